What follows belongs to an exercise in optimizing a design on an open flow for small area; a production flow would make more cautious choices.
In this exercise RTL edits were held to simulation tests only and were not proved equivalent to the original.
The runs stand in the order in which they began. Some may have run side by side, so a run need not build on the results above it, and the first need not be the original design.
The series may have gaps, and a smaller design here may also do less where the tests do not look.
Power figures rest on the tool's default switching activity, not on a simulated workload.

[flow/run.sh]
#!/bin/bash
# synth_recipe.tcl (not shown) runs the flow's synth.tcl, then flattens the netlist and writes it again
# the make line also repeats each setting of config.mk as NAME=value (left out here)
make -C /OpenROAD-flow-scripts/flow DESIGN_CONFIG=/design/flow/config.mk WORK_HOME=/design/flow/orfs CLKGATE_MAP_FILE= SYNTH_SCRIPT=/design/flow/synth_recipe.tcl finish
[flow/config.mk]
export PLATFORM = sky130hd
export DESIGN_NAME = servo_law
export DESIGN_NICKNAME = servo_law
export VERILOG_FILES = /design/flow/design.v
export SDC_FILE = /design/flow/constraint.sdc
export NUM_CORES = 4
export LEC_CHECK = 0
export CAP_MARGIN = 20
export CORE_MARGIN = 2
export CORE_UTILIZATION = 40
export SLEW_MARGIN = 20
[flow/constraint.sdc]
create_clock -name core_clock -period 30.0 [get_ports {clk}]
set_input_delay 6.0000 -clock core_clock [delete_from_list [all_inputs] [get_ports {clk}]]
set_output_delay 6.0000 -clock core_clock [all_outputs]
set_load 0.01 [all_outputs]
[flow/design.v]
module servo_law (
    input  wire        clk,
    input  wire        rst,           
    input  wire [31:0] setpoint,      
    input  wire [5:0]  in_shift,
    input  wire [31:0] kp,
    input  wire [31:0] ki,
    input  wire [31:0] kd,
    input  wire [31:0] kf,
    input  wire [31:0] ff_in,
    input  wire [31:0] offset,
    input  wire [31:0] out_min,
    input  wire [31:0] out_max,
    input  wire [31:0] slew,
    input  wire [23:0] cmp_base,      
    input  wire [23:0] cmp_gain,      
    output wire        ready,
    input  wire        init,          
    input  wire [31:0] init_u,
    input  wire [31:0] init_i,
    input  wire        step,          
    input  wire        no_target,
    input  wire [31:0] meas,          
    output reg         done,
    output reg  [23:0] cmp,
    output reg  [31:0] u_out,
    output reg  [3:0]  flags          
);
    localparam [1:0] S_IDLE = 2'd0, S_PID = 2'd1, S_OUT = 2'd2, S_CMP = 2'd3;
    reg  [1:0]  state;
    reg  signed [31:0] u_st;
    reg  signed [31:0] i_st;
    reg  signed [31:0] eprev_st;
    reg                first_st;
    reg  signed [31:0] meas_q;
    reg                nt_q;
    reg  signed [31:0] e_q, p_q, inew_q, d_q, f_q;
    reg  signed [31:0] u_q;
    reg                sat_q, lim_q, slew_q;
    assign ready = (state == S_IDLE);
    wire signed [31:0] s_kp   = kp;
    wire signed [31:0] s_ki   = ki;
    wire signed [31:0] s_kd   = kd;
    wire signed [31:0] s_kf   = kf;
    wire signed [31:0] s_ff   = ff_in;
    wire signed [31:0] s_off  = offset;
    wire signed [31:0] s_min  = out_min;
    wire signed [31:0] s_max  = out_max;
    wire signed [31:0] s_slew = slew;
    wire signed [31:0] s_sp   = setpoint;
    wire signed [32:0] e_raw = s_sp - meas_q;
    wire signed [71:0] e_x   = e_raw;
    wire signed [71:0] e_sh  = e_x <<< 8;
    wire signed [71:0] e_rh  = (in_shift == 6'd0) ? 72'sd0 : (72'sd1 <<< (in_shift - 6'd1));
    wire signed [71:0] e_full = (e_sh + e_rh) >>> in_shift;
    wire               e_ov  = (e_full > 72'sd2147483647) || (e_full < -72'sd2147483648);
    wire signed [31:0] e_val = (e_full > 72'sd2147483647)  ? 32'sh7fffffff :
                               (e_full < -72'sd2147483648) ? 32'sh80000000 : e_full[31:0];
    wire signed [63:0] p_prod = s_kp * e_val;
    wire signed [63:0] p_rnd  = (p_prod + 64'sd8388608) >>> 24;
    wire               p_ov   = (p_rnd > 64'sd2147483647) || (p_rnd < -64'sd2147483648);
    wire signed [31:0] p_val  = (p_rnd > 64'sd2147483647)  ? 32'sh7fffffff :
                                (p_rnd < -64'sd2147483648) ? 32'sh80000000 : p_rnd[31:0];
    wire signed [63:0] i_prod = s_ki * e_val;
    wire signed [63:0] i_rnd  = (i_prod + 64'sd8388608) >>> 24;
    wire signed [63:0] i_sum  = i_rnd + i_st;
    wire signed [31:0] i_val  = (i_sum < s_min) ? s_min :
                                (i_sum > s_max) ? s_max : i_sum[31:0];
    wire signed [32:0] de     = e_val - eprev_st;
    wire signed [64:0] d_prod = s_kd * de;
    wire signed [64:0] d_rnd  = (d_prod + 65'sd8388608) >>> 24;
    wire               d_ov   = (d_rnd > 65'sd2147483647) || (d_rnd < -65'sd2147483648);
    wire signed [31:0] d_val  = (d_rnd > 65'sd2147483647)  ? 32'sh7fffffff :
                                (d_rnd < -65'sd2147483648) ? 32'sh80000000 : d_rnd[31:0];
    wire signed [63:0] f_prod = s_kf * s_ff;
    wire signed [63:0] f_rnd  = (f_prod + 64'sd8388608) >>> 24;
    wire               f_ov   = (f_rnd > 64'sd2147483647) || (f_rnd < -64'sd2147483648);
    wire signed [31:0] f_val  = (f_rnd > 64'sd2147483647)  ? 32'sh7fffffff :
                                (f_rnd < -64'sd2147483648) ? 32'sh80000000 : f_rnd[31:0];
    wire signed [34:0] v_sum = s_off + p_q + inew_q + d_q + f_q;
    wire               v_ov  = (v_sum > 35'sd2147483647) || (v_sum < -35'sd2147483648);
    wire signed [31:0] v_sat = (v_sum > 35'sd2147483647)  ? 32'sh7fffffff :
                               (v_sum < -35'sd2147483648) ? 32'sh80000000 : v_sum[31:0];
    wire               v_lim = (v_sat < s_min) || (v_sat > s_max);
    wire signed [31:0] v_cl  = (v_sat < s_min) ? s_min :
                               (v_sat > s_max) ? s_max : v_sat;
    wire signed [32:0] lo    = u_st - s_slew;
    wire signed [32:0] hi    = u_st + s_slew;
    wire               slew_on = (s_slew > 32'sd0);
    wire               v_slw = slew_on && ((v_cl < lo) || (v_cl > hi));
    wire signed [31:0] u_val = !slew_on   ? v_cl :
                               (v_cl < lo) ? lo[31:0] :
                               (v_cl > hi) ? hi[31:0] : v_cl;
    wire signed [32:0] dlt   = u_val - u_st;
    wire               dlt_ov = (dlt > 33'sd2147483647) || (dlt < -33'sd2147483648);
    wire signed [24:0] s_gain = {1'b0, cmp_gain};
    wire signed [24:0] s_base = {1'b0, cmp_base};
    wire signed [56:0] c_prod = u_q * s_gain;
    wire signed [56:0] c_rnd  = (c_prod + 57'sd8388608) >>> 24;
    wire signed [56:0] c_sum  = c_rnd + s_base;
    wire               c_ov   = (c_sum > 57'sd16777215) || (c_sum < 57'sd0);
    wire        [23:0] c_val  = (c_sum > 57'sd16777215) ? 24'hffffff :
                                (c_sum < 57'sd0)        ? 24'h000000 : c_sum[23:0];
    always @(posedge clk) begin
        if (rst) begin
            state    <= S_IDLE;
            done     <= 1'b0;
            u_st     <= 32'sd0;
            i_st     <= 32'sd0;
            eprev_st <= 32'sd0;
            first_st <= 1'b1;
        end else begin
            done <= 1'b0;
            case (state)
                S_IDLE: begin
                    if (step) begin
                        meas_q <= meas;
                        nt_q   <= no_target;
                        state  <= S_PID;
                    end else if (init) begin
                        u_st     <= init_u;
                        i_st     <= init_i;
                        eprev_st <= 32'sd0;
                        first_st <= 1'b1;
                    end
                end
                S_PID: begin
                    e_q    <= e_val;
                    p_q    <= p_val;
                    inew_q <= i_val;
                    d_q    <= first_st ? 32'sd0 : d_val;
                    f_q    <= f_val;
                    sat_q  <= e_ov | p_ov | (d_ov & ~first_st) | f_ov;
                    state  <= S_OUT;
                end
                S_OUT: begin
                    if (nt_q) begin
                        u_q    <= u_st;
                        sat_q  <= 1'b0;
                        lim_q  <= 1'b0;
                        slew_q <= 1'b0;
                    end else begin
                        u_q    <= u_val;
                        sat_q  <= sat_q | v_ov | dlt_ov;
                        lim_q  <= v_lim;
                        slew_q <= v_slw;
                    end
                    state <= S_CMP;
                end
                S_CMP: begin
                    cmp   <= c_val;
                    u_out <= u_q;
                    flags <= {nt_q, slew_q, lim_q, sat_q | c_ov};
                    done  <= 1'b1;
                    if (nt_q) begin
                        first_st <= 1'b1;
                    end else begin
                        u_st     <= u_q;
                        i_st     <= inew_q;
                        eprev_st <= e_q;
                        first_st <= 1'b0;
                    end
                    state <= S_IDLE;
                end
            endcase
        end
    end
endmodule
==> flow_summary.json, run 1 <==
{
  "run_status": "finished clean",
  "syn-mean-instance-area_sq_um": 8.99,
  "vias_per_cell": 5.30,
  "hold_violations": 0,
  "post_synth_main_area_contributors": "fa_1, inv_1, ha_1",
  "critical_path.slowest_cell": "fa_1",
  "max_slew_margin": 0.173,
  "holdBufCountCts": 0,
  "dominant_combinational_cell_family_by_area_after_synthesis": "adder cells",
  "worst-slew-pin-transition_ps": 1240,
  "critPathMostFrequentCell": "buf_4",
  "mappedNetlistArea_sq_um": 215000,
  "place.port_buffers": 536,
  "mappedNetlistNets": 31039,
  "final-setup-viol-count": 0,
  "r2r_start": "meas_q[1]$_DFFE_PP_",
  "post-synth-top-area-fraction": 0.490,
  "clock-skew-final_ps": 68.7,
  "criticalPathCategory": "input port to flip-flop",
  "drtAntennaViolNets": 0,
  "layout_min_cycle_time_ps": 28900,
  "globalRouteOverflowTotal": 0,
  "tritoncts_num_sinks": 388,
  "ys.warnings.count": 1,
  "cts_root_buffer": "clkbuf_16",
  "critical_path.max_fanout": 21,
  "r2r.worst_path.cells": 108,
  "final_cell_count_no_fill": 32256,
  "post_synth_num_cell_types": 118,
  "cts_tree": "done",
  "max_freq_ghz": 0.0346,
  "die_h_microns": 736,
  "cts_inserted_buffers": 50,
  "synthArstFlopShare": 0,
  "cts_buffer_depth": 3,
  "cts_max_level": 2,
  "initial_util": 0.401,
  "pin_count": 537,
  "final_cell_area_sq_um": 241000,
  "final.period_utilization": 0.963,
  "core_region_area_sq_um": 535000,
  "synth_top_cell_by_area": "fa_1",
  "die_width_microns": 736,
  "timing.critical_path.arrival_ps": 29380,
  "yosys.area_share.simple": 0.158,
  "placed_cells_incl_taps": 32083,
  "floorplan.die_area_sq_um": 542000,
  "vias": 171075,
  "drt_wl_total_mm": 766,
  "multiInputGateArea_sq_um": 181000,
  "synth_sequential_area_ratio": 0.0496,
  "most_used_flip_flop_cell_after_synthesis": "edfxtp_1",
  "register_area_sq_um": 10700,
  "fp-row-count": 269,
  "grt_setup_unrepaired": "no",
  "hp-start": "lim_q$_SDFFCE_PP0P_",
  "via_count_of_the_first_global_routing_pass": 181856,
  "cpLargestDelayFamily": "compound AO/OA/AOI/OAI gates",
  "drt_drc_violations_left": 0,
  "netlist_instances": 23883,
  "pin_count_of_the_biggest_net_entering_global_routing": 79,
  "synth-xor-area-share": 0.0188,
  "n_fill_cell": 52217,
  "timing.reg2reg.setup_slack_ps": 6310,
  "placement.cell_area_sq_um": 238000,
  "clk_pin_slew_worst_paths_ps": 70,
  "hold_depth": 0,
  "drt-wirelength-per-cell_microns": 23.8,
  "place_congestion": 1.00,
  "timing.final.max_slew_violations": 0,
  "synth_mux_area_frac": 0.0136,
  "critPathCaptureType": "flip-flop",
  "area.growth.synth_to_final_pct": 12.4,
  "number_of_buffer_and_inverter_stages_on_the_critical_path": 18,
  "clock_insertion_delay_worst_skew_ps": 760,
  "grt_antenna_before_repair": 121,
  "synth_edf_count": 288,
  "final_net_count": 32135,
  "share_of_final_layout_standard_cells_stronger_than_drive_strength_1": 0.0885,
  "r2r_end": "inew_q[13]$_DFFE_PP_",
  "drtPass1Iterations": 6,
  "maxCapViolations": 0,
  "synth_compound_gate_area_share": 0.0704,
  "stage_delay_of_the_slowest_cell_on_the_critical_path_ps": 570,
  "timing.hold.worst.class": "flip-flop to flip-flop",
  "dpl.hpwl_mm": 616,
  "synth_adder_area_share": 0.573,
  "grt_pass1_wl_mm": 1160,
  "min_to": "flags[1]$_DFFE_PP_",
  "drtIter0Drc": 13662,
  "start_kind": "input port",
  "timing.critical_path.required_ps": 30480,
  "grt_util_all_layers": 0.285,
  "ys_ff_latch": 388
}
[layer usage]
layer	share of wire	vias up	routed length, microns	track usage
li1	-	73870	-	-
met1	0.42	88785	321000	0.392
met3	0.094	1301	72300	0.0657
met4	0.042	84	32500	0.0962
met2	0.44	7035	340000	0.445
met5	0.00069	-	526	0
[cell type report]
type / instances / area share
clock buffers: 62 / 0.00567
inverters: 5386 / 0.0838
repair buffers: 2274 / 0.0786
diodes: 54 / 0.000560
multi-input cells: 16879 / 0.748
well taps: 7181 / 0.0373
flip-flops and latches: 388 / 0.0442
clock inverters: 32 / 0.00160
[kinds of logic (layout without fill, tap and decap cells)]
family | count (synthesis) | in the layout
buf+inv | 6616 | 7754
compound gates | 2302 | 2302
xor+xnor | 461 | 461
mux | 277 | 277
other cells | 2 | 56
fa+ha+maj | 6681 | 6681
simple gates | 7156 | 7156
flops | 388 | 388
[Yosys cell counts, types with 113 or more instances]
master and instances:
a211oi_1 140, a21o_1 247, a21oi_1 579, and2_1 1697, clkbuf_1 1170, edfxtp_1 288
fa_1 5250, ha_1 1431, inv_1 5384, mux2i_1 239, nand2_1 3549, nand2b_1 203
nand3_1 153, nand4_1 113, nor2_1 716, nor2b_1 263, nor3_1 194, o21ai_0 465
xnor2_1 325, xor2_1 136
[placed cells by master, fill, tap and decap left out, types with 61 or more instances in the layout]
cell | synthesis | layout
nor3_1 | 194 | 189
nand2_1 | 3549 | 3545
a21oi_1 | 579 | 562
o21ai_0 | 465 | 407
nand3_1 | 153 | 151
o211ai_1 | 65 | 65
o21ai_1 | 54 | 69
fa_1 | 5250 | 5249
and2_1 | 1697 | 1695
mux2i_1 | 239 | 238
a31oi_1 | 76 | 73
xnor2_1 | 325 | 304
and3_1 | 63 | 61
nor2b_1 | 263 | 260
nand4_1 | 113 | 113
buf_4 | 3 | 1672
nand2b_1 | 203 | 203
a211oi_1 | 140 | 130
clkdlybuf4s50_1 | 0 | 478
xor2_1 | 136 | 132
ha_1 | 1431 | 1430
o21a_1 | 94 | 93
nor2_1 | 716 | 697
inv_1 | 5384 | 5381
a21o_1 | 247 | 247
edfxtp_1 | 288 | 288
dfxtp_1 | 100 | 100
[worst max-delay path by stage]
stage	from	end	slack (ps)	cells past startpoint
after global routing	setpoint[1]	sat_q$_DFFE_PP_	20	118
after detailed placement	setpoint[1]	sat_q$_DFFE_PP_	-2550	112
after CTS	setpoint[1]	sat_q$_DFFE_PP_	30	115
after global placement	setpoint[1]	sat_q$_DFFE_PP_	-2390	112
after floorplan	setpoint[1]	sat_q$_DFFE_PP_	300	109
final	setpoint[1]	inew_q[13]$_DFFE_PP_	1100	108
[through the flow]
step | setup TNS [ps] | util | worst slack (ps) | hold WS [ps]
after floorplan | 0 | - | 299 | 400
after global placement | -77160 | 0.445 | -2390 | 402
after detailed placement | -90500 | 0.445 | -2550 | 423
after CTS | 0 | 0.449 | 34.3 | 429
after global routing | 0 | 0.450 | 18.8 | 438
final | 0 | 0.450 | 1100 | 431
[timing repair]
action | 4_1_cts | 5_1_grt
cloned | 0 | 3
pin swaps | 12 | 56
gates resized for setup | 72 | 155
endpoints found under the setup margin | 65 | 65
setup buffers | 5 | 16
Power of run 1 is not shown: default switching activity piles up to over one toggle a cycle in this logic, so the estimate is an artifact.
==> run 2, diff against run 1 <==
==> flow/design.v (replaced) <==
module servo_law (
    input  wire        clk,
    input  wire        rst,           
    input  wire [31:0] setpoint,      
    input  wire [5:0]  in_shift,
    input  wire [31:0] kp,
    input  wire [31:0] ki,
    input  wire [31:0] kd,
    input  wire [31:0] kf,
    input  wire [31:0] ff_in,
    input  wire [31:0] offset,
    input  wire [31:0] out_min,
    input  wire [31:0] out_max,
    input  wire [31:0] slew,
    input  wire [23:0] cmp_base,      
    input  wire [23:0] cmp_gain,      
    output wire        ready,
    input  wire        init,          
    input  wire [31:0] init_u,
    input  wire [31:0] init_i,
    input  wire        step,          
    input  wire        no_target,
    input  wire [31:0] meas,          
    output wire        done,
    output wire [23:0] cmp,
    output wire [31:0] u_out,
    output wire [3:0]  flags          
);
    localparam [4:0] P_IDLE = 5'd0,  P_SP   = 5'd1,  P_SH   = 5'd2,  P_ESAT = 5'd3,
                     P_DMUL = 5'd4,  P_DSAT = 5'd5,  P_PMUL = 5'd6,  P_PACC = 5'd7,
                     P_IMUL = 5'd8,  P_IADD = 5'd9,  P_ICL  = 5'd10, P_IST  = 5'd11,
                     P_FMUL = 5'd12, P_FS1  = 5'd13, P_FS2  = 5'd14, P_FS3  = 5'd15,
                     P_VSAT = 5'd16, P_VCL  = 5'd17, P_USUB = 5'd18, P_SCL  = 5'd19,
                     P_UADD = 5'd20, P_CMUL = 5'd21, P_CADD = 5'd22, P_DONE = 5'd23;
    localparam [4:0] Z_0 = 5'd0, Z_MEAS = 5'd1, Z_SP = 5'd2, Z_KD = 5'd3, Z_KP = 5'd4,
                     Z_KI = 5'd5, Z_KF = 5'd6, Z_GAIN = 5'd7, Z_M = 5'd8, Z_I = 5'd9,
                     Z_U = 5'd10, Z_MIN = 5'd11, Z_MAX = 5'd12, Z_SLEW = 5'd13,
                     Z_OFF = 5'd14, Z_BASE = 5'd15, Z_INIT = 5'd16;
    localparam [1:0] X_0 = 2'd0, X_ACC = 2'd1, X_SB = 2'd2, X_BIAS = 2'd3;
    reg  [4:0]  ph;
    reg  [5:0]  cnt;
    reg  [40:0] acc;
    reg  [32:0] m;
    reg  [31:0] u_st, i_st, ep;
    reg         first, nt, f_sat, f_lim, f_slw, fl;
    wire [5:0] cnt_inc = cnt + 6'd1;
    wire       last32  = (cnt[4:0] == 5'd31);
    wire       ovf = ~((&acc[40:31]) | ~(|acc[40:31]));
    wire       slew_on = ~slew[31] & (|slew[30:0]);
    reg  [1:0] xs;
    reg  [4:0] zs;
    reg        inv, cin;
    reg        mul;         
    reg        dig, neg;    
    wire       c_lo = (cnt[1:0] == 2'd0) | (cnt[1:0] == 2'd1);
    wire       sh_last = (cnt_inc == in_shift) | (cnt == 6'd40);
    always @* begin
        xs = X_ACC; zs = Z_0; inv = 1'b0; cin = 1'b0; mul = 1'b0;
        dig = 1'b0; neg = 1'b0;
        case (ph)
            P_IDLE: begin
                xs = X_0;
                if (rst) zs = Z_0;
                else if (step & no_target) zs = Z_U;
                else if (step) begin zs = Z_MEAS; inv = 1'b1; cin = 1'b1; end
                else if (init) zs = Z_INIT;
            end
            P_SP:   zs = Z_SP;
            P_SH:   begin mul = 1'b1; cin = sh_last; end
            P_ESAT, P_DSAT, P_VSAT: xs = X_SB;
            P_DMUL: begin
                mul = 1'b1; zs = Z_KD;
                if (cnt == 6'd0) xs = X_BIAS;
                dig = ~first & (m[0] ^ ep[0]);
                neg = ep[0] ^ last32;
            end
            P_PMUL, P_IMUL: begin
                mul = 1'b1; zs = (ph == P_PMUL) ? Z_KP : Z_KI;
                if (cnt == 6'd0) xs = X_BIAS;
                dig = ep[0]; neg = last32;
            end
            P_FMUL: begin
                mul = 1'b1; zs = Z_KF;
                if (cnt == 6'd0) xs = X_BIAS;
                dig = ff_in[cnt[4:0]]; neg = last32;
            end
            P_CMUL: begin
                mul = 1'b1; zs = Z_GAIN;
                if (cnt == 6'd0) xs = X_BIAS;
                dig = m[0]; neg = last32;
            end
            P_PACC, P_FS1: begin xs = X_SB; zs = Z_M; end
            P_IADD, P_FS2: zs = Z_I;
            P_IST:  zs = Z_0;
            P_FS3:  zs = Z_OFF;
            P_USUB: begin zs = Z_U; inv = 1'b1; cin = 1'b1; end
            P_UADD: zs = Z_U;
            P_CADD: zs = Z_BASE;
            P_ICL, P_VCL, P_SCL: begin
                if (cnt[0]) xs = X_0;
                if (ph == P_SCL) begin
                    zs = Z_SLEW;
                    inv = (cnt[1:0] == 2'd1) | (cnt[1:0] == 2'd2);
                    cin = (cnt[1:0] == 2'd1);
                end else begin
                    zs = c_lo ? Z_MIN : Z_MAX;
                    inv = (cnt[1:0] == 2'd0) | (cnt[1:0] == 2'd2);
                    cin = (cnt[1:0] == 2'd0);
                end
            end
            default: ;
        endcase
        if (mul) begin
            inv = dig & neg;
            cin = cin | (dig & neg);
            if (~dig) zs = Z_0;
        end
    end
    reg  [40:0] zraw;
    always @* begin
        case (zs)
            Z_MEAS: zraw = {{1{meas[31]}}, meas, 8'd0};
            Z_SP:   zraw = {{1{setpoint[31]}}, setpoint, 8'd0};
            Z_KD:   zraw = {{1{kd[31]}}, kd, 8'd0};
            Z_KP:   zraw = {{1{kp[31]}}, kp, 8'd0};
            Z_KI:   zraw = {{1{ki[31]}}, ki, 8'd0};
            Z_KF:   zraw = {{1{kf[31]}}, kf, 8'd0};
            Z_GAIN: zraw = {9'd0, cmp_gain, 8'd0};
            Z_M:    zraw = {{8{m[32]}}, m};
            Z_I:    zraw = {{9{i_st[31]}}, i_st};
            Z_U:    zraw = {{9{u_st[31]}}, u_st};
            Z_MIN:  zraw = {{9{out_min[31]}}, out_min};
            Z_MAX:  zraw = {{9{out_max[31]}}, out_max};
            Z_SLEW: zraw = {{9{slew[31]}}, slew};
            Z_OFF:  zraw = {{9{offset[31]}}, offset};
            Z_BASE: zraw = {17'd0, cmp_base};
            Z_INIT: zraw = {{9{init_i[31]}}, init_i};
            default: zraw = 41'd0;
        endcase
    end
    reg  [40:0] xv;
    always @* begin
        case (xs)
            X_ACC:  xv = acc;
            X_SB:   xv = ovf ? {{10{acc[40]}}, {31{~acc[40]}}} : acc;
            X_BIAS: xv = 41'd1 << 31;
            default: xv = 41'd0;
        endcase
    end
    wire [40:0] zv = zraw ^ {41{inv}};
    wire [40:0] y  = xv + zv + {40'd0, cin};
    wire cl_test = (ph == P_ICL || ph == P_VCL || ph == P_SCL) && !cnt[0];
    wire cl_load = (ph == P_ICL || ph == P_VCL || ph == P_SCL) && cnt[0];
    always @(posedge clk) begin
        if (rst) begin
            ph    <= P_IDLE;
            u_st  <= y[31:0];
            i_st  <= y[31:0];
            first <= 1'b1;
        end else begin
            case (ph)
                P_IDLE: begin
                    cnt <= 6'd0;
                    if (step) begin
                        nt    <= no_target;
                        f_sat <= 1'b0;
                        f_lim <= 1'b0;
                        f_slw <= 1'b0;
                        if (no_target) begin
                            m  <= y[32:0];
                            ph <= P_CMUL;
                        end else begin
                            acc <= y;
                            ph  <= P_SP;
                        end
                    end else if (init) begin
                        u_st  <= init_u;
                        i_st  <= y[31:0];
                        first <= 1'b1;
                    end
                end
                P_SP: begin
                    acc <= y;
                    ph  <= (in_shift == 6'd0) ? P_ESAT : P_SH;
                end
                P_SH: begin
                    acc <= {y[40], y[40:1]};
                    cnt <= cnt_inc;
                    if (sh_last) ph <= P_ESAT;
                end
                P_ESAT, P_DSAT: begin
                    m     <= y[32:0];
                    f_sat <= f_sat | ovf;
                    cnt   <= 6'd0;
                    ph    <= ph + 5'd1;
                end
                P_DMUL, P_PMUL, P_IMUL, P_FMUL, P_CMUL: begin
                    acc <= {y[40], y[40:1]};
                    cnt <= cnt_inc;
                    if (ph == P_DMUL) begin
                        ep <= {m[0], ep[31:1]};
                        m  <= {m[32], m[32:1]};
                    end else if (ph == P_PMUL || ph == P_IMUL) begin
                        ep <= {ep[0], ep[31:1]};
                    end else if (ph == P_CMUL) begin
                        m  <= {m[32], m[32:1]};
                    end
                    if (last32) begin
                        cnt <= 6'd0;
                        ph  <= ph + 5'd1;
                    end
                end
                P_PACC: begin
                    m     <= y[32:0];
                    f_sat <= f_sat | ovf;
                    ph    <= P_IMUL;
                end
                P_IADD, P_FS2, P_FS3, P_USUB, P_CADD: begin
                    acc <= y;
                    cnt <= 6'd0;
                    ph  <= ph + 5'd1;
                end
                P_FS1, P_VSAT: begin
                    acc   <= y;
                    f_sat <= f_sat | ovf;
                    cnt   <= 6'd0;
                    ph    <= ph + 5'd1;
                end
                P_IST: begin
                    i_st <= y[31:0];
                    cnt  <= 6'd0;
                    ph   <= P_FMUL;
                end
                P_ICL, P_VCL, P_SCL: begin
                    cnt <= cnt_inc;
                    if (cl_test) begin
                        fl <= (cnt[1] ^ y[40]) & (ph != P_SCL || slew_on);
                    end else if (fl) begin
                        acc <= y;
                        if (ph == P_VCL) f_lim <= 1'b1;
                        if (ph == P_SCL) f_slw <= 1'b1;
                    end
                    if (cnt[1:0] == 2'd3) ph <= ph + 5'd1;
                end
                P_UADD: begin
                    u_st  <= y[31:0];
                    m     <= y[32:0];
                    f_sat <= f_sat | ovf;
                    cnt   <= 6'd0;
                    ph    <= P_CMUL;
                end
                P_DONE: begin
                    first <= nt;
                    ph    <= P_IDLE;
                end
                default: ph <= P_IDLE;
            endcase
        end
    end
    assign ready = (ph == P_IDLE);
    assign done  = (ph == P_DONE);
    wire   c_ov  = acc[40] | (|acc[39:24]);
    assign cmp   = acc[40] ? 24'h000000 : (|acc[39:24]) ? 24'hffffff : acc[23:0];
    assign u_out = u_st;
    assign flags = {nt, f_slw, f_lim, f_sat | c_ov};
endmodule
==> run 2 against run 1 <==
Effect of this change:
- still clean
- count of clock-buffer cells in the layout is 45 lower
- synthesized cell count is 93% lower
- via count is 91% lower
- register-to-register slack better by 15000 ps
- wire length is 91% lower
- synthesized area is 93% lower
- maximum frequency is 120% higher
- setup slack better by 16000 ps
- flip-flop and latch count is 201 lower
- utilization is 13 points higher
- final area is 91% lower
- sequential share of layout area is 22 points higher
==> flow_summary.json, run 2 <==
{
  "run_status": "finished clean",
  "via_count_of_the_first_global_routing_pass": 15569,
  "postCtsSetupRepairBufs": 0,
  "layout_min_cycle_time_ps": 12970,
  "place.port_buffers": 536,
  "route.met3.wl_mm": 7.40,
  "vias_per_cell": 6.26,
  "worst_slack_ps": 17030,
  "drt_wl_total_mm": 71.0,
  "cts_root_buffer": "clkbuf_16",
  "dpl.hpwl_mm": 52.7,
  "critPathCaptureType": "flip-flop",
  "regMostFlops": "acc",
  "synthArstFlopShare": 0,
  "number_of_flip_flops_under_the_largest_register_name": 41,
  "synthTopCellsByCount": "nand2_1, edfxtp_1, nor2_1",
  "timing.final.max_slew_violations": 0,
  "critical_path.max_fanout": 16,
  "syn-mean-instance-area_sq_um": 9.35,
  "grt_util_all_layers": 0.362,
  "place_ws_ps": 16200,
  "multiInputGateArea_sq_um": 8590,
  "top_registers": "acc (41), m (33)",
  "cts_inserted_buffers": 17,
  "clock-skew-final_ps": 12.9,
  "max_freq_ghz": 0.0771,
  "cts_buffer_depth": 2,
  "share_of_final_layout_standard_cells_stronger_than_drive_strength_1": 0.0815,
  "die_h_microns": 195,
  "drt-wirelength-per-cell_microns": 28.2,
  "cts_tree": "done",
  "wl_met2_mm": 32.8,
  "final_net_count": 2564,
  "grt_antenna_before_repair": 1,
  "commonest_non_fill_non_tap_cell_in_the_layout": "clkdlybuf4s50_1",
  "hold_violations": 0,
  "antenna_cells": 0,
  "final.hold.worst_slack_ps": 417,
  "criticalPathCategory": "input port to flip-flop",
  "post-synth-top-count-cell": "nand2_1",
  "most_used_flip_flop_cell_after_synthesis": "edfxtp_1",
  "area.growth.synth_to_final_pct": 43.9,
  "mostFrequentLayoutCells": "clkdlybuf4s50_1, nand2_1, edfxtp_1",
  "grt_pass1_wl_mm": 102,
  "floorplan.die_area_sq_um": 38100,
  "holdBufCountCts": 0,
  "post_synth_num_cell_types": 84,
  "post_synth_main_area_contributors": "edfxtp_1, nand2_1, a222oi_1",
  "mappedNetlistArea_sq_um": 14600,
  "pin_count_of_the_biggest_net_entering_global_routing": 43,
  "cts_max_level": 4,
  "drtPass1Iterations": 10,
  "netlist_instances": 1566,
  "final-setup-viol-count": 0,
  "fp-row-count": 70,
  "mappedNetlistNets": 2093,
  "n_fill_cell": 3228,
  "drtIter0Drc": 1759,
  "met1_length_mm": 28.2,
  "post-synth-top-area-fraction": 0.371,
  "grt_setup_unrepaired": "no",
  "tritoncts_num_sinks": 187,
  "register_area_sq_um": 5560,
  "post_cts.resized_instances": 0,
  "clock_insertion_delay_worst_skew_ps": 450,
  "pin_count": 537,
  "timing.hold.worst.class": "flip-flop to flip-flop",
  "max_slew_margin": 0.273,
  "clk_pin_slew_worst_paths_ps": 70,
  "ys_ff_latch": 187,
  "r2r.worst_path.cells": 30,
  "drtAntennaViolNets": 0,
  "timing.critical_path.required_ps": 30300,
  "drt_drc_violations_left": 0,
  "core_region_area_sq_um": 36300,
  "vias": 15754,
  "start_kind": "input port",
  "final.setup.tns_ps": 0,
  "ys.warnings.count": 1,
  "initial_util": 0.403,
  "globalRouteOverflowTotal": 0,
  "hold_depth": 0,
  "place_congestion": 0.915,
  "final.period_utilization": 0.432,
  "synth_sequential_area_ratio": 0.379,
  "timing.critical_path.arrival_ps": 13280,
  "synth_edf_count": 181,
  "synth_top_cell_by_area": "edfxtp_1",
  "top_layer": "met5",
  "maxCapViolations": 0,
  "die_width_microns": 195,
  "worst-slew-pin-transition_ps": 1090
}
[run 2: cell types whose count changed after synthesis, moves of 201 or more]
cell,before,now
inv_1,5384,35
and2_1,1697,6
o21ai_0,465,63
fa_1,5250,2
a21o_1,247,46
ha_1,1431,50
nor2b_1,263,12
clkbuf_1,1170,75
xnor2_1,325,57
a21oi_1,579,75
nand2_1,3549,206
mux2i_1,239,19
nor2_1,716,135
[run 2: kinds of logic (layout without fill, tap and decap cells)]
family | Yosys count | in the layout | share of synthesized area
AO/OA/AOI/OAI | 492 | 492 | 0.255
XOR/XNOR | 94 | 94 | 0.0577
adder cells (fa/ha/maj) | 52 | 52 | 0.0455
buffers and inverters | 152 | 635 | 0.0454
flip-flops | 187 | 187 | 0.379
multiplexers | 65 | 65 | 0.0530
AND/OR/NAND/NOR | 524 | 524 | 0.164
[run 2: per-layer routing]
metal | vias up | global-route usage
met5 | - | 0
met4 | 2 | 0.127
met3 | 135 | 0.0978
met2 | 993 | 0.587
met1 | 7648 | 0.465
li1 | 6976 | -
[run 2: area by class of cell]
| class | count | share of cell area |
|---|---|---|
| Tap cell | 468 | 0.0278 |
| Multi-Input combinational cell | 1227 | 0.408 |
| Clock buffer | 17 | 0.0202 |
| Clock inverter | 14 | 0.00772 |
| Timing Repair Buffer | 568 | 0.266 |
| Inverter | 36 | 0.00641 |
| Sequential cell | 187 | 0.264 |
[run 2: final timing paths]
check | start | endpoint | slack (ps)
min | ep[16]$_DFFE_PP_ | ep[15]$_DFFE_PP_ | 420
min reg2reg | ep[16]$_DFFE_PP_ | ep[15]$_DFFE_PP_ | 420
max | rst | fl$_DFFE_PP_ | 17030
max reg2reg | ph[0]$_SDFFE_PP0P_ | fl$_DFFE_PP_ | 21790
[run 2: critical path, stage by stage]
cell and delay, ps:
clkdlybuf4s50_1 830, nor3_1 470, a211o_1 170, nand2b_1 340, nand3b_2 280, nor2_4 560, buf_4 400, a22o_1 200
a221oi_2 40, nand3_1 130, a221oi_2 50, xnor2_1 210, fa_1 270, inv_1 80, fa_1 450, nand2b_1 180
a21o_1 170, a21o_1 170, a2111oi_0 380, dlymetal6s2s_1 230, o211ai_1 230, a21boi_1 260, o21ai_0 200, o21ai_1 200
xor2_1 330, xnor3_1 270, a21oi_1 120
[run 2: stage by stage]
step	area, sq um	cells	util
after floorplan	14600	1566	-
after global placement	20500	2485	0.563
after detailed placement	20500	2485	0.563
after CTS	21000	2516	0.579
after global routing	21100	2517	0.580
final	21100	2517	0.580
Power of run 2 is not shown: the default activity estimate is doubtful for this run.
==> run 3, diff against run 2 <==
==> flow/design.v (replaced) <==
module servo_law (
    input  wire        clk,
    input  wire        rst,           
    input  wire [31:0] setpoint,      
    input  wire [5:0]  in_shift,
    input  wire [31:0] kp,
    input  wire [31:0] ki,
    input  wire [31:0] kd,
    input  wire [31:0] kf,
    input  wire [31:0] ff_in,
    input  wire [31:0] offset,
    input  wire [31:0] out_min,
    input  wire [31:0] out_max,
    input  wire [31:0] slew,
    input  wire [23:0] cmp_base,      
    input  wire [23:0] cmp_gain,      
    output wire        ready,
    input  wire        init,          
    input  wire [31:0] init_u,
    input  wire [31:0] init_i,
    input  wire        step,          
    input  wire        no_target,
    input  wire [31:0] meas,          
    output wire        done,
    output wire [23:0] cmp,
    output wire [31:0] u_out,
    output wire [3:0]  flags          
);
    localparam [4:0] P_IDLE = 5'd0,  P_SP   = 5'd1,  P_SH   = 5'd2,  P_ESAT = 5'd3,
                     P_DMUL = 5'd4,  P_DSAT = 5'd5,  P_PMUL = 5'd6,  P_PACC = 5'd7,
                     P_IMUL = 5'd8,  P_IADD = 5'd9,  P_ICL  = 5'd10, P_IST  = 5'd11,
                     P_FMUL = 5'd12, P_FS1  = 5'd13, P_FS2  = 5'd14, P_FS3  = 5'd15,
                     P_VSAT = 5'd16, P_VCL  = 5'd17, P_USUB = 5'd18, P_SCL  = 5'd19,
                     P_UADD = 5'd20, P_CMUL = 5'd21, P_CADD = 5'd22, P_DONE = 5'd23;
    localparam [4:0] Z_0 = 5'd0, Z_MEAS = 5'd1, Z_SP = 5'd2, Z_KD = 5'd3, Z_KP = 5'd4,
                     Z_KI = 5'd5, Z_KF = 5'd6, Z_GAIN = 5'd7, Z_M = 5'd8, Z_I = 5'd9,
                     Z_U = 5'd10, Z_MIN = 5'd11, Z_MAX = 5'd12, Z_SLEW = 5'd13,
                     Z_OFF = 5'd14, Z_BASE = 5'd15, Z_INIT = 5'd16;
    localparam [2:0] X_0 = 3'd0, X_ACC = 3'd1, X_SB = 3'd2, X_BIAS = 3'd3, X_MUL = 3'd4;
    reg  [4:0]  ph;
    reg  [5:0]  cnt;
    reg  [40:0] acc;
    reg  [32:0] m;
    reg  [31:0] u_st, i_st, ep;
    reg         first, nt, f_sat, f_lim, f_slw, fl;
    wire [5:0] cnt_inc = cnt + 6'd1;
    wire       last32  = (cnt[4:0] == 5'd31);
    wire       ovf = ~((&acc[40:31]) | ~(|acc[40:31]));
    wire [40:0] sb = ovf ? {{10{acc[40]}}, {31{~acc[40]}}} : acc;
    wire       slew_on = ~slew[31] & (|slew[30:0]);
    reg  [2:0] xs;
    reg  [4:0] zs;
    reg        inv, cin, c2;
    reg        mul;         
    reg        dig, neg;    
    wire       sh_last = (cnt_inc == in_shift) | (cnt == 6'd40);
    wire       is_cl   = (ph == P_ICL) | (ph == P_VCL) | (ph == P_SCL);
    always @* begin
        xs = X_ACC; zs = Z_0; inv = 1'b0; cin = 1'b0; c2 = 1'b0; mul = 1'b0;
        dig = 1'b0; neg = 1'b0;
        case (ph)
            P_IDLE: begin
                xs = X_0;
                if (rst) zs = Z_0;
                else if (step & no_target) zs = Z_U;
                else if (step) begin zs = Z_MEAS; inv = 1'b1; cin = 1'b1; end
                else if (init) zs = Z_INIT;
            end
            P_SP:   zs = Z_SP;
            P_SH:   begin mul = 1'b1; xs = X_MUL; cin = sh_last; end
            P_ESAT, P_DSAT, P_VSAT: xs = X_SB;
            P_DMUL: begin
                mul = 1'b1; zs = Z_KD;
                xs = (cnt == 6'd0) ? X_BIAS : X_MUL;
                dig = ~first & (m[0] ^ ep[0]);
                neg = ep[0] ^ last32;
            end
            P_PMUL, P_IMUL: begin
                mul = 1'b1; zs = (ph == P_PMUL) ? Z_KP : Z_KI;
                xs = (cnt == 6'd0) ? X_BIAS : X_MUL;
                dig = ep[0]; neg = last32;
            end
            P_FMUL: begin
                mul = 1'b1; zs = Z_KF;
                xs = (cnt == 6'd0) ? X_BIAS : X_MUL;
                dig = ff_in[cnt[4:0]]; neg = last32;
            end
            P_CMUL: begin
                mul = 1'b1; zs = Z_GAIN;
                xs = (cnt == 6'd0) ? X_BIAS : X_MUL;
                dig = m[0]; neg = last32;
            end
            P_PACC, P_FS1: begin xs = X_SB; zs = Z_M; end
            P_IADD, P_FS2: zs = Z_I;
            P_IST:  zs = Z_0;
            P_FS3:  zs = Z_OFF;
            P_USUB: begin zs = Z_U; inv = 1'b1; cin = 1'b1; end
            P_UADD: zs = Z_U;
            P_CADD: zs = Z_BASE;
            P_ICL, P_VCL, P_SCL: begin
                if (cnt[0] & fl) xs = X_0;
                if (ph == P_SCL) begin
                    zs  = Z_SLEW;
                    inv = (cnt[1:0] != 2'd0) & (cnt[1:0] != 2'd3);
                    cin = (cnt[1:0] == 2'd1);
                end else begin
                    zs  = cnt[1] ? Z_MAX : Z_MIN;
                    inv = ~cnt[0];
                    cin = (cnt[1:0] == 2'd0);
                end
                if (cnt[1:0] == 2'd3) begin cin = ~fl; c2 = ~fl; end
            end
            default: ;
        endcase
        if (mul) begin
            inv = dig & neg;
            cin = cin | (dig & neg);
            if (~dig) zs = Z_0;
        end
    end
    reg  [41:0] zraw;
    always @* begin
        case (zs)
            Z_MEAS: zraw = {meas[31], meas, 9'd0};
            Z_SP:   zraw = {setpoint[31], setpoint, 9'd0};
            Z_KD:   zraw = {{2{kd[31]}}, kd, 8'd0};
            Z_KP:   zraw = {{2{kp[31]}}, kp, 8'd0};
            Z_KI:   zraw = {{2{ki[31]}}, ki, 8'd0};
            Z_KF:   zraw = {{2{kf[31]}}, kf, 8'd0};
            Z_GAIN: zraw = {10'd0, cmp_gain, 8'd0};
            Z_M:    zraw = {{8{m[32]}}, m, 1'b0};
            Z_I:    zraw = {{9{i_st[31]}}, i_st, 1'b0};
            Z_U:    zraw = {{9{u_st[31]}}, u_st, 1'b0};
            Z_MIN:  zraw = {{9{out_min[31]}}, out_min, 1'b0};
            Z_MAX:  zraw = {{9{out_max[31]}}, out_max, 1'b0};
            Z_SLEW: zraw = {{9{slew[31]}}, slew, 1'b0};
            Z_OFF:  zraw = {{9{offset[31]}}, offset, 1'b0};
            Z_BASE: zraw = {17'd0, cmp_base, 1'b0};
            Z_INIT: zraw = {{9{init_i[31]}}, init_i, 1'b0};
            default: zraw = 42'd0;
        endcase
    end
    reg  [41:0] xv;
    always @* begin
        case (xs)
            X_ACC:  xv = {acc, c2};
            X_SB:   xv = {sb, c2};
            X_BIAS: xv = 42'd1 << 31;
            X_MUL:  xv = {acc[40], acc};
            default: xv = {41'd0, c2};
        endcase
    end
    wire [41:0] zv = zraw ^ {42{inv}};
    wire [41:0] y;
    wire [42:0] cy;
    assign cy[0] = cin;
    genvar gi;
    generate
        for (gi = 0; gi < 42; gi = gi + 1) begin : g_add
            wire hx = xv[gi] ^ zv[gi];
            assign y[gi]      = hx ^ cy[gi];
            assign cy[gi + 1] = (xv[gi] & zv[gi]) | (hx & cy[gi]);
        end
    endgenerate
    always @(posedge clk) begin
        acc <= y[41:1];
        if (rst) begin
            ph    <= P_IDLE;
            u_st  <= y[32:1];
            i_st  <= y[32:1];
            first <= 1'b1;
        end else begin
            case (ph)
                P_IDLE: begin
                    cnt <= 6'd0;
                    if (step) begin
                        nt    <= no_target;
                        f_sat <= 1'b0;
                        f_lim <= 1'b0;
                        f_slw <= 1'b0;
                        if (no_target) begin
                            m  <= y[33:1];
                            ph <= P_CMUL;
                        end else begin
                            ph <= P_SP;
                        end
                    end else if (init) begin
                        u_st  <= init_u;
                        i_st  <= y[32:1];
                        first <= 1'b1;
                    end
                end
                P_SP: begin
                    ph  <= (in_shift == 6'd0) ? P_ESAT : P_SH;
                end
                P_SH: begin
                    cnt <= cnt_inc;
                    if (sh_last) ph <= P_ESAT;
                end
                P_ESAT, P_DSAT: begin
                    m     <= y[33:1];
                    f_sat <= f_sat | ovf;
                    cnt   <= 6'd0;
                    ph    <= ph + 5'd1;
                end
                P_DMUL, P_PMUL, P_IMUL, P_FMUL, P_CMUL: begin
                    cnt <= cnt_inc;
                    if (ph == P_DMUL) begin
                        ep <= {m[0], ep[31:1]};
                        m  <= {m[32], m[32:1]};
                    end else if (ph == P_PMUL || ph == P_IMUL) begin
                        ep <= {ep[0], ep[31:1]};
                    end else if (ph == P_CMUL) begin
                        m  <= {m[32], m[32:1]};
                    end
                    if (last32) begin
                        cnt <= 6'd0;
                        ph  <= ph + 5'd1;
                    end
                end
                P_PACC: begin
                    m     <= y[33:1];
                    f_sat <= f_sat | ovf;
                    ph    <= P_IMUL;
                end
                P_IADD, P_FS2, P_FS3, P_USUB, P_CADD: begin
                    cnt <= 6'd0;
                    ph  <= ph + 5'd1;
                end
                P_FS1, P_VSAT: begin
                    f_sat <= f_sat | ovf;
                    cnt   <= 6'd0;
                    ph    <= ph + 5'd1;
                end
                P_IST: begin
                    i_st <= y[32:1];
                    cnt  <= 6'd0;
                    ph   <= P_FMUL;
                end
                P_ICL, P_VCL, P_SCL: begin
                    cnt <= cnt_inc;
                    if (~cnt[0]) begin
                        fl <= (cnt[1] ^ y[41]) & (ph != P_SCL || slew_on);
                    end else if (fl) begin
                        if (ph == P_VCL) f_lim <= 1'b1;
                        if (ph == P_SCL) f_slw <= 1'b1;
                    end
                    if (cnt[1:0] == 2'd3) ph <= ph + 5'd1;
                end
                P_UADD: begin
                    u_st  <= y[32:1];
                    m     <= y[33:1];
                    f_sat <= f_sat | ovf;
                    cnt   <= 6'd0;
                    ph    <= P_CMUL;
                end
                P_DONE: begin
                    first <= nt;
                    ph    <= P_IDLE;
                end
                default: ph <= P_IDLE;
            endcase
        end
    end
    assign ready = (ph == P_IDLE);
    assign done  = (ph == P_DONE);
    wire   c_ov  = acc[40] | (|acc[39:24]);
    assign cmp   = acc[40] ? 24'h000000 : (|acc[39:24]) ? 24'hffffff : acc[23:0];
    assign u_out = u_st;
    assign flags = {nt, f_slw, f_lim, f_sat | c_ov};
endmodule
--- a/flow/config.mk
+++ b/flow/config.mk
@@ -7,5 +7,7 @@
 export LEC_CHECK = 0
 export CAP_MARGIN = 20
 export CORE_MARGIN = 2
-export CORE_UTILIZATION = 40
+export CORE_UTILIZATION = 65
+export CTS_BUF_LIST = sky130_fd_sc_hd__clkbuf_2 sky130_fd_sc_hd__clkbuf_4
+export PLACE_DENSITY = 0.75
 export SLEW_MARGIN = 20
==> run 3 against run 2 <==
Effect of this change:
- the run now fails in I/O pin placement
- synthesized area is 5.6% lower
- synthesized cell count is 3.4% lower
==> flow_summary.json, run 3 <==
{
  "post_synth_main_area_contributors": "edfxtp_1, nand2_1, dfxtp_1",
  "ys.warnings.count": 1,
  "flow.stopped_at": "I/O pin placement",
  "run_status": "stopped before the end",
  "firstError": "[ERROR PPL-0024] Number of IO pins (537) exceeds maximum number of available positions (534). Increase the die perimeter from 599.24um to 730.32um.",
  "mappedNetlistArea_sq_um": 13800,
  "most_used_flip_flop_cell_after_synthesis": "edfxtp_1",
  "synthArstFlopShare": 0,
  "netlist_instances": 1512,
  "mappedNetlistNets": 2037,
  "fp-row-count": 53,
  "post-synth-top-count-cell": "nand2_1",
  "post-synth-top-area-fraction": 0.304,
  "die_h_microns": 150,
  "synthTopCellsByCount": "nand2_1, nor2_1, edfxtp_1",
  "synth_sequential_area_ratio": 0.372,
  "syn-mean-instance-area_sq_um": 9.14,
  "synth_edf_count": 140,
  "post_synth_num_cell_types": 78,
  "initial_util": 0.659,
  "die_width_microns": 150,
  "synth_top_cell_by_area": "edfxtp_1",
  "ys_ff_latch": 187
}
run 3: kinds of logic after synthesis:
kind of cell    after synthesis  synth area share
compound gates              401             0.210
flops                       187             0.372
fa+ha+maj                    50            0.0670
buf+inv                     135            0.0438
xor+xnor                     54            0.0352
mux                          96            0.0793
simple gates                589             0.192
==> run 4, diff against run 3 <==
==> flow/flow/run.sh (new file) <==
#!/bin/bash
# Standard ORFS layout, with the port buffers made of the smallest buffer
# cell instead of the one buffer_ports picks by default.
set -euo pipefail
export BUFFER_PORTS_ARGS="-buffer_cell sky130_fd_sc_hd__buf_1"
bash standard.sh > standard.log 2>&1
==> flow/standard.sh (new file) <==
#!/bin/bash
# synth_recipe.tcl (not shown) runs the flow's synth.tcl, then flattens the netlist and writes it again
# the make line also repeats each setting of config.mk as NAME=value (left out here)
make -C /OpenROAD-flow-scripts/flow DESIGN_CONFIG=/design/flow/config.mk WORK_HOME=/design/flow/orfs CLKGATE_MAP_FILE= SYNTH_SCRIPT=/design/flow/synth_recipe.tcl "${@:-finish}"
removed: flow/run.sh
==> run 4 against run 3 <==
Effect of this change:
- synthesized area did not move
- synthesized cell count is the same
- the run again fails in I/O pin placement
==> flow_summary.json, run 4 <==
{
  "die_h_microns": 150,
  "mappedNetlistNets": 2037,
  "synth_edf_count": 140,
  "ys_ff_latch": 187,
  "post-synth-top-count-cell": "nand2_1",
  "most_used_flip_flop_cell_after_synthesis": "edfxtp_1",
  "run_status": "stopped before the end",
  "synthArstFlopShare": 0,
  "syn-mean-instance-area_sq_um": 9.14,
  "die_width_microns": 150,
  "post_synth_num_cell_types": 78,
  "synthTopCellsByCount": "nand2_1, nor2_1, edfxtp_1",
  "flow.stopped_at": "I/O pin placement",
  "post-synth-top-area-fraction": 0.304,
  "synth_top_cell_by_area": "edfxtp_1",
  "mappedNetlistArea_sq_um": 13800,
  "post_synth_main_area_contributors": "edfxtp_1, nand2_1, dfxtp_1",
  "initial_util": 0.659,
  "firstError": "[ERROR PPL-0024] Number of IO pins (537) exceeds maximum number of available positions (534). Increase the die perimeter from 599.24um to 730.32um.",
  "netlist_instances": 1512,
  "fp-row-count": 53,
  "synth_sequential_area_ratio": 0.372,
  "ys.warnings.count": 1
}
[run 4: cell counts after synthesis]
Identical to the previous run, type by type.
[run 4: logic make-up after synthesis]
kind of cell / synth area share
multiplexers: 0.0793
AND/OR/NAND/NOR: 0.192
AO/OA/AOI/OAI: 0.210
XOR/XNOR: 0.0352
flip-flops: 0.372
adder cells (fa/ha/maj): 0.0670
buffers and inverters: 0.0438
==> run 5, diff against run 4 <==
==> flow/design.v (replaced) <==
module servo_law (
    input  wire        clk,
    input  wire        rst,           
    input  wire [31:0] setpoint,      
    input  wire [5:0]  in_shift,
    input  wire [31:0] kp,
    input  wire [31:0] ki,
    input  wire [31:0] kd,
    input  wire [31:0] kf,
    input  wire [31:0] ff_in,
    input  wire [31:0] offset,
    input  wire [31:0] out_min,
    input  wire [31:0] out_max,
    input  wire [31:0] slew,
    input  wire [23:0] cmp_base,      
    input  wire [23:0] cmp_gain,      
    output wire        ready,
    input  wire        init,          
    input  wire [31:0] init_u,
    input  wire [31:0] init_i,
    input  wire        step,          
    input  wire        no_target,
    input  wire [31:0] meas,          
    output wire        done,
    output wire [23:0] cmp,
    output wire [31:0] u_out,
    output wire [3:0]  flags          
);
    localparam [4:0] P_IDLE = 5'd0,  P_SP   = 5'd1,  P_SH   = 5'd2,  P_ESAT = 5'd3,
                     P_DMUL = 5'd4,  P_DSAT = 5'd5,  P_PMUL = 5'd6,  P_PACC = 5'd7,
                     P_IMUL = 5'd8,  P_IADD = 5'd9,  P_ICL  = 5'd10, P_FMUL = 5'd11,
                     P_FS1  = 5'd12, P_FS2  = 5'd13, P_FS3  = 5'd14, P_VSAT = 5'd15,
                     P_VCL  = 5'd16, P_USUB = 5'd17, P_SCL  = 5'd18, P_UADD = 5'd19,
                     P_CMUL = 5'd20, P_CADD = 5'd21, P_DONE = 5'd22;
    reg  [4:0]  ph;
    reg  [5:0]  cnt;
    reg  [40:0] acc;
    reg  [32:0] m;
    reg  [31:0] u_st, i_st, ep;
    reg         first, nt, f_sat, f_lim, f_slw, fl;
    wire ovf     = ~((&acc[40:31]) | ~(|acc[40:31]));
    wire slew_on = ~slew[31] & (|slew[30:0]);
    wire s_idle = (ph == P_IDLE), s_sp   = (ph == P_SP),   s_sh   = (ph == P_SH);
    wire s_esat = (ph == P_ESAT), s_dmul = (ph == P_DMUL), s_dsat = (ph == P_DSAT);
    wire s_pmul = (ph == P_PMUL), s_pacc = (ph == P_PACC), s_imul = (ph == P_IMUL);
    wire s_iadd = (ph == P_IADD), s_icl  = (ph == P_ICL),  s_fmul = (ph == P_FMUL);
    wire s_fs1  = (ph == P_FS1),  s_fs2  = (ph == P_FS2),  s_fs3  = (ph == P_FS3);
    wire s_vsat = (ph == P_VSAT), s_vcl  = (ph == P_VCL),  s_usub = (ph == P_USUB);
    wire s_scl  = (ph == P_SCL),  s_uadd = (ph == P_UADD), s_cmul = (ph == P_CMUL);
    wire s_cadd = (ph == P_CADD), s_done = (ph == P_DONE);
    wire is_mul  = s_dmul | s_pmul | s_imul | s_fmul | s_cmul;
    wire is_mm   = s_icl | s_vcl;               
    wire is_cl   = is_mm | s_scl;
    wire is_sat  = s_esat | s_dsat | s_vsat | s_pacc | s_fs1;
    wire c0      = (cnt[1:0] == 2'd0);
    wire c1      = (cnt[1:0] == 2'd1);
    wire c2s     = (cnt[1:0] == 2'd2);
    wire c3      = (cnt[1:0] == 2'd3);
    wire cnt0    = (cnt == 6'd0);
    wire last32  = (cnt[4:0] == 5'd31);
    wire sh_last = (cnt + 6'd1 == in_shift) | (cnt == 6'd40);
    wire go_t    = s_idle & step & ~no_target;
    wire go_h    = s_idle & step & no_target;
    wire do_init = s_idle & ~step & init;
    wire dig = (s_dmul & ~first & (m[0] ^ ep[0]))
             | ((s_pmul | s_imul) & ep[0])
             | (s_fmul & ff_in[cnt[4:0]])
             | (s_cmul & m[0]);
    wire neg = last32 ^ (s_dmul & ep[0]);
    wire dneg = dig & neg;
    wire x_mul  = ((is_mul & ~cnt0) | s_sh) & ~rst;
    wire x_bias = is_mul & cnt0 & ~rst;
    wire x_sat  = is_sat & ovf & ~rst;
    wire x_sh   = ((is_sat & ~ovf) | s_sp | s_iadd | s_fs2 | s_fs3 | s_usub | s_uadd | s_cadd | s_done
                  | (is_cl & ~(cnt[0] & fl))) & ~rst;
    wire c2     = is_cl & c3 & ~fl;
    wire z_meas = go_t;
    wire z_sp   = s_sp;
    wire z_kd   = s_dmul & dig;
    wire z_kp   = s_pmul & dig;
    wire z_ki   = s_imul & dig;
    wire z_kf   = s_fmul & dig;
    wire z_gain = s_cmul & dig;
    wire z_m    = s_pacc | s_fs1;
    wire z_i    = s_iadd | s_fs2;
    wire z_u    = go_h | s_usub | s_uadd;
    wire z_min  = is_mm & ~cnt[1];
    wire z_max  = is_mm & cnt[1];
    wire z_slew = s_scl;
    wire z_off  = s_fs3;
    wire z_base = s_cadd;
    wire z_init = do_init;
    wire inv = dneg | go_t | s_usub | (is_mm & ~cnt[0]) | (s_scl & (c1 | c2s));
    wire cin = dneg | go_t | s_usub | (s_sh & sh_last) | (is_mm & c0) | (s_scl & c1) | c2;
    wire [41:0] zraw =
          ({42{z_meas}} & {meas[31], meas, 9'd0})
        | ({42{z_sp}}   & {setpoint[31], setpoint, 9'd0})
        | ({42{z_kd}}   & {{2{kd[31]}}, kd, 8'd0})
        | ({42{z_kp}}   & {{2{kp[31]}}, kp, 8'd0})
        | ({42{z_ki}}   & {{2{ki[31]}}, ki, 8'd0})
        | ({42{z_kf}}   & {{2{kf[31]}}, kf, 8'd0})
        | ({42{z_gain}} & {10'd0, cmp_gain, 8'd0})
        | ({42{z_m}}    & {{8{m[32]}}, m, 1'b0})
        | ({42{z_i}}    & {{9{i_st[31]}}, i_st, 1'b0})
        | ({42{z_u}}    & {{9{u_st[31]}}, u_st, 1'b0})
        | ({42{z_min}}  & {{9{out_min[31]}}, out_min, 1'b0})
        | ({42{z_max}}  & {{9{out_max[31]}}, out_max, 1'b0})
        | ({42{z_slew}} & {{9{slew[31]}}, slew, 1'b0})
        | ({42{z_off}}  & {{9{offset[31]}}, offset, 1'b0})
        | ({42{z_base}} & {17'd0, cmp_base, 1'b0})
        | ({42{z_init}} & {{9{init_i[31]}}, init_i, 1'b0});
    genvar k;
    wire [41:0] xv;
    assign xv[0] = (x_mul & acc[0]) | c2;
    generate for (k = 1; k < 42; k = k + 1) begin : g_x
        wire a_m = acc[k < 41 ? k : 40];
        wire s_v = (k < 32) ? ~acc[40] : acc[40];
        if (k == 31)
            assign xv[k] = (x_mul & a_m) | (x_sh & acc[k-1]) | (x_sat & s_v) | x_bias;
        else
            assign xv[k] = (x_mul & a_m) | (x_sh & acc[k-1]) | (x_sat & s_v);
    end endgenerate
    wire [41:0] zv = zraw ^ {42{inv}};
    wire [41:0] y;
    wire [42:0] cy;
    assign cy[0] = cin;
    generate for (k = 0; k < 42; k = k + 1) begin : g_add
        wire hx = xv[k] ^ zv[k];
        assign y[k]      = hx ^ cy[k];
        assign cy[k + 1] = (xv[k] & zv[k]) | (hx & cy[k]);
    end endgenerate
    wire adv = (s_sh & sh_last) | (is_mul & last32) | (is_cl & c3)
             | ~(s_sh | is_mul | is_cl);
    always @(posedge clk) begin
        acc <= y[41:1];
        cnt <= (s_idle | adv) ? 6'd0 : cnt + 6'd1;
        if (rst)                       ph <= P_IDLE;
        else if (s_idle)               ph <= go_t ? P_SP : go_h ? P_CMUL : P_IDLE;
        else if (s_done)               ph <= P_IDLE;
        else if (s_sp)                 ph <= (in_shift == 6'd0) ? P_ESAT : P_SH;
        else if (adv)                  ph <= ph + 5'd1;
        if (go_h | s_esat | s_dsat | s_pacc | s_uadd) m <= y[33:1];
        else if (s_dmul | s_cmul)                      m <= {m[32], m[32:1]};
        if (s_dmul)                    ep <= {m[0], ep[31:1]};
        else if (s_pmul | s_imul)      ep <= {ep[0], ep[31:1]};
        if (do_init)                   u_st <= init_u;
        else if (rst | s_uadd)         u_st <= y[32:1];
        if (rst | do_init | (s_icl & c3)) i_st <= y[32:1];
        if (rst | do_init)             first <= 1'b1;
        else if (s_done)               first <= nt;
        if (go_t | go_h) begin
            nt    <= no_target;
            f_sat <= 1'b0;
            f_lim <= 1'b0;
            f_slw <= 1'b0;
        end else begin
            if ((is_sat | s_uadd) & ovf)   f_sat <= 1'b1;
            if (s_vcl & cnt[0] & fl)       f_lim <= 1'b1;
            if (s_scl & cnt[0] & fl)       f_slw <= 1'b1;
        end
        if (is_cl & ~cnt[0])           fl <= (cnt[1] ^ y[41]) & (~s_scl | slew_on);
    end
    assign ready = s_idle;
    assign done  = s_done;
    wire   c_ov  = acc[40] | (|acc[39:24]);
    assign cmp   = acc[40] ? 24'h000000 : (|acc[39:24]) ? 24'hffffff : acc[23:0];
    assign u_out = u_st;
    assign flags = {nt, f_slw, f_lim, f_sat | c_ov};
endmodule
==> flow/config.mk (replaced) <==
export PLATFORM = sky130hd
export DESIGN_NAME = servo_law
export DESIGN_NICKNAME = servo_law
export VERILOG_FILES = /design/flow/design.v
export SDC_FILE = /design/flow/constraint.sdc
export NUM_CORES = 4
export LEC_CHECK = 0
export CAP_MARGIN = 20
export CORE_AREA = 2.5 2.5 247.5 122.5
export DIE_AREA = 0 0 250 125
export PLACE_DENSITY = 0.7
export SLEW_MARGIN = 20
==> run 5 against run 4 <==
Effect of this change:
- the run now finishes clean
- synthesized area down 12%
- synthesized cell count shrank 28%
==> flow_summary.json, run 5 <==
{
  "top_registers": "acc (41), m (33)",
  "post_synth_num_cell_types": 75,
  "synthTopCellsByCount": "edfxtp_1, nand2_1, nor2_1",
  "final_net_count": 2090,
  "final.period_utilization": 0.912,
  "cts_inserted_buffers": 17,
  "post-synth-top-area-fraction": 0.322,
  "drt-wirelength-per-cell_microns": 27.2,
  "holdBufCountCts": 0,
  "critPathMostFrequentCell": "fa_1",
  "most_used_flip_flop_cell_after_synthesis": "edfxtp_1",
  "cts_buffer_depth": 2,
  "stage_delay_of_the_slowest_cell_on_the_critical_path_ps": 540,
  "area.growth.synth_to_final_pct": 24.7,
  "core_region_area_sq_um": 29300,
  "pwr_density_cell_nw_per_um2": 105,
  "ys.warnings.count": 1,
  "mappedNetlistArea_sq_um": 12200,
  "worst_slack_ps": 2630,
  "regMostFlops": "acc",
  "clock_insertion_delay_worst_skew_ps": 460,
  "p_leak_uw": 0.00508,
  "postCtsSetupRepairBufs": 0,
  "fp-row-count": 44,
  "netlist_instances": 1086,
  "post_cts.resized_instances": 0,
  "drtAntennaViolNets": 0,
  "timing.critical_path.arrival_ps": 27680,
  "cts_tree": "done",
  "maxCapViolations": 0,
  "critPathCaptureType": "flip-flop",
  "timing.hold.worst.class": "flip-flop to flip-flop",
  "share_of_final_layout_standard_cells_stronger_than_drive_strength_1": 0.109,
  "globalRouteOverflowTotal": 0,
  "drtIter0Drc": 2458,
  "layout_min_cycle_time_ps": 27370,
  "criticalPathCategory": "input port to flip-flop",
  "cts_max_level": 4,
  "grt_antenna_before_repair": 9,
  "final_cell_area_sq_um": 15200,
  "floorplan.die_area_sq_um": 31300,
  "hold_violations": 0,
  "grt_setup_unrepaired": "no",
  "post_synth_main_area_contributors": "edfxtp_1, dfxtp_1, fa_1",
  "tritoncts_num_sinks": 187,
  "worst-slew-pin-transition_ps": 1020,
  "critical_path.max_fanout": 40,
  "die_width_microns": 250,
  "synth_edf_count": 131,
  "ys_ff_latch": 187,
  "hold_depth": 0,
  "max_freq_ghz": 0.0365,
  "placement.cell_area_sq_um": 14600,
  "grt_util_all_layers": 0.334,
  "drt_drc_violations_left": 0,
  "clock-skew-final_ps": 15.1,
  "post-synth-top-count-cell": "edfxtp_1",
  "place_ws_ps": 2190,
  "final.setup.tns_ps": 0,
  "dpl.hpwl_mm": 40.9,
  "cts_root_buffer": "clkbuf_16",
  "place.port_buffers": 536,
  "die_h_microns": 125,
  "final_cell_count_no_fill": 1976,
  "timing.final.max_slew_violations": 0,
  "syn-mean-instance-area_sq_um": 11.2,
  "max_slew_margin": 0.318,
  "run_status": "finished clean",
  "drtPass1Iterations": 10,
  "placed_cells_incl_taps": 1937,
  "vias_per_cell": 6.30,
  "clk_pin_slew_worst_paths_ps": 80,
  "drt_wl_total_mm": 53.8,
  "ir_worst_vdd_mv": 0.0540,
  "grt_pass1_wl_mm": 76.1,
  "place_congestion": 0.963,
  "vias": 12446,
  "critical_path.slowest_cell": "fa_1",
  "start_kind": "input port",
  "final-setup-viol-count": 0,
  "pin_count": 537,
  "synth_top_cell_by_area": "edfxtp_1",
  "synthArstFlopShare": 0,
  "mappedNetlistNets": 1611,
  "via_count_of_the_first_global_routing_pass": 11534,
  "n_fill_cell": 2805,
  "number_of_flip_flops_under_the_largest_register_name": 41,
  "r2r.worst_path.cells": 51,
  "timing.critical_path.required_ps": 30320,
  "post-layout-total-power_uw": 1600,
  "commonest_non_fill_non_tap_cell_in_the_layout": "buf_1",
  "mostFrequentLayoutCells": "buf_1, edfxtp_1, nor2_1",
  "initial_util": 0.417,
  "pin_count_of_the_biggest_net_entering_global_routing": 42,
  "synth_sequential_area_ratio": 0.414
}
[run 5: cell types whose count changed after synthesis, moves of 21 or more]
cell and change:
a222oi_1 +60, nand2_1 -177, nand3_1 -36, o21ai_0 -43
nor3_1 -40, o2111ai_1 +23, a221o_1 +49, nor2_1 -60
a22oi_1 -62, a21oi_1 -21
[run 5: worst paths after layout]
| kind | startpoint | end | slack [ps] |
|---|---|---|---|
| max reg2reg | ph[2]$_SDFFE_PP0P_ | fl$_DFFE_PP_ | 7110 |
| min | ep[25]$_DFFE_PP_ | ep[24]$_DFFE_PP_ | 420 |
| min reg2reg | ep[25]$_DFFE_PP_ | ep[24]$_DFFE_PP_ | 420 |
| max | ff_in[30] | fl$_DFFE_PP_ | 2630 |
[run 5: per-layer routing]
layer / part of all wire / track usage / vias to the layer above
met4: 0.025 / 0.0839 / 8
li1: - / - / 5335
met1: 0.43 / 0.491 / 6185
met5: 0.0021 / 0.0180 / -
met3: 0.12 / 0.0964 / 105
met2: 0.43 / 0.480 / 813
[run 5: worst max-delay path: cells and delay by family]
kind,cells,cell delay [ps]
adder cells (fa/ha/maj),40,18800
multiplexers,3,920
buffers and inverters,3,860
XOR/XNOR,3,640
AO/OA/AOI/OAI,3,430
[run 5: final cells by class]
type / instances / area [sq um] / area share
clock inverters: 14 / 165 / 0.0108
repair buffers: 567 / 2240 / 0.147
inverters: 12 / 45.0 / 0.00296
diodes: 7 / 17.5 / 0.00115
flip-flops and latches: 187 / 5060 / 0.332
multi-input cells: 780 / 6760 / 0.444
well taps: 391 / 489 / 0.0321
clock buffers: 18 / 450 / 0.0296
[run 5: power by group]
group,internal [uW],switching (uW),leakage (uW)
clock,118,118,0.000303
combinational,341,472,0.00305
sequential,467,81.9,0.00173
[run 5: cells by family (layout without fill, tap and decap cells)]
family | count (synthesis) | in the layout | share of synthesized area
buf+inv | 119 | 611 | 0.0411
flops | 187 | 187 | 0.414
other cells | 0 | 7 | 0
fa+ha+maj | 50 | 50 | 0.0758
mux | 111 | 111 | 0.105
simple gates | 246 | 246 | 0.0971
xor+xnor | 55 | 55 | 0.0418
compound gates | 318 | 318 | 0.225
[run 5: metrics by stage]
| stage | hold WS (ps) | util |
|---|---|---|
| 2_1_floorplan | 400 | - |
| 3_3_place_gp | 402 | 0.498 |
| 3_5_place_dp | 405 | 0.498 |
| 4_1_cts | 416 | 0.519 |
| 5_1_grt | 420 | 0.520 |
| 6_report | 421 | 0.520 |
==> run 6, diff against run 5 <==
--- a/flow/config.mk
+++ b/flow/config.mk
@@ -7,6 +7,7 @@
 export LEC_CHECK = 0
 export CAP_MARGIN = 20
 export CORE_AREA = 2.5 2.5 247.5 122.5
+export CTS_BUF_LIST = sky130_fd_sc_hd__clkbuf_8
 export DIE_AREA = 0 0 250 125
 export PLACE_DENSITY = 0.7
 export SLEW_MARGIN = 20
==> run 6 against run 5 <==
Effect of this change:
- first-iteration DRC count decreased by 3.0%
- count of clock-buffer cells in the layout decreased by 1
- via count grew 0.40%
==> flow_summary.json, run 6 <==
{
  "maxCapViolations": 0,
  "cts_inserted_buffers": 17,
  "grt_pass1_wl_mm": 75.6,
  "critPathMostFrequentCell": "fa_1",
  "cts_buffer_depth": 2,
  "n_fill_cell": 2816,
  "netlist_instances": 1086,
  "dpl.hpwl_mm": 40.9,
  "synthArstFlopShare": 0,
  "vias": 12496,
  "max_freq_ghz": 0.0367,
  "drt_wl_total_mm": 53.5,
  "cts_root_buffer": "clkbuf_8",
  "core_region_area_sq_um": 29300,
  "max_slew_margin": 0.319,
  "final.period_utilization": 0.909,
  "hold_violations": 0,
  "grt_antenna_before_repair": 11,
  "critical_path.max_fanout": 40,
  "layout_min_cycle_time_ps": 27270,
  "postCtsSetupRepairBufs": 0,
  "p_leak_uw": 0.00500,
  "mappedNetlistNets": 1611,
  "final_cell_area_sq_um": 15000,
  "placement.cell_area_sq_um": 14600,
  "number_of_flip_flops_under_the_largest_register_name": 41,
  "final.hold.worst_slack_ps": 420,
  "die_h_microns": 125,
  "pwr-share-clk": 0.118,
  "post_synth_num_cell_types": 75,
  "clk_pin_slew_worst_paths_ps": 110,
  "clock_insertion_delay_worst_skew_ps": 520,
  "area.growth.synth_to_final_pct": 23.2,
  "drtIter0Drc": 2384,
  "worst-slew-pin-transition_ps": 1020,
  "final.setup.tns_ps": 0,
  "post-synth-top-area-fraction": 0.322,
  "post_synth_main_area_contributors": "edfxtp_1, dfxtp_1, fa_1",
  "grt_util_all_layers": 0.332,
  "pin_count_of_the_biggest_net_entering_global_routing": 42,
  "ir_worst_vdd_mv": 0.0404,
  "share_comb_of_total_power": 0.526,
  "utilization": 0.514,
  "synth_sequential_area_ratio": 0.414,
  "stage_delay_of_the_slowest_cell_on_the_critical_path_ps": 540,
  "power.sequential.fraction": 0.356,
  "criticalPathCategory": "input port to flip-flop",
  "pwr_density_cell_nw_per_um2": 102,
  "post_cts.resized_instances": 0,
  "tritoncts_num_sinks": 187,
  "fp-row-count": 44,
  "timing.critical_path.arrival_ps": 27640,
  "ys_ff_latch": 187,
  "vias_per_cell": 6.32,
  "run_status": "finished clean",
  "synthTopCellsByCount": "edfxtp_1, nand2_1, nor2_1",
  "net-switching-power_uw": 662,
  "multiInputGateArea_sq_um": 6760,
  "initial_util": 0.417,
  "most_used_flip_flop_cell_after_synthesis": "edfxtp_1",
  "timing.final.max_slew_violations": 0,
  "floorplan.die_area_sq_um": 31300,
  "synth_edf_count": 131,
  "commonest_non_fill_non_tap_cell_in_the_layout": "buf_1",
  "final-setup-viol-count": 0,
  "critical_path.slowest_cell": "fa_1",
  "drtPass1Iterations": 10,
  "syn-mean-instance-area_sq_um": 11.2,
  "globalRouteOverflowTotal": 0,
  "synth_top_cell_by_area": "edfxtp_1",
  "timing.hold.worst.class": "flip-flop to flip-flop",
  "clock-skew-final_ps": 22.0,
  "mappedNetlistArea_sq_um": 12200,
  "timing.critical_path.required_ps": 30380,
  "place_congestion": 0.963,
  "power.switching_fraction": 0.429,
  "pin_count": 537,
  "final_cell_count_no_fill": 1977,
  "post-synth-top-count-cell": "edfxtp_1",
  "ys.warnings.count": 1,
  "via_count_of_the_first_global_routing_pass": 11535,
  "cts_tree": "done",
  "register_area_sq_um": 5060,
  "grt_setup_unrepaired": "no",
  "drtAntennaViolNets": 0,
  "cts_max_level": 4,
  "drt_drc_violations_left": 0,
  "critPathCaptureType": "flip-flop",
  "die_width_microns": 250,
  "cellInternalPower_uw": 879,
  "holdBufCountCts": 0,
  "place.port_buffers": 536,
  "regMostFlops": "acc",
  "final_net_count": 2090,
  "placed_cells_incl_taps": 1937,
  "top_registers": "acc (41), m (33)",
  "mostFrequentLayoutCells": "buf_1, edfxtp_1, nor2_1",
  "share_of_final_layout_standard_cells_stronger_than_drive_strength_1": 0.109,
  "start_kind": "input port",
  "drt-wirelength-per-cell_microns": 27.1
}
## run 6: logic make-up (layout without fill, tap and decap cells)
kind of cell	count (synthesis)	count (layout)	share of synthesized area
flip-flops	187	187	0.414
other	0	8	0
AO/OA/AOI/OAI	318	318	0.225
buffers and inverters	119	611	0.0411
AND/OR/NAND/NOR	246	246	0.0971
adder cells (fa/ha/maj)	50	50	0.0758
XOR/XNOR	55	55	0.0418
multiplexers	111	111	0.105
## run 6: worst paths after layout
check | from | end | slack (ps) | cells after the start
worst max-delay path | ff_in[30] | fl$_DFFE_PP_ | 2730 | 52
worst min-delay path | ep[25]$_DFFE_PP_ | ep[24]$_DFFE_PP_ | 420 | 0
worst max register to register | ph[2]$_SDFFE_PP0P_ | fl$_DFFE_PP_ | 7120 | 51
worst min register to register | ep[25]$_DFFE_PP_ | ep[24]$_DFFE_PP_ | 420 | 0
## run 6: per-stage QoR
step                setup WS [ps]  total power (uW)
floorplan                    3270              1050
global placement             2490              1330
detailed placement           2190              1350
CTS                          2710              1530
global route                 2040              1630
finish                       2730              1540
## run 6: metal layers
metal | share of wire | GRT usage | up-vias | wire length, microns
li1 | - | - | 5329 | -
met1 | 0.42 | 0.494 | 6193 | 22700
met2 | 0.42 | 0.471 | 873 | 22600
met3 | 0.13 | 0.0920 | 93 | 6760
met4 | 0.027 | 0.0950 | 8 | 1460
met5 | 0.00075 | 0 | - | 40
## run 6: layout make-up
type	instances	share of cell area
Tap cell	391	0.0325
Sequential cell	187	0.336
Clock inverter	15	0.0130
Clock buffer	17	0.0156
Multi-Input combinational cell	780	0.449
Inverter	12	0.00299
Timing Repair Buffer	567	0.149
Antenna cell	8	0.00133
## run 6: power groups by stage
stage                     logic, uW  clock network [uW]  registers, uW
final                           811                 182            548
after detailed placement        797                   0            549
after floorplan                 526                   0            526
after global placement          786                   0            548
after global routing            874                 194            558
after CTS                       804                 184            545
## run 6: worst max-delay path: cells and delay by family
family	cells	cell delay [ps]
AO/OA/AOI/OAI	3	440
XOR/XNOR	3	640
adder cells (fa/ha/maj)	40	18750
buffers and inverters	3	860
multiplexers	3	920
==> run 7, diff against run 6 <==
--- a/flow/design.v
+++ b/flow/design.v
@@ -62,10 +62,11 @@
     wire go_t    = s_idle & step & ~no_target;
     wire go_h    = s_idle & step & no_target;
     wire do_init = s_idle & ~step & init;
-    wire dig = (s_dmul & ~first & (m[0] ^ ep[0]))
+    wire m_bit = m[cnt[4:0]];
+    wire dig = (s_dmul & ~first & (m_bit ^ ep[0]))
              | ((s_pmul | s_imul) & ep[0])
              | (s_fmul & ff_in[cnt[4:0]])
-             | (s_cmul & m[0]);
+             | (s_cmul & m_bit);
     wire neg = last32 ^ (s_dmul & ep[0]);
     wire dneg = dig & neg;
     wire x_mul  = ((is_mul & ~cnt0) | s_sh) & ~rst;
@@ -140,8 +141,7 @@
         else if (s_sp)                 ph <= (in_shift == 6'd0) ? P_ESAT : P_SH;
         else if (adv)                  ph <= ph + 5'd1;
         if (go_h | s_esat | s_dsat | s_pacc | s_uadd) m <= y[33:1];
-        else if (s_dmul | s_cmul)                      m <= {m[32], m[32:1]};
-        if (s_dmul)                    ep <= {m[0], ep[31:1]};
+        if (s_dmul)                    ep <= {m_bit, ep[31:1]};
         else if (s_pmul | s_imul)      ep <= {ep[0], ep[31:1]};
         if (do_init)                   u_st <= init_u;
         else if (rst | s_uadd)         u_st <= y[32:1];
==> flow/flow/run.sh (replaced) <==
#!/bin/bash
# Standard ORFS layout (standard.sh), with two changes to what the layout
# is made of:
#  - the port buffers use the smallest buffer cell instead of the one
#    buffer_ports picks by default;
#  - clock tree synthesis uses one buffer type and no dummy loads.
set -euo pipefail
export BUFFER_PORTS_ARGS="-buffer_cell sky130_fd_sc_hd__buf_1"
export CTS_ARGS="-sink_clustering_enable -repair_clock_nets -dont_use_dummy_load -buf_list sky130_fd_sc_hd__clkbuf_8"
bash standard.sh > standard.log 2>&1
--- a/flow/config.mk
+++ b/flow/config.mk
@@ -7,7 +7,6 @@
 export LEC_CHECK = 0
 export CAP_MARGIN = 20
 export CORE_AREA = 2.5 2.5 247.5 122.5
-export CTS_BUF_LIST = sky130_fd_sc_hd__clkbuf_8
 export DIE_AREA = 0 0 250 125
 export PLACE_DENSITY = 0.7
 export SLEW_MARGIN = 20
==> run 7 against run 6 <==
Effect of this change:
- still clean on timing, DRC and antenna
- power up 0.97%
- cell count is 2.5% higher
- synthesized cell count grew 6.2%
- largest cell class unchanged
- largest power group unchanged
- highest routed layer unchanged
==> flow_summary.json, run 7 <==
{
  "synth_sequential_area_ratio": 0.424,
  "criticalPathCategory": "input port to flip-flop",
  "run_status": "finished clean",
  "ir_worst_vdd_mv": 0.0443,
  "tritoncts_num_sinks": 187,
  "most_used_flip_flop_cell_after_synthesis": "edfxtp_1",
  "timing.hold.worst.class": "flip-flop to flip-flop",
  "cts_root_buffer": "clkbuf_8",
  "drtAntennaViolNets": 0,
  "place_congestion": 0.952,
  "cts_tree": "done",
  "critPathMostFrequentCell": "fa_1",
  "drt_drc_violations_left": 0,
  "holdBufCountCts": 0,
  "floorplan.die_area_sq_um": 31300,
  "initial_util": 0.407,
  "p_leak_uw": 0.00484,
  "drtPass1Iterations": 14,
  "n_fill_cell": 2857,
  "synthTopCellsByCount": "nand2_1, edfxtp_1, clkbuf_1",
  "drt-wirelength-per-cell_microns": 28.2,
  "multiInputGateArea_sq_um": 6460,
  "dpl.hpwl_mm": 44.6,
  "timing.critical_path.arrival_ps": 27900,
  "fp-row-count": 44,
  "core_region_area_sq_um": 29300,
  "via_count_of_the_first_global_routing_pass": 12013,
  "drt_wl_total_mm": 57.2,
  "pwr_density_cell_nw_per_um2": 107,
  "final.period_utilization": 0.923,
  "layout_min_cycle_time_ps": 27700,
  "ys.warnings.count": 1,
  "maxCapViolations": 0,
  "critPathCaptureType": "flip-flop",
  "place.port_buffers": 536,
  "cpLargestDelayFamily": "adder cells",
  "max_slew_margin": 0.246,
  "synth_top_cell_by_area": "edfxtp_1",
  "die_width_microns": 250,
  "critical_path.max_fanout": 24,
  "syn-mean-instance-area_sq_um": 10.3,
  "vias_per_cell": 6.36,
  "drtIter0Drc": 2490,
  "top_registers": "acc (41), m (33)",
  "globalRouteOverflowTotal": 0,
  "share_of_final_layout_standard_cells_stronger_than_drive_strength_1": 0.0472,
  "netlist_instances": 1153,
  "final-setup-viol-count": 0,
  "register_area_sq_um": 5060,
  "critical_path.slowest_cell": "fa_1",
  "grt_setup_unrepaired": "no",
  "vias": 12895,
  "mappedNetlistArea_sq_um": 11900,
  "synthArstFlopShare": 0,
  "worstSetupStartpoint": "ff_in[26]",
  "grt_antenna_before_repair": 7,
  "timing.final.max_slew_violations": 0,
  "number_of_buffer_and_inverter_stages_on_the_critical_path": 2,
  "cts_buffer_depth": 2,
  "clk_pin_slew_worst_paths_ps": 80,
  "final_net_count": 2159,
  "post-synth-top-area-fraction": 0.330,
  "grt_pass1_wl_mm": 80.9,
  "postCtsSetupRepairBufs": 0,
  "worst-slew-pin-transition_ps": 1100,
  "grt_most_used_layer": "met2",
  "clock_insertion_delay_worst_skew_ps": 480,
  "mostFrequentLayoutCells": "buf_1, nand2_1, edfxtp_1",
  "pin_count": 537,
  "met1_global_route_usage": 0.503,
  "cts_inserted_buffers": 17,
  "grt_util_all_layers": 0.355,
  "post-synth-top-count-cell": "nand2_1",
  "regMostFlops": "acc",
  "timing.critical_path.required_ps": 30200,
  "hold_violations": 0,
  "max_freq_ghz": 0.0361,
  "start_kind": "input port",
  "area.growth.synth_to_final_pct": 22.0,
  "post_synth_main_area_contributors": "edfxtp_1, dfxtp_1, a222oi_1",
  "post_synth_num_cell_types": 60,
  "ys_ff_latch": 187,
  "gr-usage-met2": 0.505,
  "final.setup.tns_ps": 0,
  "pin_count_of_the_biggest_net_entering_global_routing": 41,
  "number_of_flip_flops_under_the_largest_register_name": 41,
  "commonest_non_fill_non_tap_cell_in_the_layout": "buf_1",
  "r2r_start": "cnt[1]$_SDFF_PP0_",
  "post_cts.resized_instances": 0,
  "die_h_microns": 125,
  "final.hold.worst_slack_ps": 407,
  "mappedNetlistNets": 1678,
  "hp-start": "ep[19]$_DFFE_PP_",
  "cts_max_level": 4,
  "stage_delay_of_the_slowest_cell_on_the_critical_path_ps": 510,
  "met3_usage": 0.131,
  "synth_edf_count": 131,
  "clock-skew-final_ps": 38.6
}
## run 7: changes by cell type after synthesis, moves of 12 or more
cell	delta
a22oi_1	+23
buf_2	-14
mux2_2	-66
o2111ai_1	-22
o211ai_1	+22
a22o_1	-16
a2111oi_2	-12
nand2_1	+105
clkbuf_1	+17
a2111oi_0	+13
## run 7: cell families (layout without fill, tap and decap cells)
kind of cell	count (synthesis)	after routing	share of synthesized area
adder cells (fa/ha/maj)	50	50	0.0776
buffers and inverters	119	598	0.0400
AO/OA/AOI/OAI	328	328	0.221
XOR/XNOR	57	57	0.0443
other	0	3	0
flip-flops	187	187	0.424
AND/OR/NAND/NOR	355	355	0.131
multiplexers	57	57	0.0616
## run 7: layer usage
layer  vias to the layer above  part of all wire
met4                         8             0.033
met5                         -           0.00084
met3                       131              0.14
met2                      1007              0.42
li1                       5457                 -
met1                      6292              0.40
## run 7: worst paths after layout
| path | to | slack [ps] | cells past startpoint |
|---|---|---|---|
| worst max register to register | fl$_DFFE_PP_ | 6240 | 55 |
| worst min-delay path | ep[18]$_DFFE_PP_ | 410 | 0 |
| worst min register to register | ep[18]$_DFFE_PP_ | 410 | 0 |
| worst max-delay path | fl$_DFFE_PP_ | 2300 | 55 |
## run 7: cell type report
| class | count | share of cell area |
|---|---|---|
| diodes | 3 | 0.000516 |
| clock buffers | 17 | 0.0161 |
| inverters | 12 | 0.00310 |
| multi-input cells | 847 | 0.444 |
| flip-flops and latches | 187 | 0.348 |
| well taps | 391 | 0.0336 |
| repair buffers | 569 | 0.155 |
## run 7: worst register-to-register path: cells and delay by family, from the launching register on
family | cells | cell delay, ps
compound gates | 5 | 880
xor+xnor | 3 | 670
fa+ha+maj | 41 | 18980
buf+inv | 1 | 400
flops | 1 | 750
mux | 2 | 880
simple gates | 3 | 930
## run 7: per-stage QoR
stage / instance area (sq um) / power, uW / setup slack [ps] / std cells / utilization
finish: 14600 / 1560 / 2300 / 2026 / 0.497
CTS: 14500 / 1530 / 2320 / 2023 / 0.497
global placement: 14300 / 1390 / 2030 / 2005 / 0.488
global route: 14600 / 1640 / 1520 / 2026 / 0.497
detailed placement: 14300 / 1400 / 1870 / 2006 / 0.489
floorplan: 11900 / 1070 / 2960 / 1153 / -
## run 7: report_power, final
part	switching (uW)	internal, uW	total [uW]
Combinational	531	312	843
Sequential	88.6	492	581
Clock	81.6	50.3	132
==> run 8, diff against run 7 <==
--- a/flow/design.v
+++ b/flow/design.v
@@ -31,7 +31,8 @@
                      P_IMUL = 5'd8,  P_IADD = 5'd9,  P_ICL  = 5'd10, P_FMUL = 5'd11,
                      P_FS1  = 5'd12, P_FS2  = 5'd13, P_FS3  = 5'd14, P_VSAT = 5'd15,
                      P_VCL  = 5'd16, P_USUB = 5'd17, P_SCL  = 5'd18, P_UADD = 5'd19,
-                     P_CMUL = 5'd20, P_CADD = 5'd21, P_DONE = 5'd22;
+                     P_UST  = 5'd20, P_CMUL = 5'd21, P_CADD = 5'd22, P_DONE = 5'd23,
+                     P_INI2 = 5'd24;
     reg  [4:0]  ph;
     reg  [5:0]  cnt;
     reg  [40:0] acc;
@@ -47,7 +48,8 @@
     wire s_fs1  = (ph == P_FS1),  s_fs2  = (ph == P_FS2),  s_fs3  = (ph == P_FS3);
     wire s_vsat = (ph == P_VSAT), s_vcl  = (ph == P_VCL),  s_usub = (ph == P_USUB);
     wire s_scl  = (ph == P_SCL),  s_uadd = (ph == P_UADD), s_cmul = (ph == P_CMUL);
-    wire s_cadd = (ph == P_CADD), s_done = (ph == P_DONE);
+    wire s_cadd = (ph == P_CADD), s_done = (ph == P_DONE), s_ust  = (ph == P_UST);
+    wire s_ini2 = (ph == P_INI2);
     wire is_mul  = s_dmul | s_pmul | s_imul | s_fmul | s_cmul;
     wire is_mm   = s_icl | s_vcl;               
     wire is_cl   = is_mm | s_scl;
@@ -72,7 +74,8 @@
     wire x_mul  = ((is_mul & ~cnt0) | s_sh) & ~rst;
     wire x_bias = is_mul & cnt0 & ~rst;
     wire x_sat  = is_sat & ovf & ~rst;
-    wire x_sh   = ((is_sat & ~ovf) | s_sp | s_iadd | s_fs2 | s_fs3 | s_usub | s_uadd | s_cadd | s_done
+    wire x_init = do_init & ~rst;
+    wire x_sh   = ((is_sat & ~ovf) | s_sp | s_iadd | s_fs2 | s_fs3 | s_usub | s_uadd | s_ust | s_cadd | s_done | s_ini2
                   | (is_cl & ~(cnt[0] & fl))) & ~rst;
     wire c2     = is_cl & c3 & ~fl;
     wire z_meas = go_t;
@@ -84,15 +87,15 @@
     wire z_gain = s_cmul & dig;
     wire z_m    = s_pacc | s_fs1;
     wire z_i    = s_iadd | s_fs2;
-    wire z_u    = go_h | s_usub | s_uadd;
+    wire z_u    = go_h | s_usub | s_uadd | s_ini2;
     wire z_min  = is_mm & ~cnt[1];
     wire z_max  = is_mm & cnt[1];
     wire z_slew = s_scl;
     wire z_off  = s_fs3;
     wire z_base = s_cadd;
     wire z_init = do_init;
-    wire inv = dneg | go_t | s_usub | (is_mm & ~cnt[0]) | (s_scl & (c1 | c2s));
-    wire cin = dneg | go_t | s_usub | (s_sh & sh_last) | (is_mm & c0) | (s_scl & c1) | c2;
+    wire inv = dneg | go_t | s_usub | s_ini2 | (is_mm & ~cnt[0]) | (s_scl & (c1 | c2s));
+    wire cin = dneg | go_t | s_usub | s_ini2 | (s_sh & sh_last) | (is_mm & c0) | (s_scl & c1) | c2;
     wire [41:0] zraw =
           ({42{z_meas}} & {meas[31], meas, 9'd0})
         | ({42{z_sp}}   & {setpoint[31], setpoint, 9'd0})
@@ -116,10 +119,11 @@
     generate for (k = 1; k < 42; k = k + 1) begin : g_x
         wire a_m = acc[k < 41 ? k : 40];
         wire s_v = (k < 32) ? ~acc[40] : acc[40];
+        wire i_v = init_u[k < 33 ? k - 1 : 31];
         if (k == 31)
-            assign xv[k] = (x_mul & a_m) | (x_sh & acc[k-1]) | (x_sat & s_v) | x_bias;
+            assign xv[k] = (x_mul & a_m) | (x_sh & acc[k-1]) | (x_sat & s_v) | (x_init & i_v) | x_bias;
         else
-            assign xv[k] = (x_mul & a_m) | (x_sh & acc[k-1]) | (x_sat & s_v);
+            assign xv[k] = (x_mul & a_m) | (x_sh & acc[k-1]) | (x_sat & s_v) | (x_init & i_v);
     end endgenerate
     wire [41:0] zv = zraw ^ {42{inv}};
     wire [41:0] y;
@@ -136,16 +140,15 @@
         acc <= y[41:1];
         cnt <= (s_idle | adv) ? 6'd0 : cnt + 6'd1;
         if (rst)                       ph <= P_IDLE;
-        else if (s_idle)               ph <= go_t ? P_SP : go_h ? P_CMUL : P_IDLE;
-        else if (s_done)               ph <= P_IDLE;
+        else if (s_idle)               ph <= go_t ? P_SP : go_h ? P_CMUL : do_init ? P_INI2 : P_IDLE;
+        else if (s_done | s_ini2)      ph <= P_IDLE;
         else if (s_sp)                 ph <= (in_shift == 6'd0) ? P_ESAT : P_SH;
         else if (adv)                  ph <= ph + 5'd1;
         if (go_h | s_esat | s_dsat | s_pacc | s_uadd) m <= y[33:1];
         if (s_dmul)                    ep <= {m_bit, ep[31:1]};
         else if (s_pmul | s_imul)      ep <= {ep[0], ep[31:1]};
-        if (do_init)                   u_st <= init_u;
-        else if (rst | s_uadd)         u_st <= y[32:1];
-        if (rst | do_init | (s_icl & c3)) i_st <= y[32:1];
+        if (rst | do_init | s_ust)     u_st <= xv[32:1];
+        if (rst | s_ini2 | (s_icl & c3)) i_st <= y[32:1];
         if (rst | do_init)             first <= 1'b1;
         else if (s_done)               first <= nt;
         if (go_t | go_h) begin
==> flow/flow/run.sh (replaced) <==
#!/bin/bash
# Standard ORFS layout (standard.sh), with these changes to how the layout
# is made:
#  - synthesis maps the logic with an area-oriented ABC script
#    (flow/abc.script in place of ORFS's abc_speed.script); the rest of
#    the synthesis, and so every register, is the standard one;
#  - the port buffers use the smallest buffer cell instead of the one
#    buffer_ports picks by default;
#  - clock tree synthesis uses clkbuf_8 only and no dummy loads.
set -euo pipefail
W=$PWD
rm -rf "$W/orfs_scripts"
cp -r "$FLOW_HOME/scripts" "$W/orfs_scripts"
cp "$W/flow/abc.script" "$W/orfs_scripts/abc_speed.script"
export SCRIPTS_DIR="$W/orfs_scripts"
export BUFFER_PORTS_ARGS="-buffer_cell sky130_fd_sc_hd__buf_1"
export CTS_ARGS="-sink_clustering_enable -repair_clock_nets -dont_use_dummy_load -buf_list sky130_fd_sc_hd__clkbuf_8"
bash standard.sh > standard.log 2>&1
==> flow/flow/abc.script (new file) <==
&get -n
&st
&dch
&nf -R 1000 -p
&put
topo
==> run 8 against run 7 <==
Effect of this change:
- still clean
- synthesized area shrank 8.7%
- worst hold slack gained 0.68 ps
- maximum frequency fell by 2.4%
- global-route usage is 1.7 points lower
- combinational power fell by 14%
- non-clock buffer count down 4
- cell count down 4.6%
- critical endpoint unchanged
==> flow_summary.json, run 8 <==
{
  "netlist_instances": 961,
  "criticalPathCategory": "input port to flip-flop",
  "max_slew_margin": 0.221,
  "post_synth_num_cell_types": 47,
  "synth_sequential_area_ratio": 0.464,
  "vias": 12361,
  "min_to": "ep[15]$_DFFE_PP_",
  "max_freq_ghz": 0.0352,
  "critPathMostFrequentCell": "fa_1",
  "timing.critical_path.required_ps": 30170,
  "tritoncts_num_sinks": 187,
  "critPathCaptureType": "flip-flop",
  "clock-skew-final_ps": 28.1,
  "pin_count_of_the_biggest_net_entering_global_routing": 41,
  "maxCapViolations": 0,
  "critical_path.slowest_cell": "mux4_2",
  "fp-row-count": 44,
  "layout_min_cycle_time_ps": 28380,
  "cts_inserted_buffers": 17,
  "hold_depth": 0,
  "vias_per_cell": 6.40,
  "ys.warnings.count": 1,
  "commonest_non_fill_non_tap_cell_in_the_layout": "buf_1",
  "die_width_microns": 250,
  "final.hold.worst_slack_ps": 408,
  "mappedNetlistNets": 1486,
  "place_congestion": 1.05,
  "area.growth.synth_to_final_pct": 28.2,
  "final_net_count": 2067,
  "start_kind": "input port",
  "grt_antenna_before_repair": 2,
  "drtAntennaViolNets": 0,
  "most_used_flip_flop_cell_after_synthesis": "edfxtp_1",
  "mappedNetlistArea_sq_um": 10900,
  "timing.critical_path.arrival_ps": 28550,
  "post-synth-top-area-fraction": 0.361,
  "ir_worst_vdd_mv": 0.0413,
  "initial_util": 0.372,
  "post_cts.resized_instances": 0,
  "synthTopCellsByCount": "edfxtp_1, nand2_1, a222oi_1",
  "timing.reg2reg.setup_slack_ps": 6170,
  "drtPass1Iterations": 12,
  "clock_insertion_delay_worst_skew_ps": 480,
  "r2r_start": "cnt[1]$_SDFF_PP0_",
  "grt_setup_unrepaired": "no",
  "clk_pin_slew_worst_paths_ps": 80,
  "core_region_area_sq_um": 29300,
  "cts_tree": "done",
  "final.setup.tns_ps": 0,
  "hold_violations": 0,
  "pwr_density_cell_nw_per_um2": 103,
  "mostFrequentLayoutCells": "buf_1, edfxtp_1, nand2_1",
  "hp-start": "ep[16]$_DFFE_PP_",
  "holdBufCountCts": 0,
  "worst-slew-pin-transition_ps": 1170,
  "drt_drc_violations_left": 0,
  "worst_slack_ps": 1620,
  "postCtsSetupRepairBufs": 0,
  "die_h_microns": 125,
  "cts_buffer_depth": 2,
  "final-setup-viol-count": 0,
  "syn-mean-instance-area_sq_um": 11.3,
  "cts_root_buffer": "clkbuf_8",
  "timing.final.max_slew_violations": 0,
  "drt-wirelength-per-cell_microns": 28.1,
  "globalRouteOverflowTotal": 0,
  "grt_pass1_wl_mm": 77.7,
  "synth_edf_count": 131,
  "multiInputGateArea_sq_um": 5880,
  "n_fill_cell": 2852,
  "via_count_of_the_first_global_routing_pass": 11620,
  "synth_top_cell_by_area": "edfxtp_1",
  "pin_count": 537,
  "cts_max_level": 4,
  "drt_wl_total_mm": 54.2,
  "synthArstFlopShare": 0,
  "final.period_utilization": 0.946,
  "top_registers": "acc (41), m (33)",
  "stage_delay_of_the_slowest_cell_on_the_critical_path_ps": 520,
  "timing.hold.worst.class": "flip-flop to flip-flop",
  "regMostFlops": "acc",
  "grt_util_all_layers": 0.338,
  "drtIter0Drc": 2763,
  "post-synth-top-count-cell": "edfxtp_1",
  "critical_path.max_fanout": 5,
  "p_leak_uw": 0.00484,
  "ys_ff_latch": 187,
  "run_status": "finished clean",
  "place_ws_ps": 1270,
  "dpl.hpwl_mm": 39.9,
  "post_synth_main_area_contributors": "edfxtp_1, a222oi_1, dfxtp_1",
  "r2r.worst_path.cells": 58,
  "r2r_end": "fl$_DFFE_PP_",
  "share_of_final_layout_standard_cells_stronger_than_drive_strength_1": 0.0545,
  "register_area_sq_um": 5060,
  "floorplan.die_area_sq_um": 31300,
  "number_of_flip_flops_under_the_largest_register_name": 41,
  "place.port_buffers": 536
}
-- run 8: logic make-up after synthesis --
kind of cell               after synthesis  share of synthesized area
xor gates and xnor gates                55                     0.0442
adders and majority gates               50                     0.0850
and+or+nand+nor                        367                      0.152
AOI/OAI and AO/OA                      264                      0.212
DFF                                    187                      0.464
buffers and inverters                   21                    0.00827
muxes                                   17                     0.0340
-- run 8: worst max-delay path, delay by kind of cell --
family	cells	cell delay (ps)
compound gates	8	1700
xor+xnor	2	300
mux	1	520
fa+ha+maj	41	19090
simple gates	3	480
buf+inv	3	450
-- run 8: power breakdown --
part           switching [uW]  total (uW)  internal (uW)
clock                    80.9         131           50.2
sequential               84.4         571            487
combinational             454         729            275
-- run 8: worst max-delay path by stage --
stage | to | cells after the start | start
6_report | fl$_DFFE_PP_ | 58 | ff_in[27]
3_3_place_gp | fl$_DFFE_PP_ | 58 | ff_in[27]
2_1_floorplan | fl$_DFFE_PP_ | 56 | ff_in[23]
4_1_cts | fl$_DFFE_PP_ | 58 | ff_in[27]
3_5_place_dp | fl$_DFFE_PP_ | 58 | ff_in[27]
5_1_grt | fl$_DFFE_PP_ | 58 | ff_in[24]
-- run 8: metrics by stage --
stage | utilization | instances | total power, uW | instance area, sq um
after floorplan | - | 961 | 986 | 10900
after global placement | 0.469 | 1914 | 1270 | 13700
after detailed placement | 0.469 | 1914 | 1280 | 13700
after CTS | 0.477 | 1931 | 1410 | 14000
after global routing | 0.477 | 1932 | 1510 | 14000
final | 0.477 | 1932 | 1430 | 14000
-- run 8: per-layer routing --
metal  up-vias  track usage  share of wire
li1       5187            -              -
met1      6079        0.484           0.40
met2       974        0.485           0.43
met3       119        0.110           0.14
met4         2        0.107          0.030
met5         -            0        0.00024
-- run 8: cell type report --
class	instances	area share
Sequential cell	187	0.362
Clock buffer	17	0.0168
Inverter	18	0.00484
Multi-Input combinational cell	753	0.421
Antenna cell	1	0.000179
Timing Repair Buffer	565	0.160
Tap cell	391	0.0350
==> run 9, diff against run 8 <==
--- a/flow/flow/run.sh
+++ b/flow/flow/run.sh
@@ -6,7 +6,7 @@
 #    the synthesis, and so every register, is the standard one;
 #  - the port buffers use the smallest buffer cell instead of the one
 #    buffer_ports picks by default;
-#  - clock tree synthesis uses clkbuf_8 only and no dummy loads.
+#  - clock tree synthesis uses clkbuf_16 only and no dummy loads.
 set -euo pipefail
 W=$PWD
 rm -rf "$W/orfs_scripts"
@@ -14,5 +14,5 @@
 cp "$W/flow/abc.script" "$W/orfs_scripts/abc_speed.script"
 export SCRIPTS_DIR="$W/orfs_scripts"
 export BUFFER_PORTS_ARGS="-buffer_cell sky130_fd_sc_hd__buf_1"
-export CTS_ARGS="-sink_clustering_enable -repair_clock_nets -dont_use_dummy_load -buf_list sky130_fd_sc_hd__clkbuf_8"
+export CTS_ARGS="-sink_clustering_enable -repair_clock_nets -dont_use_dummy_load -buf_list sky130_fd_sc_hd__clkbuf_16"
 bash standard.sh > standard.log 2>&1
==> run 9 against run 8 <==
Effect of this change:
- sequential share of layout area shrank 0.50 points
- non-clock buffer count is the same
- register-to-register slack gained 50 ps
- cell count grew 0.10%
- combinational power is essentially flat
- synthesized area is the same
- die area is the same
- via count grew 0.73%
- count of clock-buffer cells in the layout is the same
- critical path depth is the same
==> flow_summary.json, run 9 <==
{
  "run_status": "finished clean",
  "final.period_utilization": 0.946,
  "critPathMostFrequentCell": "fa_1",
  "number_of_buffer_and_inverter_stages_on_the_critical_path": 3,
  "netlist_instances": 961,
  "synth_top_cell_by_area": "edfxtp_1",
  "holdBufCountCts": 0,
  "pin_count": 537,
  "synth_adder_area_share": 0.0850,
  "tritoncts_num_sinks": 187,
  "drt_wl_total_mm": 54.4,
  "via_count_of_the_first_global_routing_pass": 11642,
  "fp-row-count": 44,
  "grt_util_all_layers": 0.338,
  "start_kind": "input port",
  "timing.critical_path.required_ps": 30120,
  "floorplan.die_area_sq_um": 31300,
  "layout_min_cycle_time_ps": 28380,
  "post_synth_main_area_contributors": "edfxtp_1, a222oi_1, dfxtp_1",
  "most_used_flip_flop_cell_after_synthesis": "edfxtp_1",
  "cts_inserted_buffers": 17,
  "dominant_combinational_cell_family_by_area_after_synthesis": "compound AO/OA/AOI/OAI gates",
  "grt_pass1_wl_mm": 77.6,
  "final.setup.tns_ps": 0,
  "final.hold.worst_slack_ps": 411,
  "vias_per_cell": 6.44,
  "globalRouteOverflowTotal": 0,
  "critical_path.max_fanout": 5,
  "clk_pin_slew_worst_paths_ps": 60,
  "number_of_flip_flops_under_the_largest_register_name": 41,
  "vias": 12451,
  "max_freq_ghz": 0.0352,
  "die_h_microns": 125,
  "post_cts.resized_instances": 0,
  "synth_sequential_area_ratio": 0.464,
  "timing.final.max_slew_violations": 0,
  "critical_path.slowest_cell": "mux4_2",
  "yosys.area_share.simple": 0.152,
  "drt-wirelength-per-cell_microns": 28.1,
  "stage_delay_of_the_slowest_cell_on_the_critical_path_ps": 520,
  "pin_count_of_the_biggest_net_entering_global_routing": 41,
  "commonest_non_fill_non_tap_cell_in_the_layout": "buf_1",
  "final_net_count": 2067,
  "mostFrequentLayoutCells": "buf_1, edfxtp_1, nand2_1",
  "synth-xor-area-share": 0.0442,
  "hold_violations": 0,
  "placed_cells_incl_taps": 1914,
  "clock-skew-final_ps": 18.2,
  "top_registers": "acc (41), m (33)",
  "dpl.hpwl_mm": 39.9,
  "post_synth_num_cell_types": 47,
  "max_slew_margin": 0.241,
  "ys.warnings.count": 1,
  "cts_buffer_depth": 2,
  "place.port_buffers": 536,
  "syn-mean-instance-area_sq_um": 11.3,
  "clock_insertion_delay_worst_skew_ps": 430,
  "pwr_density_cell_nw_per_um2": 105,
  "drtPass1Iterations": 14,
  "ys_ff_latch": 187,
  "die_width_microns": 250,
  "core_region_area_sq_um": 29300,
  "synthTopCellsByCount": "edfxtp_1, nand2_1, a222oi_1",
  "postCtsSetupRepairBufs": 0,
  "area.growth.synth_to_final_pct": 30.0,
  "maxCapViolations": 0,
  "drt_drc_violations_left": 0,
  "final_cell_count_no_fill": 1934,
  "grt_antenna_before_repair": 3,
  "final-setup-viol-count": 0,
  "post-synth-top-count-cell": "edfxtp_1",
  "cts_tree": "done",
  "initial_util": 0.372,
  "final_cell_area_sq_um": 14200,
  "critPathCaptureType": "flip-flop",
  "timing.hold.worst.class": "flip-flop to flip-flop",
  "worst-slew-pin-transition_ps": 1140,
  "ir_worst_vdd_mv": 0.0459,
  "drtAntennaViolNets": 0,
  "criticalPathCategory": "input port to flip-flop",
  "cts_root_buffer": "clkbuf_16",
  "place_congestion": 1.05,
  "cpLargestDelayFamily": "adder cells",
  "synth_mux_area_frac": 0.0340,
  "mappedNetlistArea_sq_um": 10900,
  "cts_max_level": 4,
  "share_of_final_layout_standard_cells_stronger_than_drive_strength_1": 0.0545,
  "grt_setup_unrepaired": "no",
  "synth_compound_gate_area_share": 0.212,
  "drtIter0Drc": 2631,
  "synthArstFlopShare": 0,
  "regMostFlops": "acc",
  "placement.cell_area_sq_um": 13700,
  "mappedNetlistNets": 1486,
  "synth_edf_count": 131,
  "timing.critical_path.arrival_ps": 28500,
  "p_leak_uw": 0.00492,
  "post-synth-top-area-fraction": 0.361
}
==> run 9: cell counts after synthesis <==
No cell type changed its count.
==> run 9: power by group <==
part,total [uW],switching [uW],internal [uW]
clock network,186,87.7,98.7
logic,728,454,274
registers,572,84.4,487
==> run 9: path summary, 6_finish.rpt <==
check / start / end / slack [ps] / depth (start not counted)
setup / recovery: ff_in[27] / fl$_DFFE_PP_ / 1620 / 58
hold reg to reg: ep[16]$_DFFE_PP_ / ep[15]$_DFFE_PP_ / 410 / 0
setup reg to reg: cnt[1]$_SDFF_PP0_ / fl$_DFFE_PP_ / 6220 / 58
hold / removal: ep[16]$_DFFE_PP_ / ep[15]$_DFFE_PP_ / 410 / 0
==> run 9: routing by layer <==
layer | global-route usage | vias up | part of all wire
met3 | 0.124 | 119 | 0.14
met1 | 0.476 | 6134 | 0.40
li1 | - | 5201 | -
met2 | 0.483 | 995 | 0.42
met4 | 0.108 | 2 | 0.031
met5 | 0 | - | 0.00024
==> run 9: through the flow <==
stage / util / worst slack, ps / power (uW)
global route: 0.483 / 876 / 1560
global placement: 0.469 / 1590 / 1270
floorplan: - / 1020 / 986
CTS: 0.483 / 1640 / 1470
finish: 0.483 / 1620 / 1490
detailed placement: 0.469 / 1270 / 1280
==> run 9: kinds of logic after synthesis <==
kind of cell             Yosys count
AO/OA/AOI/OAI                    264
XOR/XNOR                          55
adder cells (fa/ha/maj)           50
buffers and inverters             21
flip-flops                       187
multiplexers                      17
AND/OR/NAND/NOR                  367
==> run 9: final cells by class <==
type / count / area, sq um
Antenna cell: 3 / 7.51
Fill cell: 2817 / 15100
Inverter: 18 / 67.6
Clock buffer: 17 / 425
Tap cell: 391 / 489
Timing Repair Buffer: 565 / 2230
Sequential cell: 187 / 5060
Multi-Input combinational cell: 753 / 5880
==> run 10, diff against run 9 <==
--- a/flow/design.v
+++ b/flow/design.v
@@ -87,7 +87,7 @@
     wire z_gain = s_cmul & dig;
     wire z_m    = s_pacc | s_fs1;
     wire z_i    = s_iadd | s_fs2;
-    wire z_u    = go_h | s_usub | s_uadd | s_ini2;
+    wire z_u    = go_h | s_usub | s_uadd | (s_ini2 & ~rst);
     wire z_min  = is_mm & ~cnt[1];
     wire z_max  = is_mm & cnt[1];
     wire z_slew = s_scl;
==> flow/flow/run.sh (replaced) <==
#!/bin/bash
# Standard ORFS layout (standard.sh), with these changes to how the layout
# is made:
#  - synthesis maps the logic with an area-oriented ABC script
#    (flow/abc.script in place of ORFS's abc_speed.script); the rest of
#    the synthesis, and so every register, is the standard one;
#  - the port buffers use the smallest buffer cell instead of the one
#    buffer_ports picks by default;
#  - clock tree synthesis uses clkbuf_8 only and no dummy loads.
set -euo pipefail
W=$PWD
rm -rf "$W/orfs_scripts"
cp -r "$FLOW_HOME/scripts" "$W/orfs_scripts"
cp "$W/flow/abc.script" "$W/orfs_scripts/abc_speed.script"
export SCRIPTS_DIR="$W/orfs_scripts"
export BUFFER_PORTS_ARGS="-buffer_cell sky130_fd_sc_hd__buf_1"
export CTS_ARGS="-sink_clustering_enable -repair_clock_nets -dont_use_dummy_load -buf_list sky130_fd_sc_hd__clkbuf_8"
bash standard.sh > standard.log 2>&1
==> flow/flow/abc.script (replaced) <==
&get -n
&st
&dch
&nf -R 1000 -p -C 32 -E 10
&put
topo
==> run 10 against run 9 <==
Effect of this change:
- count of clock-buffer cells in the layout unchanged
- wire length increased by 0.81%
- cell count decreased by 0.67%
- critical path depth unchanged
- flip-flop and latch count unchanged
- via count decreased by 1.0%
- still clean
- register-to-register slack improved by 220 ps
- non-clock buffer count unchanged
- power increased by 13%
- largest cell class unchanged
- highest routed layer unchanged
==> flow_summary.json, run 10 <==
{
  "stage_delay_of_the_slowest_cell_on_the_critical_path_ps": 510,
  "synth_edf_count": 131,
  "cellInternalPower_uw": 926,
  "netlist_instances": 943,
  "cts_tree": "done",
  "cts_root_buffer": "clkbuf_8",
  "grt_most_used_layer": "met2",
  "grt_antenna_before_repair": 9,
  "post_synth_main_area_contributors": "edfxtp_1, dfxtp_1, a222oi_1",
  "postCtsSetupRepairBufs": 0,
  "fp-row-count": 44,
  "drtPass1Iterations": 14,
  "pwr-share-clk": 0.079,
  "hold_depth": 0,
  "pin_count_of_the_biggest_net_entering_global_routing": 41,
  "grt_setup_unrepaired": "no",
  "criticalPathCategory": "input port to flip-flop",
  "drt-wirelength-per-cell_microns": 28.5,
  "cts_inserted_buffers": 17,
  "synthArstFlopShare": 0,
  "timing.critical_path.arrival_ps": 27960,
  "most_used_flip_flop_cell_after_synthesis": "edfxtp_1",
  "worst_slack_ps": 2260,
  "critPathCaptureType": "flip-flop",
  "mappedNetlistArea_sq_um": 10800,
  "max_freq_ghz": 0.0360,
  "synth_top_cell_by_area": "edfxtp_1",
  "tritoncts_num_sinks": 187,
  "ir_worst_vdd_mv": 0.0465,
  "commonest_non_fill_non_tap_cell_in_the_layout": "buf_1",
  "vias_per_cell": 6.42,
  "final.setup.tns_ps": 0,
  "gr-usage-met2": 0.509,
  "r2r_end": "fl$_DFFE_PP_",
  "post_cts.resized_instances": 0,
  "grt_pass1_wl_mm": 77.9,
  "critical_path.max_fanout": 8,
  "met3_usage": 0.116,
  "post-synth-top-area-fraction": 0.363,
  "post-synth-top-count-cell": "edfxtp_1",
  "synthTopCellsByCount": "edfxtp_1, nand2_1, a222oi_1",
  "clock_insertion_delay_worst_skew_ps": 490,
  "max_slew_margin": 0.276,
  "vias": 12325,
  "top_registers": "acc (41), m (33)",
  "drt_drc_violations_left": 0,
  "timing.reg2reg.setup_slack_ps": 6440,
  "power.sequential.fraction": 0.353,
  "area.growth.synth_to_final_pct": 29.1,
  "dpl.hpwl_mm": 40.4,
  "hp-start": "ep[24]$_DFFE_PP_",
  "run_status": "finished clean",
  "min_to": "ep[23]$_DFFE_PP_",
  "mappedNetlistNets": 1468,
  "number_of_flip_flops_under_the_largest_register_name": 41,
  "post_synth_num_cell_types": 47,
  "drt_wl_total_mm": 54.8,
  "pwr_density_cell_nw_per_um2": 121,
  "via_count_of_the_first_global_routing_pass": 11664,
  "final.period_utilization": 0.925,
  "power.switching_fraction": 0.451,
  "placed_cells_incl_taps": 1896,
  "cts_max_level": 4,
  "clk_pin_slew_worst_paths_ps": 90,
  "net-switching-power_uw": 761,
  "syn-mean-instance-area_sq_um": 11.5,
  "ys_ff_latch": 187,
  "place_congestion": 0.981,
  "die_width_microns": 250,
  "place_ws_ps": 1730,
  "globalRouteOverflowTotal": 0,
  "share_comb_of_total_power": 0.568,
  "hold_violations": 0,
  "drtIter0Drc": 2259,
  "met1_global_route_usage": 0.468,
  "start_kind": "input port",
  "r2r_start": "cnt[1]$_SDFF_PP0_",
  "drtAntennaViolNets": 0,
  "worstSetupStartpoint": "ff_in[19]",
  "ys.warnings.count": 1,
  "worst-slew-pin-transition_ps": 1090,
  "cts_buffer_depth": 2,
  "initial_util": 0.370,
  "r2r.worst_path.cells": 59,
  "layout_min_cycle_time_ps": 27740,
  "maxCapViolations": 0,
  "final_net_count": 2049,
  "timing.critical_path.required_ps": 30220,
  "timing.hold.worst.class": "flip-flop to flip-flop",
  "regMostFlops": "acc",
  "p_leak_uw": 0.00471,
  "critPathMostFrequentCell": "fa_1",
  "synth_sequential_area_ratio": 0.467,
  "die_h_microns": 125,
  "final-setup-viol-count": 0,
  "share_of_final_layout_standard_cells_stronger_than_drive_strength_1": 0.0670,
  "floorplan.die_area_sq_um": 31300,
  "final_cell_count_no_fill": 1921,
  "pin_count": 537,
  "grt_util_all_layers": 0.341,
  "timing.final.max_slew_violations": 0,
  "mostFrequentLayoutCells": "buf_1, edfxtp_1, nand2_1",
  "core_region_area_sq_um": 29300,
  "clock-skew-final_ps": 28.9,
  "holdBufCountCts": 0,
  "place.port_buffers": 536,
  "critical_path.slowest_cell": "fa_1"
}
run 10: changes by cell type in the layout (fill, tap and decap cells not counted), sizes merged, moves of 7 or more:
cell,previous run,this run
a221oi,45,27
a221o,17,10
a22oi,38,66
nand4,16,39
nand3,80,57
clkinv,18,8
nand2,130,117
run 10: metrics by stage:
stage          hold slack [ps]  area [sq um]  total power, uW   util
2_1_floorplan              400         10900             1160      -
3_3_place_gp               402         13700             1520  0.468
3_5_place_dp               405         13700             1530  0.468
4_1_cts                    419         14000             1670  0.476
5_1_grt                    423         14000             1780  0.477
6_report                   421         14000             1690  0.477
run 10: cell families after synthesis:
family / after synthesis / synth area share
compound gates: 270 / 0.212
xor+xnor: 55 / 0.0445
fa+ha+maj: 50 / 0.0855
buf+inv: 11 / 0.00485
flops: 187 / 0.467
mux: 17 / 0.0342
simple gates: 353 / 0.152
run 10: worst max path at each step:
stage | end | depth (start not counted)
2_1_floorplan | fl$_DFFE_PP_ | 56
3_3_place_gp | fl$_DFFE_PP_ | 58
3_5_place_dp | fl$_DFFE_PP_ | 58
4_1_cts | fl$_DFFE_PP_ | 58
5_1_grt | fl$_DFFE_PP_ | 58
6_report | fl$_DFFE_PP_ | 58
run 10: area by class of cell:
cell class / count / area (sq um)
timing repair buffer: 565 / 2230
tap: 391 / 489
fill: 2933 / 15300
antenna: 8 / 20.0
multi-input combinational: 745 / 5920
inverter: 8 / 30.0
sequential: 187 / 5060
clock buffer: 17 / 234
run 10: power groups by stage:
stage	combinational, uW	sequential, uW	clock [uW]
6_report	957	596	133
2_1_floorplan	588	576	0
3_3_place_gp	919	597	0
3_5_place_dp	932	596	0
4_1_cts	944	592	135
5_1_grt	1030	605	144
run 10: critical path, delay by kind of cell:
| kind | cells | cell delay, ps |
|---|---|---|
| adders and majority gates | 41 | 18200 |
| AOI/OAI and AO/OA | 8 | 1850 |
| xor gates and xnor gates | 3 | 540 |
| muxes | 1 | 460 |
| buffers and inverters | 3 | 440 |
| and+or+nand+nor | 2 | 420 |
run 10: routing by layer:
metal	vias up	routed length [microns]
met2	964	24100
met1	6077	21400
met3	119	7710
li1	5163	-
met4	2	1610
met5	-	14
==> run 11, diff against run 10 <==
--- a/flow/config.mk
+++ b/flow/config.mk
@@ -6,7 +6,7 @@
 export NUM_CORES = 4
 export LEC_CHECK = 0
 export CAP_MARGIN = 20
-export CORE_AREA = 2.5 2.5 247.5 122.5
-export DIE_AREA = 0 0 250 125
-export PLACE_DENSITY = 0.7
+export CORE_AREA = 2.5 2.5 297.5 69.5
+export DIE_AREA = 0 0 300 72
+export PLACE_DENSITY = 0.8
 export SLEW_MARGIN = 20
==> run 11 against run 10 <==
Effect of this change:
- cell count shrank 6.2%
- maximum frequency fell by 3.3%
- combinational power increased by 4%
- flip-flop and latch count stayed put
- clock skew decreased by 3.6 ps
- critical endpoint unchanged
- final area shrank 1.1%
- critical path type unchanged
- first-iteration DRC count up 36%
==> flow_summary.json, run 11 <==
{
  "r2r_start": "cnt[0]$_SDFF_PP0_",
  "synth_edf_count": 131,
  "pin_count": 537,
  "synthArstFlopShare": 0,
  "grt_pass1_wl_mm": 72.9,
  "max_freq_ghz": 0.0348,
  "postCtsSetupRepairBufs": 0,
  "ir_worst_vdd_mv": 0.0718,
  "place_congestion": 1.06,
  "mappedNetlistNets": 1468,
  "clock_insertion_delay_worst_skew_ps": 480,
  "critical_path.slowest_cell": "a2111oi_2",
  "final_cell_count_no_fill": 1802,
  "synth_sequential_area_ratio": 0.467,
  "holdBufCountCts": 0,
  "clock-skew-final_ps": 25.2,
  "synth-xor-area-share": 0.0445,
  "power.sequential.fraction": 0.344,
  "r2r.worst_path.cells": 57,
  "synth_adder_area_share": 0.0855,
  "cellInternalPower_uw": 934,
  "net-switching-power_uw": 797,
  "critical_path.max_fanout": 40,
  "n_fill_cell": 1450,
  "maxCapViolations": 0,
  "min_to": "ep[27]$_DFFE_PP_",
  "hp-start": "ep[28]$_DFFE_PP_",
  "cts_max_level": 4,
  "r2r_end": "fl$_DFFE_PP_",
  "share_of_final_layout_standard_cells_stronger_than_drive_strength_1": 0.0694,
  "number_of_flip_flops_under_the_largest_register_name": 41,
  "cts_tree": "done",
  "vias_per_cell": 7.12,
  "critPathCaptureType": "flip-flop",
  "top_registers": "acc (41), m (33)",
  "floorplan.die_area_sq_um": 21600,
  "netlist_instances": 943,
  "globalRouteOverflowTotal": 0,
  "worst_slack_ps": 1300,
  "run_status": "finished clean",
  "post-synth-top-count-cell": "edfxtp_1",
  "drtAntennaViolNets": 0,
  "stage_delay_of_the_slowest_cell_on_the_critical_path_ps": 730,
  "layout_min_cycle_time_ps": 28700,
  "initial_util": 0.563,
  "post_synth_num_cell_types": 47,
  "final.setup.tns_ps": 0,
  "post_cts.resized_instances": 0,
  "die_width_microns": 300,
  "mostFrequentLayoutCells": "buf_1, edfxtp_1, nand2_1",
  "power.switching_fraction": 0.460,
  "pwr-share-clk": 0.078,
  "yosys.area_share.simple": 0.152,
  "post-synth-top-area-fraction": 0.363,
  "grt_setup_unrepaired": "no",
  "ys.warnings.count": 1,
  "mappedNetlistArea_sq_um": 10800,
  "commonest_non_fill_non_tap_cell_in_the_layout": "buf_1",
  "criticalPathCategory": "input port to flip-flop",
  "placed_cells_incl_taps": 1783,
  "regMostFlops": "acc",
  "pwr_density_cell_nw_per_um2": 125,
  "hold_depth": 0,
  "ys_ff_latch": 187,
  "share_comb_of_total_power": 0.578,
  "drt-wirelength-per-cell_microns": 29.0,
  "start_kind": "input port",
  "final.period_utilization": 0.957,
  "drtIter0Drc": 3082,
  "final_net_count": 2054,
  "max_slew_margin": 0.280,
  "clk_pin_slew_worst_paths_ps": 90,
  "cts_buffer_depth": 2,
  "synth_mux_area_frac": 0.0342,
  "timing.critical_path.required_ps": 30210,
  "most_used_flip_flop_cell_after_synthesis": "edfxtp_1",
  "drt_drc_violations_left": 0,
  "final-setup-viol-count": 0,
  "timing.critical_path.arrival_ps": 28910,
  "cts_inserted_buffers": 17,
  "synthTopCellsByCount": "edfxtp_1, nand2_1, a222oi_1",
  "pin_count_of_the_biggest_net_entering_global_routing": 42,
  "die_h_microns": 72,
  "grt_antenna_before_repair": 1,
  "p_leak_uw": 0.00474,
  "critPathMostFrequentCell": "fa_1",
  "timing.hold.worst.class": "flip-flop to flip-flop",
  "timing.final.max_slew_violations": 0,
  "vias": 12833,
  "place.port_buffers": 536,
  "drtPass1Iterations": 13,
  "cts_root_buffer": "clkbuf_8",
  "synth_compound_gate_area_share": 0.212,
  "tritoncts_num_sinks": 187,
  "via_count_of_the_first_global_routing_pass": 11665,
  "synth_top_cell_by_area": "edfxtp_1",
  "drt_wl_total_mm": 52.3,
  "timing.reg2reg.setup_slack_ps": 5820,
  "hold_violations": 0,
  "core_region_area_sq_um": 19200,
  "worst-slew-pin-transition_ps": 1080,
  "grt_util_all_layers": 0.473,
  "syn-mean-instance-area_sq_um": 11.5,
  "post_synth_main_area_contributors": "edfxtp_1, dfxtp_1, a222oi_1",
  "fp-row-count": 24,
  "dominant_combinational_cell_family_by_area_after_synthesis": "compound AO/OA/AOI/OAI gates",
  "area.growth.synth_to_final_pct": 27.7,
  "place_ws_ps": 1140,
  "dpl.hpwl_mm": 39.4
}
[run 11: cell count changes in the layout (fill, tap and decap cells not counted), moves of 5 or more]
cell     delta
diode_2     -6
buf_4       +5
nor2_4      -6
nor2_2      +6
[run 11: per-layer routing]
layer  vias to the layer above  share of wire  global-route usage
met1                      6114           0.37               0.655
li1                       5172              -                   -
met3                       212           0.21               0.291
met2                      1333           0.39               0.615
met5                         -        0.00025                   0
met4                         2          0.030               0.121
[run 11: logic make-up after synthesis]
kind of cell / Yosys count
compound gates: 270
xor+xnor: 55
fa+ha+maj: 50
buf+inv: 11
flops: 187
mux: 17
simple gates: 353
[run 11: worst max-delay path by stage]
stage / start / end / slack [ps] / depth (start not counted)
floorplan: ff_in[19] / fl$_DFFE_PP_ / 30 / 56
global placement: ff_in[19] / fl$_DFFE_PP_ / 1490 / 56
detailed placement: ff_in[19] / fl$_DFFE_PP_ / 1140 / 56
CTS: ff_in[19] / fl$_DFFE_PP_ / 1500 / 56
global route: ff_in[19] / fl$_DFFE_PP_ / 770 / 56
finish: ff_in[19] / fl$_DFFE_PP_ / 1300 / 56
[run 11: final cells by class]
| class | count | area [sq um] | share of cell area |
|---|---|---|---|
| Inverter | 8 | 30.0 | 0.00217 |
| Sequential cell | 187 | 5060 | 0.366 |
| Clock buffer | 17 | 234 | 0.0169 |
| Multi-Input combinational cell | 745 | 5890 | 0.426 |
| Timing Repair Buffer | 570 | 2270 | 0.164 |
| Tap cell | 273 | 342 | 0.0247 |
| Antenna cell | 2 | 5.00 | 0.000362 |
[run 11: power by group through the flow]
stage	Combinational, uW	Sequential [uW]	Clock, uW
finish	1000	596	135
global route	1060	605	144
CTS	955	591	133
detailed placement	946	594	0
global placement	909	593	0
floorplan	588	576	0
[run 11: metrics by stage]
| step | util | cell area [sq um] | power, uW | hold slack [ps] |
|---|---|---|---|---|
| floorplan | - | 10900 | 1160 | 400 |
| global placement | 0.707 | 13600 | 1500 | 402 |
| CTS | 0.719 | 13800 | 1680 | 427 |
| global route | 0.719 | 13800 | 1810 | 439 |
| finish | 0.719 | 13800 | 1730 | 425 |
| detailed placement | 0.707 | 13600 | 1540 | 405 |
[run 11: worst max-delay path: cells and delay by family]
kind                       cells  cell delay (ps)
buffers and inverters          2              700
adders and majority gates     40            18090
xor gates and xnor gates       4              800
and+or+nand+nor                2              660
muxes                          1              500
AOI/OAI and AO/OA              7             2090
==> run 12, diff against run 11 <==
--- a/flow/config.mk
+++ b/flow/config.mk
@@ -5,8 +5,8 @@
 export SDC_FILE = /design/flow/constraint.sdc
 export NUM_CORES = 4
 export LEC_CHECK = 0
-export CAP_MARGIN = 20
+export CAP_MARGIN = 0
 export CORE_AREA = 2.5 2.5 297.5 69.5
 export DIE_AREA = 0 0 300 72
 export PLACE_DENSITY = 0.8
-export SLEW_MARGIN = 20
+export SLEW_MARGIN = 0
==> run 12 against run 11 <==
Effect of this change:
- non-clock buffer count unchanged
- combinational power is essentially flat
- utilization is essentially flat
- synthesized area unchanged
- global-route usage is the same
- critical path type unchanged
- highest routed layer is now met4
- register-to-register slack worse by 50 ps
- synthesized cell count unchanged
- cell count is essentially flat
- power is essentially flat
- sequential power is essentially flat
==> flow_summary.json, run 12 <==
{
  "area.growth.synth_to_final_pct": 27.7,
  "initial_util": 0.563,
  "syn-mean-instance-area_sq_um": 11.5,
  "synth_compound_gate_area_share": 0.212,
  "dpl.hpwl_mm": 39.4,
  "tritoncts_num_sinks": 187,
  "timing.hold.worst.class": "flip-flop to flip-flop",
  "worst-slew-pin-transition_ps": 1400,
  "clk_pin_slew_worst_paths_ps": 80,
  "layout_min_cycle_time_ps": 28730,
  "synthArstFlopShare": 0,
  "hp-start": "ep[14]$_DFFE_PP_",
  "cts_inserted_buffers": 17,
  "dominant_combinational_cell_family_by_area_after_synthesis": "compound AO/OA/AOI/OAI gates",
  "stage_delay_of_the_slowest_cell_on_the_critical_path_ps": 720,
  "grt_util_all_layers": 0.473,
  "grt_antenna_before_repair": 1,
  "criticalPathCategory": "input port to flip-flop",
  "r2r_start": "cnt[0]$_SDFF_PP0_",
  "grt_setup_unrepaired": "no",
  "top_layer": "met4",
  "max_slew_margin": 0.0589,
  "critPathMostFrequentCell": "fa_1",
  "fp-row-count": 24,
  "max_freq_ghz": 0.0348,
  "r2r.worst_path.cells": 57,
  "place_ws_ps": 1140,
  "timing.reg2reg.setup_slack_ps": 5770,
  "synth_top_cell_by_area": "edfxtp_1",
  "synthTopCellsByCount": "edfxtp_1, nand2_1, a222oi_1",
  "synth_mux_area_frac": 0.0342,
  "core_region_area_sq_um": 19200,
  "regMostFlops": "acc",
  "commonest_non_fill_non_tap_cell_in_the_layout": "buf_1",
  "synth-xor-area-share": 0.0445,
  "post-synth-top-count-cell": "edfxtp_1",
  "cts_max_level": 4,
  "hold_violations": 0,
  "final_cell_count_no_fill": 1803,
  "drtAntennaViolNets": 0,
  "top_registers": "acc (41), m (33)",
  "timing.final.max_slew_violations": 0,
  "pwr_density_cell_nw_per_um2": 125,
  "drtPass1Iterations": 12,
  "globalRouteOverflowTotal": 0,
  "pin_count": 537,
  "final.period_utilization": 0.958,
  "critical_path.slowest_cell": "a2111oi_2",
  "drt_drc_violations_left": 0,
  "synth_edf_count": 131,
  "mappedNetlistNets": 1468,
  "post_cts.resized_instances": 0,
  "share_of_final_layout_standard_cells_stronger_than_drive_strength_1": 0.0688,
  "synth_adder_area_share": 0.0855,
  "drt-wirelength-per-cell_microns": 29.0,
  "placed_cells_incl_taps": 1783,
  "netlist_instances": 943,
  "final_net_count": 2054,
  "grt_pass1_wl_mm": 72.9,
  "mappedNetlistArea_sq_um": 10800,
  "post_synth_main_area_contributors": "edfxtp_1, dfxtp_1, a222oi_1",
  "drt_wl_total_mm": 52.3,
  "post_synth_num_cell_types": 47,
  "mostFrequentLayoutCells": "buf_1, edfxtp_1, nand2_1",
  "most_used_flip_flop_cell_after_synthesis": "edfxtp_1",
  "timing.critical_path.arrival_ps": 28940,
  "place_congestion": 1.06,
  "clock_insertion_delay_worst_skew_ps": 480,
  "ir_worst_vdd_mv": 0.0722,
  "holdBufCountCts": 0,
  "die_h_microns": 72,
  "cts_root_buffer": "clkbuf_8",
  "ys_ff_latch": 187,
  "worst_slack_ps": 1270,
  "pin_count_of_the_biggest_net_entering_global_routing": 42,
  "post-synth-top-area-fraction": 0.363,
  "final-setup-viol-count": 0,
  "route.met3.wl_mm": 11.2,
  "start_kind": "input port",
  "floorplan.die_area_sq_um": 21600,
  "synth_sequential_area_ratio": 0.467,
  "r2r_end": "fl$_DFFE_PP_",
  "final.setup.tns_ps": 0,
  "via_count_of_the_first_global_routing_pass": 11665,
  "min_to": "ep[13]$_DFFE_PP_",
  "cts_tree": "done",
  "run_status": "finished clean",
  "ys.warnings.count": 1,
  "timing.critical_path.required_ps": 30210,
  "critical_path.max_fanout": 40,
  "postCtsSetupRepairBufs": 0,
  "yosys.area_share.simple": 0.152,
  "clock-skew-final_ps": 26.0,
  "die_width_microns": 300,
  "wl_met2_mm": 20.4,
  "place.port_buffers": 536,
  "vias_per_cell": 7.12,
  "cts_buffer_depth": 2,
  "met1_length_mm": 19.3,
  "maxCapViolations": 0,
  "hold_depth": 0,
  "vias": 12846,
  "critPathCaptureType": "flip-flop",
  "drtIter0Drc": 2972,
  "p_leak_uw": 0.00474,
  "number_of_flip_flops_under_the_largest_register_name": 41
}
[run 12: worst max path at each step]
stage                   start           end  slack [ps]  cells past startpoint
finish              ff_in[19]  fl$_DFFE_PP_        1270                     56
global route        ff_in[19]  fl$_DFFE_PP_         770                     56
CTS                 ff_in[19]  fl$_DFFE_PP_        1500                     56
detailed placement  ff_in[19]  fl$_DFFE_PP_        1140                     56
global placement    ff_in[19]  fl$_DFFE_PP_        1490                     56
floorplan           ff_in[19]  fl$_DFFE_PP_          30                     56
[run 12: stage by stage]
| step | total power (uW) | cell area [sq um] | util | hold WS [ps] |
|---|---|---|---|---|
| after floorplan | 1160 | 10900 | - | 400 |
| after global placement | 1500 | 13600 | 0.707 | 402 |
| after detailed placement | 1540 | 13600 | 0.707 | 405 |
| after CTS | 1680 | 13800 | 0.719 | 427 |
| after global routing | 1810 | 13800 | 0.719 | 439 |
| final | 1730 | 13800 | 0.719 | 427 |
[run 12: area by class of cell]
class                      count  area [sq um]
tap                          273           342
clock buffer                  17           234
timing repair buffer         570          2270
sequential                   187          5060
multi-input combinational    745          5890
fill                        1450          5400
inverter                       8          30.0
antenna                        3          7.51
[run 12: cells by family (layout without fill, tap and decap cells)]
logic type	Yosys count	count (layout)
muxes	17	17
and+or+nand+nor	353	353
AOI/OAI and AO/OA	270	270
DFF	187	187
other	0	3
adders and majority gates	50	50
buffers and inverters	11	595
xor gates and xnor gates	55	55
[run 12: layer usage]
metal | vias to the layer above | GRT usage
li1 | 5174 | -
met1 | 6177 | 0.655
met2 | 1314 | 0.615
met3 | 181 | 0.291
met4 | 0 | 0.121
met5 | - | 0
[run 12: where the power goes]
part	switching, uW	internal (uW)	total, uW
combinational	629	371	1000
sequential	83.7	513	597
clock	83.7	50.2	134
total	796	935	1730
[run 12: worst max-delay path: cells and delay by family]
family                   cells  cell delay (ps)
XOR/XNOR                     4              800
adder cells (fa/ha/maj)     40            18140
AND/OR/NAND/NOR              2              680
multiplexers                 1              490
AO/OA/AOI/OAI                7             2070
buffers and inverters        2              700

afterwards: timing with drivers on the ports:
No port has a modelled driver above. Below, the same layouts with a new extraction and two added sets of constraints.
Step 1 sets driving cells, clkbuf_16 on the clock port and buf_2 on the other inputs (assumed; they add their load-dependent delay and slew).
Step 2 also shifts input and output timing later by t, the mid clock arrival at the registers, as if the neighbouring blocks saw the same clock.
Slacks: ideal / step 1 / step 2; pairs: ideal / step 1.
run | t (ns) | setup WS [ns] | latest minus earliest clock arrival (ns) | worst slew at a driven data input, ns | cell pins on the clock port's net
run 1 | 0.826 | 1.105 / 1.181 / 0.355 | 0.069 / 0.070 | 0.45 | 1
run 2 | 0.498 | 17.025 / 17.055 / 16.556 | 0.013 / 0.013 | 0.11 | 1
run 5 | 0.508 | 2.634 / 2.669 / 2.161 | 0.015 / 0.015 | 0.15 | 1
run 6 | 0.562 | 2.734 / 2.768 / 2.206 | 0.023 / 0.023 | 0.14 | 1
run 7 | 0.512 | 2.303 / 2.330 / 1.818 | 0.039 / 0.039 | 0.12 | 1
run 8 | 0.510 | 1.619 / 1.637 / 1.127 | 0.029 / 0.028 | 0.11 | 1
run 9 | 0.473 | 1.622 / 1.646 / 1.173 | 0.018 / 0.018 | 0.11 | 1
run 10 | 0.526 | 2.259 / 2.281 / 1.755 | 0.029 / 0.029 | 0.12 | 1
run 11 | 0.520 | 1.301 / 1.326 / 0.806 | 0.025 / 0.025 | 0.11 | 1
run 12 | 0.519 | 1.271 / 1.294 / 0.775 | 0.026 / 0.026 | 0.11 | 1
After both steps every run listed still meets setup and hold. The setup slack of run 1, which loses most, moves by +0.076 ns with the drivers and by -0.750 ns with both steps.
